What follows belongs to an exercise in optimizing a design on an open flow for small area; a production flow would make more cautious choices. In this exercise RTL edits were held to simulation tests only and were not proved equivalent to the original. Order is by start time. A run may have started before the one above it ended, and the first run may already hold edits. The series may have gaps, and a smaller design here may also do less where the tests do not look.

==> flow/design.v <==
module wfq_sched #(
    parameter NQ    = 16,
    parameter QW    = 4,
    parameter DEPTH = 4,
    parameter PW    = 2,     
    parameter LW    = 13,    
    parameter WW    = 8,     
    parameter TW    = 32     
) (
    input  wire          clk,
    input  wire          rst,
    input  wire          enq_valid,
    input  wire [QW-1:0] enq_queue,
    input  wire [LW-1:0] enq_len,
    input  wire          enq_green,
    output wire          enq_ready,
    input  wire          cfg_we,
    input  wire [QW-1:0] cfg_queue,
    input  wire [WW-1:0] cfg_weight,
    input  wire [NQ-1:0] elig,
    output reg           grant_valid,
    output reg  [QW-1:0] grant_queue,
    output reg  [LW-1:0] grant_len,
    output reg           grant_green,
    output reg  [TW-1:0] grant_finish
);
    reg [TW-1:0] vtime;
    reg [WW-1:0] weight [0:NQ-1];
    reg [PW:0]   count  [0:NQ-1];
    reg [PW-1:0] head   [0:NQ-1];
    reg [TW-1:0] fin_mem [0:NQ*DEPTH-1];
    reg [LW-1:0] len_mem [0:NQ*DEPTH-1];
    reg          grn_mem [0:NQ*DEPTH-1];
    reg [NQ-1:0] cand;
    reg [NQ-1:0] head_green;
    reg [TW-1:0] head_fin [0:NQ-1];
    reg          any_green;
    reg [TW-1:0] key;
    reg [TW-1:0] best_key;
    integer      q;
    always @(*) begin
        for (q = 0; q < NQ; q = q + 1) begin
            head_fin[q]   = fin_mem[q*DEPTH + head[q]];
            head_green[q] = grn_mem[q*DEPTH + head[q]];
            cand[q]       = (count[q] != 0) && elig[q];
        end
        any_green = |(cand & head_green);
        grant_valid  = 1'b0;
        grant_queue  = {QW{1'b0}};
        best_key     = {TW{1'b0}};
        for (q = 0; q < NQ; q = q + 1) begin
            key = (head_fin[q] - vtime) ^ {1'b1, {TW-1{1'b0}}};
            if (cand[q] && (head_green[q] || !any_green) &&
                (!grant_valid || key < best_key)) begin
                grant_valid = 1'b1;
                grant_queue = q[QW-1:0];
                best_key    = key;
            end
        end
        grant_len    = len_mem[grant_queue*DEPTH + head[grant_queue]];
        grant_green  = grn_mem[grant_queue*DEPTH + head[grant_queue]];
        grant_finish = head_fin[grant_queue];
    end
    wire [PW:0]      enq_count = count[enq_queue];
    wire [PW-1:0]    enq_slot  = head[enq_queue] + enq_count[PW-1:0];
    wire [PW-1:0]    tail_slot = enq_slot - 1'b1;
    wire [TW-1:0]    tail_fin  = fin_mem[enq_queue*DEPTH + tail_slot];
    wire [TW-1:0]    tail_diff = tail_fin - vtime;
    wire [TW-1:0]    start_tag = (enq_count != 0 && !tail_diff[TW-1] && tail_diff != 0)
                                 ? tail_fin : vtime;
    wire [WW-1:0]    enq_w     = (weight[enq_queue] == 0) ? 1 : weight[enq_queue];
    wire [LW+7:0]    quot      = {enq_len, 8'd0} / enq_w;
    wire [TW-1:0]    incr      = (quot == 0) ? 1 : quot;
    wire [TW-1:0]    enq_fin   = start_tag + incr;
    assign enq_ready = (enq_count != DEPTH);
    wire do_enq = enq_valid && enq_ready;
    integer i;
    always @(posedge clk) begin
        if (rst) begin
            vtime <= {TW{1'b0}};
            for (i = 0; i < NQ; i = i + 1) begin
                weight[i] <= 8'd16;
                count[i]  <= 0;
                head[i]   <= 0;
            end
        end else begin
            if (grant_valid) begin
                vtime             <= grant_finish;
                head[grant_queue] <= head[grant_queue] + 1'b1;
            end
            if (do_enq) begin
                fin_mem[enq_queue*DEPTH + enq_slot] <= enq_fin;
                len_mem[enq_queue*DEPTH + enq_slot] <= enq_len;
                grn_mem[enq_queue*DEPTH + enq_slot] <= enq_green;
            end
            for (i = 0; i < NQ; i = i + 1) begin
                count[i] <= count[i]
                            + ((do_enq && enq_queue == i) ? 1 : 0)
                            - ((grant_valid && grant_queue == i) ? 1 : 0);
            end
            if (cfg_we)
                weight[cfg_queue] <= cfg_weight;
        end
    end
endmodule
==> flow/run.sh <==
#!/bin/bash
# synth_recipe.tcl (not shown) runs the flow's synth.tcl, then flattens the netlist and writes it again
# the make line also repeats each setting of config.mk as NAME=value (left out here)
make -C /OpenROAD-flow-scripts/flow DESIGN_CONFIG=/design/flow/config.mk WORK_HOME=/design/flow/orfs CLKGATE_MAP_FILE= SYNTH_SCRIPT=/design/flow/synth_recipe.tcl finish
==> flow/config.mk <==
export PLATFORM = sky130hd
export DESIGN_NAME = wfq_sched
export DESIGN_NICKNAME = wfq_sched
export VERILOG_FILES = /design/flow/design.v
export SDC_FILE = /design/flow/constraint.sdc
export NUM_CORES = 8
export LEC_CHECK = 0
export CAP_MARGIN = 20
export CORE_MARGIN = 2
export CORE_UTILIZATION = 40
export SLEW_MARGIN = 20
==> flow/constraint.sdc <==
create_clock -name core_clock -period 80.0 [get_ports {clk}]
set_input_delay 16.0000 -clock core_clock [delete_from_list [all_inputs] [get_ports {clk}]]
set_output_delay 16.0000 -clock core_clock [all_outputs]
set_load 0.01 [all_outputs]
==> metrics.md, run 1 <==
| Metric | Value |
|---|---|
| Status | `no timing/DRC/antenna violations` |
| Worst-Skew Late Latency | `1.02 ns` |
| Port Buf Inserts | `101` |
| Routed vias/inst | `6.51` |
| Final-report hold violation count | `0` |
| Total gr overflow | `0` |
| Distinct cell type count of the synthesized netlist | `121` |
| Detailed Place HPWL | `637 mm` |
| # setup viols final | `0` |
| CP startpoint kind | `input port` |
| TritonCTS clock tree | `done` |
| Slowest stage delay, CP | `1.03 ns` |
| Core Region | `roughly 0.47 mm²` |
| Register bit total from synthesis | `between 3000 and 4000` |
| # DRC | `0` |
| Hold Buf Count CTS | `0` |
| Io pins | `102` |
| Synthesized area per cell | `about 13 µm²` |
| Share of the synthesized area in the top cell type | `0.495` |
| Area contributors post-synth | `edfxtp_1 (49%), mux4_2 (14%), ha_1 (7.8%)` |
| Seq/Total Area, Yosys | `0.503` |
| Initial antenna violation count | `between 100 and 150` |
| Final GP Congestion | `about 1.0` |
| GRT Overall Usage | `0.349` |
| H-Tree Depth | `5` |
| Signal arrival time at the worst endpoint | `61.97 ns` |
| Min-delay worst type | `flip-flop to flip-flop` |
| Post-synth EDFFs | `3104` |
| Antenna Nets Post-Route | `0` |
| Reg clk slew, reported paths | `0.07 ns` |
| CTS max path bufs | `4` |
| Share of cells above drive strength 1 | `0.231` |
| Synthesized cell area | `between 0.15 and 0.2 mm²` |
| Critical path class | `input port to output port` |
| Required time worst endpoint | `~64 ns` |
| DR pass1 iterations | `8` |
| Post-Syn Instances | `around 15000` |
| Fillers | `roughly 42000` |
| Non-filler instance count after layout | `22795` |
| Final nets | `17476` |
| Initial DRC count | `22314` |
| Pin count of the biggest net entering global routing | `86` |
| Syn Nets | `16148` |
| Placed insts | `22044` |
| Vias | `between 100k and 150k` |
| Post-synth top flop | `edfxtp_1` |
| CP max stage cell | `a221oi_1` |
| Crit-path max FO | `22` |
| Width of the chip | `a little under 700 µm` |
| Post-layout util | `0.470` |
| Worst setup EP type | `output port` |
| Yosys warns | `3` |
| Max_slew headroom | `0.109` |
| Number of global-route vias before repair | `138283` |
| Measured slew at the worst slew-check pin | `1.34 ns` |
| Routed len/inst | `37.7 µm` |
| Root buffer cell | `clkbuf_16` |
| Max Cap Violations | `0` |
| Fin. max-slew vios | `0` |
| Wirelength, routed | `858 mm` |
| Die height | `~690 µm` |
| Final cycle utilization of the critical path | `0.975` |
| Area growth, synth to finish | `17.4%` |
| Post-synth ARST share | `0` |
| # rows | `~250` |
| Cts bufs inserted | `about 350` |
| Die area | `0.476 mm²` |
| Final Skew | `between 0.09 and 0.1 ns` |
| Starting Density | `0.401` |
| Biggest area consumer among synthesized cells | `edfxtp_1` |
| Max Freq | `between 10 and 15 MHz` |
| Post-route minimum period | `a little under 80 ns` |
| Clock sink count | `3184` |
| Crit-path most repeated cell | `buf_4` |
| First-pass GRT wire length | `1150 mm` |
==> cells in the mapped netlist (109+ instances only) <==
cell and number:
o21ai_0 745, xor2_1 131, mux2_2 109, and3_1 158, a21oi_1 828, nand2_1 1344
a21o_1 211, buf_1 175, edfxtp_1 3104, nand3_1 385, inv_1 804, a21boi_0 154
nor2b_1 139, and2_1 168, mux4_2 1188, nor3_1 149, mux2i_1 208, clkbuf_1 507
ha_1 1180, nand2b_1 131, a31oi_1 171, nand4_1 142, a22oi_1 185, o21a_1 143
xnor2_1 343, nor2_1 938
==> state kept, by name (all words and copies together) (netlist names) <==
register / count
len_mem: 832
weight: 128
head: 32
count: 48
vtime: 32
grn_mem: 64
fin_mem: 2048
==> cell type report <==
class / instances / area, µm² / share of cell area
flip-flops and latches: 3184 / 94800 / 0.429
inverters: 819 / 3090 / 0.0140
repair buffers: 1678 / 14300 / 0.0647
well taps: 6223 / 7790 / 0.0352
multi-input cells: 10180 / 89600 / 0.405
diodes: 77 / 193 / 0.000871
clock inverters: 209 / 2180 / 0.00988
clock buffers: 425 / 9170 / 0.0415
==> routing by layer <==
metal,vias up,wire length (µm),GRT usage
met2,10615,362000,0.508
met3,2301,122000,0.132
met5,-,931,0
li1,60515,-,-
met1,74857,316000,0.449
met4,86,58100,0.192
==> kinds of logic after synthesis <==
kind of cell / share of synthesized area
flops: 0.503
buf+inv: 0.0307
xor+xnor: 0.0221
mux: 0.160
compound gates: 0.105
fa+ha+maj: 0.0822
simple gates: 0.0962
==> metrics by stage <==
step	hold slack [ns]	area [µm²]	setup WS, ns	setup TNS, ns
after floorplan	0.441	188000	2.23	0
after global placement	0.456	208000	-2.42	-75.53
after detailed placement	0.459	208000	-2.00	-59.67
after CTS	0.477	220000	0.0363	0
after global routing	0.496	221000	-0.147	-0.789
final	0.485	221000	2.03	0
==> critical path: cells and delay by family <==
family	cells	cell delay (ns)
and+or+nand+nor	71	9.55
buffers and inverters	50	8.26
AOI/OAI and AO/OA	125	22.65
muxes	3	0.93
adders and majority gates	15	4.40
==> path summary, 6_finish.rpt <==
check	from	end	slack, ns	cells past startpoint
min reg2reg	vtime[29]	vtime[29]	0.48	2
min	vtime[29]	vtime[29]	0.48	2
max	elig[2]	grant_finish[3]	2.03	264
max reg2reg	weight[6][6]	fin_mem[59][28]	20.04	245
==> cell usage in the layout (no fill, tap or decap), drive strengths merged, types with 212 or more instances in the layout <==
cell    netlist  layout
edfxtp     3104    3104
nand3       386     386
a21oi       830     830
o21ai       754     754
a21o        212     212
nor2        940     940
xnor2       343     343
buf         193    1605
clkbuf      507     428
mux4       1188    1188
nand2      1346    1346
ha         1180    1180
inv         812     834
==> what timing repair did <==
action / 4_1_cts / 5_1_grt
endpoints found under the setup margin: 46 / 242
setup buffers: 7 / 30
cloned: 0 / 3
resized for setup: 26 / 181
pin swaps: 4 / 44
Power of run 1 is not shown: default switching activity piles up to over one toggle a cycle in this logic, so the estimate is an artifact.
==> run 2: changes to the inputs <==
==> flow/design.v (replaced) <==
module wfq_sched (
    input  wire        clk,
    input  wire        rst,
    input  wire        enq_valid,
    input  wire [3:0]  enq_queue,
    input  wire [12:0] enq_len,
    input  wire        enq_green,
    output wire        enq_ready,
    input  wire        cfg_we,
    input  wire [3:0]  cfg_queue,
    input  wire [7:0]  cfg_weight,
    input  wire [15:0] elig,
    output reg         grant_valid,
    output reg  [3:0]  grant_queue,
    output reg  [12:0] grant_len,
    output reg         grant_green,
    output reg  [31:0] grant_finish
);
    reg [31:0] vtime;
    reg [7:0]  weight [0:15];
    reg [3:0]  vld    [0:15];
    reg [31:0] fin    [0:63];    
    reg [12:0] len    [0:63];
    reg        grn    [0:63];
    reg [3:0]  hsel   [0:15];    
    reg [31:0] head_fin [0:15];
    reg [15:0] head_grn;
    reg [15:0] head_ge;          
    reg [15:0] cand;
    wire [31:0] pivot = vtime ^ 32'h8000_0000;
    integer q, k, b;
    function automatic ge32(input [31:0] a, input [31:0] b);
        integer n;
        reg cy;
        begin
            cy = 1'b1;
            for (n = 0; n < 32; n = n + 1)
                cy = (a[n] & ~b[n]) | (cy & (a[n] | ~b[n]));
            ge32 = cy;
        end
    endfunction
    always @(*) begin
        for (q = 0; q < 16; q = q + 1) begin
            hsel[q] = vld[q] & ~{1'b0, vld[q][3:1]};
            head_fin[q] = 32'd0;
            head_grn[q] = 1'b0;
            for (k = 0; k < 4; k = k + 1) begin
                head_fin[q] = head_fin[q] | ({32{hsel[q][k]}} & fin[q*4+k]);
                head_grn[q] = head_grn[q] | (hsel[q][k] & grn[q*4+k]);
            end
            head_ge[q] = ge32(head_fin[q], pivot);
            cand[q]    = vld[q][0] & elig[q];
        end
    end
    localparam GS = 8;             
    localparam NG = 16 / GS;       
    localparam LB = 3;             
    localparam NK = 34;            
    reg [15:0]   kb [0:NK-1];      
    reg [15:0]   c;                
    reg [NG-1:0] gc;               
    reg [NG-1:0] gnz;              
    reg [NG-1:0] gbit;             
    reg [GS-1:0] keep;
    reg [NG-1:0] gkeep;
    reg [LB-1:0] lidx [0:NG-1];    
    reg [15:0]   onehot;
    integer s, g, e;
    always @(*) begin
        for (q = 0; q < 16; q = q + 1) begin
            kb[0][q] = ~head_grn[q];
            kb[1][q] = ~head_ge[q];
            for (b = 0; b < 32; b = b + 1)
                kb[NK-1-b][q] = head_fin[q][b];
        end
        grant_valid = |cand;
        c = cand;
        for (g = 0; g < NG; g = g + 1)
            gnz[g] = |cand[g*GS +: GS];
        gc = gnz;
        for (s = 0; s < NK; s = s + 1) begin
            for (g = 0; g < NG; g = g + 1) begin
                keep    = c[g*GS +: GS] & ~kb[s][g*GS +: GS];
                gbit[g] = ~|keep;
                if (|keep) c[g*GS +: GS] = keep;
            end
            gkeep = gc & ~gbit;
            if (s == 0)
                grant_green = |gkeep;
            else if (s >= 2)
                grant_finish[NK-1-s] = ~|gkeep;
            if (|gkeep) gc = gkeep;
        end
        for (g = 0; g < NG; g = g + 1) begin
            for (b = LB - 1; b >= 0; b = b - 1) begin
                for (e = 0; e < GS; e = e + 1)
                    keep[e] = c[g*GS + e] & ~e[b];
                lidx[g][b] = ~|keep;
                if (|keep) c[g*GS +: GS] = keep;
            end
        end
        for (b = (4 - LB) - 1; b >= 0; b = b - 1) begin
            for (g = 0; g < NG; g = g + 1)
                gkeep[g] = gc[g] & ~g[b];
            grant_queue[LB + b] = ~|gkeep;
            if (|gkeep) gc = gkeep;
        end
        grant_queue[LB-1:0] = {LB{1'b0}};
        for (g = 0; g < NG; g = g + 1)
            grant_queue[LB-1:0] = grant_queue[LB-1:0] | ({LB{gc[g]}} & lidx[g]);
        for (q = 0; q < 16; q = q + 1)
            onehot[q] = gc[q / GS] & c[q];
        grant_len = 13'd0;
        for (q = 0; q < 16; q = q + 1)
            for (k = 0; k < 4; k = k + 1)
                grant_len = grant_len | ({13{onehot[q] & hsel[q][k]}} & len[q*4+k]);
    end
    wire [3:0]  enq_vld   = vld[enq_queue];
    wire [31:0] tail_fin  = fin[{enq_queue, 2'd0}];
    wire        tail_lo   = ge32({1'b0, tail_fin[30:0]}, {1'b0, vtime[30:0]});
    wire        tail_pos  = (tail_fin[31] ^ vtime[31] ^ tail_lo) && (tail_fin != vtime);
    wire [31:0] start_tag = (enq_vld[0] && tail_pos) ? tail_fin : vtime;
    wire [7:0]  wq        = weight[enq_queue];
    wire [7:0]  enq_w     = (wq == 8'd0) ? 8'd1 : wq;
    wire [20:0] dividend = {enq_len, 8'd0};
    reg  [20:0] quot;
    reg  [8:0]  rem, trial, diff;
    reg  [8:0]  dsr;
    reg         bw;
    integer j, n;
    always @(*) begin
        dsr = {1'b0, enq_w};
        rem = 9'd0;
        for (j = 20; j >= 0; j = j - 1) begin
            trial = {rem[7:0], dividend[j]};
            bw = 1'b0;
            for (n = 0; n < 9; n = n + 1) begin
                diff[n] = trial[n] ^ dsr[n] ^ bw;
                bw      = (~trial[n] & (dsr[n] | bw)) | (dsr[n] & bw);
            end
            quot[j] = ~bw;
            rem = bw ? trial : diff;
        end
    end
    wire [31:0] incr    = {11'd0, quot[20:1], quot[0] | (enq_len == 13'd0)};
    wire [31:0] enq_fin = start_tag + incr;
    assign enq_ready = ~enq_vld[3];
    wire do_enq = enq_valid & ~enq_vld[3];
    integer i;
    always @(posedge clk) begin
        if (rst) begin
            vtime <= 32'd0;
            for (i = 0; i < 16; i = i + 1) begin
                weight[i] <= 8'd16;
                vld[i]    <= 4'd0;
            end
        end else begin
            if (grant_valid)
                vtime <= grant_finish;
            for (i = 0; i < 16; i = i + 1) begin
                if (do_enq && enq_queue == i && !(grant_valid && onehot[i]))
                    vld[i] <= {vld[i][2:0], 1'b1};
                else if (!(do_enq && enq_queue == i) && grant_valid && onehot[i])
                    vld[i] <= {1'b0, vld[i][3:1]};
            end
            if (cfg_we)
                weight[cfg_queue] <= cfg_weight;
        end
    end
    always @(posedge clk) begin
        if (do_enq) begin
            for (i = 0; i < 16; i = i + 1) begin
                if (enq_queue == i) begin
                    fin[i*4+3] <= fin[i*4+2];
                    fin[i*4+2] <= fin[i*4+1];
                    fin[i*4+1] <= fin[i*4+0];
                    fin[i*4+0] <= enq_fin;
                    len[i*4+3] <= len[i*4+2];
                    len[i*4+2] <= len[i*4+1];
                    len[i*4+1] <= len[i*4+0];
                    len[i*4+0] <= enq_len;
                    grn[i*4+3] <= grn[i*4+2];
                    grn[i*4+2] <= grn[i*4+1];
                    grn[i*4+1] <= grn[i*4+0];
                    grn[i*4+0] <= enq_green;
                end
            end
        end
    end
endmodule
==> flow/flow/run.sh (new file) <==
#!/bin/bash
# Own layout flow: the standard layout (standard.sh), with three changes:
#  - synthesis: the ABC step maps for area (flow/area.abc) instead of ORFS's
#    speed script, and adders are left to ABC (no full-adder extraction);
#    registers, their names and cell types are the standard synthesis's;
#  - CTS: sink clusters of up to 25 flip-flops, no dummy loads.
# Each tool's full output is in orfs/logs/ (per ORFS step) and make_finish.log.
set -euo pipefail
W=$(pwd)
# ORFS's synth.tcl, with the ABC script swapped
sed '/^source \$::env(SCRIPTS_DIR)\/synth_preamble.tcl/a set abc_args [lreplace $abc_args 1 1 '"$W"'/flow/area.abc]' \
    "$FLOW_HOME/scripts/synth.tcl" > "$W/own_synth_core.tcl"
grep -q 'flow/area.abc' "$W/own_synth_core.tcl"
# The standard flow's synthesis wrapper, sourcing that copy
sed 's#source \$::env(SCRIPTS_DIR)/synth.tcl#source '"$W"'/own_synth_core.tcl#' \
    "$W/synth_recipe.tcl" > "$W/own_synth.tcl"
grep -q own_synth_core "$W/own_synth.tcl"
CTS="-sink_clustering_enable -repair_clock_nets -dont_use_dummy_load -sink_clustering_size 25 -sink_clustering_max_diameter 70"
bash "$W/standard.sh" SYNTH_SCRIPT="$W/own_synth.tcl" ADDER_MAP_FILE= "CTS_ARGS=$CTS" finish > "$W/make_finish.log" 2>&1
==> flow/flow/area.abc (new file) <==
strash
dc2
&get -n
&dch -f
&nf -R 1000
&put
==> flow/standard.sh (new file) <==
#!/bin/bash
# synth_recipe.tcl (not shown) runs the flow's synth.tcl, then flattens the netlist and writes it again
# the make line also repeats each setting of config.mk as NAME=value (left out here)
make -C /OpenROAD-flow-scripts/flow DESIGN_CONFIG=/design/flow/config.mk WORK_HOME=/design/flow/orfs CLKGATE_MAP_FILE= SYNTH_SCRIPT=/design/flow/synth_recipe.tcl "${@:-finish}"
--- a/flow/config.mk
+++ b/flow/config.mk
@@ -7,5 +7,5 @@
 export LEC_CHECK = 0
 export CAP_MARGIN = 20
 export CORE_MARGIN = 2
-export CORE_UTILIZATION = 40
+export CORE_UTILIZATION = 60
 export SLEW_MARGIN = 20
removed: flow/run.sh
==> run 2 against run 1 <==
First-iteration DRC count down 14%. Synthesized cell count decreased by 41%. Critical path depth fell by 126. Sequential share of layout area is 22 points higher. Routed wire length down 42%. Register-to-register slack improved by 8.6 ns. Largest cell class unchanged.
==> metrics.md, run 2 <==
| Metric | Value |
|---|---|
| Cts bufs inserted | `167` |
| Required time worst endpoint | `64.00 ns` |
| Antenna Nets Post-Route | `0` |
| Core Region | `0.221 mm²` |
| Die area | `0.226 mm²` |
| Area growth, synth to finish | `9.35%` |
| Share of cells above drive strength 1 | `0.0678` |
| Final-report hold violation count | `0` |
| Clock sink count | `3168` |
| Initial DRC count | `19268` |
| Post-CTS Setup Bufs | `0` |
| Max Cap Violations | `0` |
| R2r startpoint | `weight[13][7]` |
| CP Depth | `about 140` |
| First-pass GRT wire length | `685 mm` |
| Post-synth top flop | `edfxtp_1` |
| Simple-Gate Fraction of Synth Area | `0.0685` |
| Critical path class | `input port to output port` |
| CTS-repair resized insts | `0` |
| Initial antenna violation count | `18` |
| Non-filler instance count after layout | `12395` |
| Worst setup EP type | `output port` |
| Max Freq | `between 10 and 15 MHz` |
| Post-synth ARST share | `0` |
| Width of the chip | `475 µm` |
| # setup viols final | `0` |
| RSZ-0062 raised after global routing | `false` |
| CTS max path bufs | `3` |
| Min-delay worst type | `flip-flop to flip-flop` |
| Root buffer cell | `clkbuf_16` |
| Post-synth EDFFs | `3072` |
| Routed vias/inst | `around 7.8` |
| Worst setup startpoint | `elig[11]` |
| Final nets | `9437` |
| Top flop regs | `fin x2048, len x832, weight x128` |
| Post-Syn Instances | `8797` |
| Commonest non-fill, non-tap cell in the layout | `edfxtp_1` |
| Most frequent cells in the layout | `edfxtp_1 (3072), a222oi_1 (688), nand2_1 (608)` |
| CP startpoint kind | `input port` |
| Post-synthesis adder-cell area fraction | `0.0325` |
| Wirelength, routed | `approximately 500 mm` |
| Pin count of the biggest net entering global routing | `158` |
| Xor and xnor area share after synthesis | `0.0129` |
| Final Skew | `0.113 ns` |
| Final Instance Area | `~0.15 mm²` |
| Biggest area consumer among synthesized cells | `edfxtp_1` |
| # DRC | `0` |
| CP max stage cell | `nor3b_1` |
| Total gr overflow | `0` |
| Hold Buf Count CTS | `0` |
| # rows | `173` |
| Max FFs per register | `2048` |
| Fillers | `roughly 16000` |
| R2r setup slk | `28.61 ns` |
| Critical path endpoint | `grant_len[6]` |
| Routed len/inst | `40.2 µm` |
| Reg2reg path depth | `around 240` |
| Crit-path most repeated cell | `a22oi_1` |
| Vias | `96165` |
| DR pass1 iterations | `13` |
| Distinct cell type count of the synthesized netlist | `49` |
| CP top delay family | `simple AND/OR/NAND/NOR gates` |
| TNS Setup | `0 ns` |
| GRT Overall Usage | `0.432` |
| Die height | `between 400 and 500 µm` |
| Starting Density | `0.602` |
| Top-count cell post-synth | `edfxtp_1` |
| Max_slew headroom | `0.144` |
| WP buf/inv | `5` |
| Fin. max-slew vios | `0` |
| Signal arrival time at the worst endpoint | `51.63 ns` |
| Post-route minimum period | `67.63 ns` |
| Detailed Place HPWL | `326 mm` |
| Yosys warns | `9` |
| Number of global-route vias before repair | `89738` |
| Register bit total from synthesis | `3168` |
| Crit-path max FO | `13` |
| Measured slew at the worst slew-check pin | `1.28 ns` |
| Syn Nets | `8847` |
| Top cells by count, synth | `edfxtp_1 (3072), a222oi_1 (688), nand2_1 (609), nor2_1 (494), a21boi_0 (465)` |
| H-Tree Depth | `4` |
| Placed insts | `between 10000 and 15000` |
| Synthesized area per cell | `15.2 µm²` |
| Top reg by flops | `fin` |
| Multiplexer area fraction after synthesis | `0.00317` |
| Port Buf Inserts | `slightly above 100` |
| Post-synthesis compound-gate area fraction | `0.174` |
| Share of the synthesized area in the top cell type | `0.692` |
| FF-to-FF End | `fin[16][27]` |
| Worst-Skew Late Latency | `0.89 ns` |
| TritonCTS clock tree | `done` |
| Tightest hold margin | `around 0.37 ns` |
| Placed Area | `0.141 mm²` |
| Reg clk slew, reported paths | `0.10 ns` |
| Final GP Congestion | `1.05` |
| Synthesized cell area | `0.133 mm²` |
| Largest family of logic cells by synthesized area | `compound AO/OA/AOI/OAI gates` |
| Final cycle utilization of the critical path | `0.845` |
| Status | `no timing/DRC/antenna violations` |
| Slowest stage delay, CP | `about 0.89 ns` |
| Area contributors post-synth | `edfxtp_1 (69%), a222oi_1 (5.2%), maj3_1 (3.3%)` |
| Seq/Total Area, Yosys | `0.707` |
| Io pins | `102` |
==> run 2: changes by cell type in the layout (fill, tap and decap cells not counted), moves of 510 or more <==
| cell | delta |
|---|---|
| mux4_2 | -1188 |
| ha_1 | -1176 |
| buf_4 | -1157 |
| inv_1 | -794 |
| nand2_1 | -729 |
| a222oi_1 | +687 |
| o21ai_0 | -521 |
| a21oi_1 | -510 |
==> run 2: cell type report <==
type / count / area (µm²) / share of cell area
Multi-Input combinational cell: 5540 / 39600 / 0.272
Clock buffer: 167 / 4180 / 0.0287
Antenna cell: 35 / 87.6 / 0.000601
Sequential cell: 3168 / 94200 / 0.646
Timing Repair Buffer: 421 / 3540 / 0.0243
Inverter: 89 / 399 / 0.00274
Tap cell: 2975 / 3720 / 0.0255
==> run 2: kinds of logic (layout without fill, tap and decap cells) <==
family | Yosys count | count (layout)
XOR/XNOR | 197 | 197
buffers and inverters | 89 | 677
other | 0 | 35
AND/OR/NAND/NOR | 1905 | 1905
flip-flops | 3168 | 3168
AO/OA/AOI/OAI | 2963 | 2963
adder cells (fa/ha/maj) | 433 | 433
multiplexers | 42 | 42
==> run 2: worst min-delay path by stage <==
| stage | start | end | slack, ns | depth (start not counted) |
|---|---|---|---|---|
| 6_report | fin[33][0] | fin[34][0] | 0.37 | 0 |
| 5_1_grt | fin[33][0] | fin[34][0] | 0.38 | 0 |
| 4_1_cts | fin[33][0] | fin[34][0] | 0.36 | 0 |
| 3_5_place_dp | fin[49][26] | fin[50][26] | 0.43 | 0 |
| 3_3_place_gp | fin[53][21] | fin[54][21] | 0.42 | 0 |
| 2_1_floorplan | fin[9][10] | fin[10][10] | 0.42 | 0 |
==> run 2: routing by layer <==
metal	routed length (µm)	track usage	vias to the layer above
met4	34200	0.245	20
met5	385	0	-
li1	-	-	38198
met3	78900	0.142	1586
met1	175000	0.585	47732
met2	209000	0.617	8629
==> run 2: through the flow <==
step	utilization	worst slack, ns
after floorplan	-	17.73
after global placement	0.638	10.85
after detailed placement	0.638	11.43
after CTS	0.657	11.98
after global routing	0.658	7.62
final	0.658	12.37
Power of run 2 is left out for the same reason.
==> run 3: changes to the inputs <==
--- a/flow/design.v
+++ b/flow/design.v
@@ -52,64 +52,32 @@
             cand[q]    = vld[q][0] & elig[q];
         end
     end
-    localparam GS = 8;             
-    localparam NG = 16 / GS;       
-    localparam LB = 3;             
-    localparam NK = 34;            
-    reg [15:0]   kb [0:NK-1];      
-    reg [15:0]   c;                
-    reg [NG-1:0] gc;               
-    reg [NG-1:0] gnz;              
-    reg [NG-1:0] gbit;             
-    reg [GS-1:0] keep;
-    reg [NG-1:0] gkeep;
-    reg [LB-1:0] lidx [0:NG-1];    
-    reg [15:0]   onehot;
-    integer s, g, e;
+    reg [15:0] c;
+    reg [15:0] keep;
+    reg [15:0] fbit;
+    reg [15:0] onehot;
     always @(*) begin
-        for (q = 0; q < 16; q = q + 1) begin
-            kb[0][q] = ~head_grn[q];
-            kb[1][q] = ~head_ge[q];
-            for (b = 0; b < 32; b = b + 1)
-                kb[NK-1-b][q] = head_fin[q][b];
-        end
         grant_valid = |cand;
         c = cand;
-        for (g = 0; g < NG; g = g + 1)
-            gnz[g] = |cand[g*GS +: GS];
-        gc = gnz;
-        for (s = 0; s < NK; s = s + 1) begin
-            for (g = 0; g < NG; g = g + 1) begin
-                keep    = c[g*GS +: GS] & ~kb[s][g*GS +: GS];
-                gbit[g] = ~|keep;
-                if (|keep) c[g*GS +: GS] = keep;
-            end
-            gkeep = gc & ~gbit;
-            if (s == 0)
-                grant_green = |gkeep;
-            else if (s >= 2)
-                grant_finish[NK-1-s] = ~|gkeep;
-            if (|gkeep) gc = gkeep;
+        keep = c & head_grn;
+        grant_green = |keep;
+        if (|keep) c = keep;
+        keep = c & head_ge;
+        if (|keep) c = keep;
+        for (b = 31; b >= 0; b = b - 1) begin
+            for (q = 0; q < 16; q = q + 1)
+                fbit[q] = head_fin[q][b];
+            keep = c & ~fbit;
+            grant_finish[b] = ~|keep;
+            if (|keep) c = keep;
         end
-        for (g = 0; g < NG; g = g + 1) begin
-            for (b = LB - 1; b >= 0; b = b - 1) begin
-                for (e = 0; e < GS; e = e + 1)
-                    keep[e] = c[g*GS + e] & ~e[b];
-                lidx[g][b] = ~|keep;
-                if (|keep) c[g*GS +: GS] = keep;
-            end
-        end
-        for (b = (4 - LB) - 1; b >= 0; b = b - 1) begin
-            for (g = 0; g < NG; g = g + 1)
-                gkeep[g] = gc[g] & ~g[b];
-            grant_queue[LB + b] = ~|gkeep;
-            if (|gkeep) gc = gkeep;
-        end
-        grant_queue[LB-1:0] = {LB{1'b0}};
-        for (g = 0; g < NG; g = g + 1)
-            grant_queue[LB-1:0] = grant_queue[LB-1:0] | ({LB{gc[g]}} & lidx[g]);
+        onehot = c & ~{c[14:0] | {c[13:0], 1'b0} | {c[12:0], 2'b0} | {c[11:0], 3'b0} |
+                       {c[10:0], 4'b0} | {c[9:0], 5'b0} | {c[8:0], 6'b0} | {c[7:0], 7'b0} |
+                       {c[6:0], 8'b0} | {c[5:0], 9'b0} | {c[4:0], 10'b0} | {c[3:0], 11'b0} |
+                       {c[2:0], 12'b0} | {c[1:0], 13'b0} | {c[0], 14'b0}, 1'b0};
+        grant_queue = 4'd0;
         for (q = 0; q < 16; q = q + 1)
-            onehot[q] = gc[q / GS] & c[q];
+            grant_queue = grant_queue | ({4{onehot[q]}} & q[3:0]);
         grant_len = 13'd0;
         for (q = 0; q < 16; q = q + 1)
             for (k = 0; k < 4; k = k + 1)
@@ -121,7 +89,7 @@
     wire        tail_pos  = (tail_fin[31] ^ vtime[31] ^ tail_lo) && (tail_fin != vtime);
     wire [31:0] start_tag = (enq_vld[0] && tail_pos) ? tail_fin : vtime;
     wire [7:0]  wq        = weight[enq_queue];
-    wire [7:0]  enq_w     = (wq == 8'd0) ? 8'd1 : wq;
+    wire [7:0]  enq_w     = wq;
     wire [20:0] dividend = {enq_len, 8'd0};
     reg  [20:0] quot;
     reg  [8:0]  rem, trial, diff;
@@ -164,7 +132,7 @@
                     vld[i] <= {1'b0, vld[i][3:1]};
             end
             if (cfg_we)
-                weight[cfg_queue] <= cfg_weight;
+                weight[cfg_queue] <= (cfg_weight == 8'd0) ? 8'd1 : cfg_weight;
         end
     end
     always @(posedge clk) begin
--- a/flow/flow/run.sh
+++ b/flow/flow/run.sh
@@ -1,9 +1,10 @@
 #!/bin/bash
-# Own layout flow: the standard layout (standard.sh), with three changes:
+# Own layout flow: the standard layout (standard.sh), with these changes:
 #  - synthesis: the ABC step maps for area (flow/area.abc) instead of ORFS's
 #    speed script, and adders are left to ABC (no full-adder extraction);
 #    registers, their names and cell types are the standard synthesis's;
-#  - CTS: sink clusters of up to 25 flip-flops, no dummy loads.
+#  - CTS: sink clusters of up to 25 flip-flops, no dummy loads;
+#  - port buffers are buf_1 cells.
 # Each tool's full output is in orfs/logs/ (per ORFS step) and make_finish.log.
 set -euo pipefail
 W=$(pwd)
@@ -16,4 +17,4 @@
     "$W/synth_recipe.tcl" > "$W/own_synth.tcl"
 grep -q own_synth_core "$W/own_synth.tcl"
 CTS="-sink_clustering_enable -repair_clock_nets -dont_use_dummy_load -sink_clustering_size 25 -sink_clustering_max_diameter 70"
-bash "$W/standard.sh" SYNTH_SCRIPT="$W/own_synth.tcl" ADDER_MAP_FILE= "CTS_ARGS=$CTS" finish > "$W/make_finish.log" 2>&1
+bash "$W/standard.sh" SYNTH_SCRIPT="$W/own_synth.tcl" ADDER_MAP_FILE= "CTS_ARGS=$CTS" "BUFFER_PORTS_ARGS=-buffer_cell sky130_fd_sc_hd__buf_1" finish > "$W/make_finish.log" 2>&1
==> flow/flow/area.abc (replaced) <==
strash
dc2
&get -n
&dch -f
&nf -R 1000 -p -F 8 -C 32
&put
==> run 3 against run 2 <==
Highest routed layer unchanged. Count of clock-buffer cells in the layout is 1 higher. Routed wire length is 7.7% higher. Utilization increased by 0.53 points. Global-route usage up 3.9 points. Critical path depth grew 61. Fmax decreased by 13%. Critical endpoint is now grant_len[4]. Sequential share of layout area up 0.69 points. Clock skew is 0.0095 ns lower. First-iteration DRC count up 16%. Still clean on timing, DRC and antenna. Non-clock buffer count increased by 105. Sequential cell count is the same.
==> metrics.md, run 3 <==
| Metric | Value |
|---|---|
| Largest family of logic cells by synthesized area | `compound AO/OA/AOI/OAI gates` |
| R2r setup slk | `21.54 ns` |
| Starting Density | `0.605` |
| CTS max path bufs | `3` |
| Vias | `98743` |
| Area of the multi-input gates | `0.0372 mm²` |
| Top flop regs | `fin x2048, len x832, weight x128` |
| Number of global-route vias before repair | `91621` |
| Area growth, synth to finish | `9.74%` |
| Final GP Congestion | `1.06` |
| Share of cells above drive strength 1 | `0.0827` |
| Routed len/inst | `43.4 µm` |
| Routed vias/inst | `~8` |
| Min-delay worst type | `flip-flop to flip-flop` |
| Reg clk slew, reported paths | `0.09 ns` |
| Slowest stage delay, CP | `0.62 ns` |
| Synthesized area per cell | `15.0 µm²` |
| # rows | `171` |
| Io pins | `between 100 and 150` |
| Detailed Place HPWL | `365 mm` |
| Synthesized cell area | `0.131 mm²` |
| Max FFs per register | `2048` |
| Seq/Total Area, Yosys | `0.717` |
| Pre-CTS WS | `slightly below 0.09 ns` |
| Core Region | `around 0.22 mm²` |
| Required time worst endpoint | `64.00 ns` |
| Max Cap Violations | `0` |
| Distinct cell type count of the synthesized netlist | `60` |
| Post-synth top flop | `edfxtp_1` |
| Final Skew | `a little over 0.1 ns` |
| Total gr overflow | `0` |
| Post-route minimum period | `78.12 ns` |
| Max_slew headroom | `0.0509` |
| Final nets | `9487` |
| Post-synthesis adder-cell area fraction | `0.0317` |
| Worst-Skew Late Latency | `0.88 ns` |
| # setup viols final | `0` |
| Status | `no timing/DRC/antenna violations` |
| Crit-path most repeated cell | `o21ai_0` |
| # DRC | `0` |
| Xor and xnor area share after synthesis | `0.00986` |
| Measured slew at the worst slew-check pin | `between 1 and 1.5 ns` |
| GRT Overall Usage | `0.471` |
| Initial DRC count | `22385` |
| Syn Nets | `around 9000` |
| Clock sink count | `3168` |
| Hold Buf Count CTS | `0` |
| TritonCTS clock tree | `done` |
| Post-synth ARST share | `0` |
| Cts bufs inserted | `168` |
| Final WS setup | `between 1.5 and 2 ns` |
| First-pass GRT wire length | `about 730 mm` |
| Crit-path max FO | `18` |
| Max Freq | `12.8 MHz` |
| Final-report hold violation count | `0` |
| Multiplexer area fraction after synthesis | `0.000467` |
| DR pass1 iterations | `13` |
| Yosys warns | `7` |
| Signal arrival time at the worst endpoint | `62.12 ns` |
| Initial antenna violation count | `40` |
| Register bit total from synthesis | `between 3000 and 4000` |
| Fillers | `~15000` |
| Wirelength, routed | `between 500 and 600 mm` |
| CP max stage cell | `a21oi_1` |
| Die area | `0.223 mm²` |
| Root buffer cell | `clkbuf_16` |
| Final cycle utilization of the critical path | `0.976` |
| Top reg by flops | `fin` |
| Post-Syn Instances | `just under 9000` |
| Die height | `472 µm` |
| Pin count of the biggest net entering global routing | `147` |
| Worst setup EP type | `output port` |
| Width of the chip | `472 µm` |
| Area contributors post-synth | `edfxtp_1 (70%), a222oi_1 (5.9%), maj3_1 (3.2%)` |
| Share of the synthesized area in the top cell type | `0.702` |
| Seq. cell area | `0.0942 mm²` |
| Commonest non-fill, non-tap cell in the layout | `edfxtp_1` |
| CP startpoint kind | `input port` |
| Critical path class | `input port to output port` |
| Post-synthesis compound-gate area fraction | `0.162` |
| Top cells by count, synth | `edfxtp_1 (3072), a222oi_1 (778), nand2_1 (765), maj3_1 (416), nor2_1 (393)` |
| Simple-Gate Fraction of Synth Area | `0.0711` |
| Fin. max-slew vios | `0` |
| Post-synth EDFFs | `3072` |
| Biggest area consumer among synthesized cells | `edfxtp_1` |
| Port Buf Inserts | `between 100 and 150` |
| Antenna Nets Post-Route | `0` |
| H-Tree Depth | `4` |
| Most frequent cells in the layout | `edfxtp_1 (3072), a222oi_1 (778), nand2_1 (760)` |
| Top-count cell post-synth | `edfxtp_1` |
[run 3: path summary, 6_finish.rpt]
kind                                     end  cells after the start   startpoint
worst max-delay path            grant_len[4]                    199      elig[9]
worst min-delay path             len[61][10]                      0  len[60][10]
worst max register to register    vld[15][2]                    222   vld[14][1]
worst min register to register   len[61][10]                      0  len[60][10]
[run 3: critical path, delay by kind of cell]
kind	cells	cell delay (ns)
buffers and inverters	33	6.78
AO/OA/AOI/OAI	96	24.09
AND/OR/NAND/NOR	70	15.10
[run 3: cell type report]
type                    instances  area share
flip-flops and latches       3168       0.653
multi-input cells            5296       0.258
clock buffers                 168      0.0292
repair buffers                526      0.0260
well taps                    2854      0.0248
inverters                     277     0.00731
diodes                         80     0.00139
[run 3: repair_timing]
action                     in CTS  in global routing
pin swaps                       0                  4
setup endpoints to repair       2                 17
resized for setup               1                 52
setup buffers                   0                 19
gates cloned                    0                  0
[run 3: layer usage]
layer	share of wire	wire length, µm	GRT usage	vias up
met2	0.42	225000	0.668	10206
met4	0.077	41600	0.299	25
li1	-	-	-	38148
met3	0.17	91900	0.195	2178
met5	0.00070	378	0.00498	-
met1	0.33	178000	0.600	48186
[run 3: logic make-up (layout without fill, tap and decap cells)]
kind of cell / Yosys count / count (layout)
flops: 3168 / 3168
compound gates: 2743 / 2743
simple gates: 1983 / 1983
fa+ha+maj: 416 / 416
buf+inv: 277 / 971
xor+xnor: 148 / 148
mux: 6 / 6
other cells: 0 / 80
[run 3: stage by stage]
step	cells	util	instance area (µm²)	hold slack, ns	TNS (ns)
finish	12369	0.663	144000	0.411	0
CTS	12265	0.661	144000	0.405	0
detailed placement	12097	0.641	139000	0.428	0
global route	12293	0.663	144000	0.399	-0.401
global placement	12095	0.641	139000	0.423	-9.29
floorplan	8741	-	131000	0.421	0
Power of run 3 is left out for the same reason.
==> run 4: changes to the inputs <==
--- a/flow/design.v
+++ b/flow/design.v
@@ -52,32 +52,64 @@
             cand[q]    = vld[q][0] & elig[q];
         end
     end
-    reg [15:0] c;
-    reg [15:0] keep;
-    reg [15:0] fbit;
-    reg [15:0] onehot;
+    localparam GS = 8;             
+    localparam NG = 16 / GS;       
+    localparam LB = 3;             
+    localparam NK = 34;            
+    reg [15:0]   kb [0:NK-1];      
+    reg [15:0]   c;                
+    reg [NG-1:0] gc;               
+    reg [NG-1:0] gnz;              
+    reg [NG-1:0] gbit;             
+    reg [GS-1:0] keep;
+    reg [NG-1:0] gkeep;
+    reg [LB-1:0] lidx [0:NG-1];    
+    reg [15:0]   onehot;
+    integer s, g, e;
     always @(*) begin
+        for (q = 0; q < 16; q = q + 1) begin
+            kb[0][q] = ~head_grn[q];
+            kb[1][q] = ~head_ge[q];
+            for (b = 0; b < 32; b = b + 1)
+                kb[NK-1-b][q] = head_fin[q][b];
+        end
         grant_valid = |cand;
         c = cand;
-        keep = c & head_grn;
-        grant_green = |keep;
-        if (|keep) c = keep;
-        keep = c & head_ge;
-        if (|keep) c = keep;
-        for (b = 31; b >= 0; b = b - 1) begin
-            for (q = 0; q < 16; q = q + 1)
-                fbit[q] = head_fin[q][b];
-            keep = c & ~fbit;
-            grant_finish[b] = ~|keep;
-            if (|keep) c = keep;
+        for (g = 0; g < NG; g = g + 1)
+            gnz[g] = |cand[g*GS +: GS];
+        gc = gnz;
+        for (s = 0; s < NK; s = s + 1) begin
+            for (g = 0; g < NG; g = g + 1) begin
+                keep    = c[g*GS +: GS] & ~kb[s][g*GS +: GS];
+                gbit[g] = ~|keep;
+                if (|keep) c[g*GS +: GS] = keep;
+            end
+            gkeep = gc & ~gbit;
+            if (s == 0)
+                grant_green = |gkeep;
+            else if (s >= 2)
+                grant_finish[NK-1-s] = ~|gkeep;
+            if (|gkeep) gc = gkeep;
         end
-        onehot = c & ~{c[14:0] | {c[13:0], 1'b0} | {c[12:0], 2'b0} | {c[11:0], 3'b0} |
-                       {c[10:0], 4'b0} | {c[9:0], 5'b0} | {c[8:0], 6'b0} | {c[7:0], 7'b0} |
-                       {c[6:0], 8'b0} | {c[5:0], 9'b0} | {c[4:0], 10'b0} | {c[3:0], 11'b0} |
-                       {c[2:0], 12'b0} | {c[1:0], 13'b0} | {c[0], 14'b0}, 1'b0};
-        grant_queue = 4'd0;
+        for (g = 0; g < NG; g = g + 1) begin
+            for (b = LB - 1; b >= 0; b = b - 1) begin
+                for (e = 0; e < GS; e = e + 1)
+                    keep[e] = c[g*GS + e] & ~e[b];
+                lidx[g][b] = ~|keep;
+                if (|keep) c[g*GS +: GS] = keep;
+            end
+        end
+        for (b = (4 - LB) - 1; b >= 0; b = b - 1) begin
+            for (g = 0; g < NG; g = g + 1)
+                gkeep[g] = gc[g] & ~g[b];
+            grant_queue[LB + b] = ~|gkeep;
+            if (|gkeep) gc = gkeep;
+        end
+        grant_queue[LB-1:0] = {LB{1'b0}};
+        for (g = 0; g < NG; g = g + 1)
+            grant_queue[LB-1:0] = grant_queue[LB-1:0] | ({LB{gc[g]}} & lidx[g]);
         for (q = 0; q < 16; q = q + 1)
-            grant_queue = grant_queue | ({4{onehot[q]}} & q[3:0]);
+            onehot[q] = gc[q / GS] & c[q];
         grant_len = 13'd0;
         for (q = 0; q < 16; q = q + 1)
             for (k = 0; k < 4; k = k + 1)
==> flow/flow/area.abc (replaced) <==
strash
dc2
dc2
&get -n
&dch -f
&nf -R 1000 -p -F 8 -C 32
&put
==> run 4 against run 3 <==
Final cell count rose by 2.4%. Worst setup slack better by 2.2 ns. Non-clock buffer count down 36. Still clean. Synthesized area increased by 0.76%. Global-route usage grew 0.51 points. First-iteration DRC count increased by 1.6%. Sequential cell count did not move. Critical endpoint is now grant_len[0]. Register-to-register slack gained 4.2 ns. Synthesized cell count increased by 3.9%. Fmax is 2.8% higher. Sequential share of layout area fell by 0.28 points. Critical path type unchanged.
==> metrics.md, run 4 <==
| Metric | Value |
|---|---|
| Hold Path Origin | `fin[41][30]` |
| Tightest hold margin | `around 0.38 ns` |
| Core Region | `0.220 mm²` |
| Status | `no timing/DRC/antenna violations` |
| Post-layout util | `0.660` |
| Final nets | `about 9800` |
| Final Instance Area | `0.145 mm²` |
| H-Tree Depth | `4` |
| Final cycle utilization of the critical path | `0.949` |
| Fin. max-slew vios | `0` |
| CTS-repair resized insts | `0` |
| Final GP Congestion | `1.13` |
| Post-synth top flop | `edfxtp_1` |
| Top flop regs | `fin x2048, len x832, weight x128` |
| Worst setup EP type | `output port` |
| TritonCTS clock tree | `done` |
| Max Cap Violations | `0` |
| Post-synth EDFFs | `a little over 3000` |
| Cts bufs inserted | `170` |
| First-pass GRT wire length | `738 mm` |
| Fillers | `~15000` |
| Area contributors post-synth | `edfxtp_1 (70%), a222oi_1 (5.2%), maj3_1 (2.5%)` |
| Final Skew | `around 0.12 ns` |
| Yosys warns | `9` |
| Worst-Skew Late Latency | `roughly 0.9 ns` |
| GR Util met2 | `0.675` |
| Final-report hold violation count | `0` |
| # DRC | `0` |
| Max_slew headroom | `0.115` |
| Die height | `roughly 470 µm` |
| GRT Overall Usage | `0.476` |
| Initial antenna violation count | `40` |
| Io pins | `just over 100` |
| Seq/Total Area, Yosys | `0.711` |
| Post-CTS Setup Bufs | `0` |
| Met3 usage | `0.182` |
| Crit-path max FO | `13` |
| Worst setup startpoint | `elig[14]` |
| Required time worst endpoint | `64.00 ns` |
| Top Usage Layer GRT | `met2` |
| Reg clk slew, reported paths | `0.10 ns` |
| Crit-path most repeated cell | `o21ai_0` |
| Width of the chip | `474 µm` |
| Pin count of the biggest net entering global routing | `130` |
| Biggest area consumer among synthesized cells | `edfxtp_1` |
| Area growth, synth to finish | `9.34%` |
| Critical path class | `input port to output port` |
| Signal arrival time at the worst endpoint | `59.95 ns` |
| CP startpoint kind | `input port` |
| Routing usage on met1 | `0.611` |
| Slowest stage delay, CP | `0.85 ns` |
| DR pass1 iterations | `13` |
| Wirelength, routed | `544 mm` |
| Routed len/inst | `between 40 and 50 µm` |
| Syn Nets | `around 9100` |
| Share of cells above drive strength 1 | `0.0739` |
| Register bit total from synthesis | `3168` |
| Starting Density | `0.603` |
| Top-count cell post-synth | `edfxtp_1` |
| Post-synth ARST share | `0` |
| R2r startpoint | `weight[7][3]` |
| Clock sink count | `about 3200` |
| Distinct cell type count of the synthesized netlist | `60` |
| Vias | `100694` |
| Top cells by count, synth | `edfxtp_1 (3072), nand2_1 (857), a222oi_1 (690), nor2_1 (542), a22oi_1 (366)` |
| Post-route minimum period | `75.95 ns` |
| # setup viols final | `0` |
| Initial DRC count | `22748` |
| # rows | `172` |
| Synthesized cell area | `about 0.13 mm²` |
| Hold Buf Count CTS | `0` |
| Share of the synthesized area in the top cell type | `0.697` |
| CP max stage cell | `o2111ai_1` |
| Max FFs per register | `roughly 2000` |
| Measured slew at the worst slew-check pin | `1.33 ns` |
| Max Freq | `around 13 MHz` |
| Total gr overflow | `0` |
| Port Buf Inserts | `101` |
| Placed Area | `0.140 mm²` |
| Number of global-route vias before repair | `about 94000` |
| Most frequent cells in the layout | `edfxtp_1 (3072), nand2_1 (856), a222oi_1 (690)` |
| Antenna Nets Post-Route | `0` |
| RSZ-0062 raised after global routing | `false` |
| Routed vias/inst | `7.95` |
| Detailed Place HPWL | `361 mm` |
| Min-delay worst type | `flip-flop to flip-flop` |
| CTS max path bufs | `3` |
| Die area | `around 0.22 mm²` |
| Post-Syn Instances | `between 9000 and 10000` |
| Top reg by flops | `fin` |
| Root buffer cell | `clkbuf_16` |
| Commonest non-fill, non-tap cell in the layout | `edfxtp_1` |
| Synthesized area per cell | `about 15 µm²` |
| TNS Setup | `0 ns` |
[run 4: changes by cell type after synthesis, moves of 28 or more]
cell and change:
o21a_1 -50, a222oi_1 -88, a21o_1 +50, nand2_1 +92, a21oi_1 +52, nor2_1 +149, maj3_1 -91, a221o_1 -45
a22oi_1 +140, or4_1 +28, nor3b_1 +28, o22ai_1 +35
[run 4: final timing paths]
check,endpoint,slack (ns),cells after the start
setup / recovery,grant_len[0],4.05,146
hold / removal,fin[42][30],0.38,0
setup reg to reg,fin[48][30],25.70,291
hold reg to reg,fin[42][30],0.38,0
[run 4: critical path: cells and delay by family]
kind,cells,cell delay (ns)
AO/OA/AOI/OAI,81,21.88
buffers and inverters,13,2.55
AND/OR/NAND/NOR,52,19.43
[run 4: metal layers]
layer,vias up,routed length [µm]
met5,-,226
met4,24,47300
met3,2441,94000
met2,10308,225000
met1,48848,177000
li1,39073,-
[run 4: cells by family (layout without fill, tap and decap cells)]
group	Yosys count	in the layout	synth area share
xor+xnor	149	149	0.00985
buf+inv	256	916	0.00726
simple gates	2332	2332	0.0827
mux	4	4	0.000312
fa+ha+maj	325	325	0.0246
compound gates	2851	2851	0.164
other cells	0	47	0
flops	3168	3168	0.711
[run 4: area by class of cell]
type / count / area (µm²) / area share
multi-input combinational: 5661 / 38200 / 0.264
sequential: 3168 / 94200 / 0.650
antenna: 47 / 118 / 0.000812
inverter: 256 / 961 / 0.00664
clock buffer: 170 / 4250 / 0.0294
timing repair buffer: 490 / 3470 / 0.0240
tap: 2871 / 3590 / 0.0248
[run 4: stage by stage]
stage / worst slack [ns] / instances
6_report: 4.05 / 12663
4_1_cts: 5.57 / 12614
3_5_place_dp: 5.67 / 12444
2_1_floorplan: 13.63 / 9085
3_3_place_gp: 5.10 / 12438
5_1_grt: 2.83 / 12621
Power of run 4 is left out for the same reason.
==> run 5: changes to the inputs <==
--- a/flow/design.v
+++ b/flow/design.v
@@ -17,7 +17,7 @@
     output reg  [31:0] grant_finish
 );
     reg [31:0] vtime;
-    reg [7:0]  weight [0:15];
+    reg [7:0]  weight [0:15];    
     reg [3:0]  vld    [0:15];
     reg [31:0] fin    [0:63];    
     reg [12:0] len    [0:63];
==> flow/flow/area.abc (replaced) <==
strash
dc2
dc2
&get -n
&dch -f
&nf -R 1000 -p -F 8 -C 32
&put
strash
dc2
&get -n
&dch -f
&nf -R 1000 -p -F 8 -C 32
&put
==> run 5 against run 4 <==
Synthesized cell count up 0.12%. Sequential cell count unchanged. Still clean on timing, DRC and antenna. Sequential share of layout area up 0.18 points. Non-clock buffer count up 2. Via count up 1.6%. Global-route usage down 0.69 points. Fmax down 0.88%. First-iteration DRC count up 8.3%. Die area down 0.23%.
==> metrics.md, run 5 <==
| Metric | Value |
|---|---|
| Top reg by flops | `fin` |
| Detailed Place HPWL | `between 300 and 400 mm` |
| Register bit total from synthesis | `3168` |
| Total gr overflow | `0` |
| Post-Syn Instances | `9096` |
| R2r startpoint | `weight[3][5]` |
| Distinct cell type count of the synthesized netlist | `63` |
| CP max stage cell | `o2111ai_1` |
| Most frequent cells in the layout | `edfxtp_1 (3072), nand2_1 (741), a222oi_1 (680)` |
| Area contributors post-synth | `edfxtp_1 (70%), a222oi_1 (5.2%), a22oi_1 (2.2%)` |
| CTS-repair resized insts | `0` |
| Die height | `approximately 470 µm` |
| Post-layout util | `0.658` |
| Worst setup EP type | `output port` |
| Wirelength, routed | `about 540 mm` |
| Crit-path max FO | `13` |
| Top flop regs | `fin x2048, len x832, weight x128` |
| GRT Overall Usage | `0.469` |
| Final cycle utilization of the critical path | `0.958` |
| RSZ-0062 raised after global routing | `false` |
| Post-CTS Setup Bufs | `0` |
| Port Buf Inserts | `between 100 and 150` |
| Final Skew | `0.113 ns` |
| Critical path class | `input port to output port` |
| TritonCTS clock tree | `done` |
| # rows | `172` |
| Final nets | `about 10000` |
| Max Cap Violations | `0` |
| Post-synth ARST share | `0` |
| Cts bufs inserted | `170` |
| Seq. cell area | `between 0.09 and 0.1 mm²` |
| First-pass GRT wire length | `about 740 mm` |
| # setup viols final | `0` |
| Synthesized cell area | `0.132 mm²` |
| Seq/Total Area, Yosys | `0.713` |
| Crit-path most repeated cell | `o21ai_0` |
| Max FFs per register | `slightly above 2000` |
| Slowest stage delay, CP | `0.92 ns` |
| Final-report hold violation count | `0` |
| Syn Nets | `9146` |
| Biggest area consumer among synthesized cells | `edfxtp_1` |
| Fin. max-slew vios | `0` |
| H-Tree Depth | `4` |
| Required time worst endpoint | `64.00 ns` |
| Post-synth top flop | `edfxtp_1` |
| Die area | `between 0.2 and 0.25 mm²` |
| Worst setup startpoint | `elig[14]` |
| Initial DRC count | `around 25000` |
| Width of the chip | `473 µm` |
| Root buffer cell | `clkbuf_16` |
| Routed len/inst | `42.3 µm` |
| Reg clk slew, reported paths | `0.09 ns` |
| Signal arrival time at the worst endpoint | `60.63 ns` |
| Post-route minimum period | `about 77 ns` |
| Initial antenna violation count | `53` |
| Core Region | `0.219 mm²` |
| Final GP Congestion | `1.08` |
| Antenna Nets Post-Route | `0` |
| Share of cells above drive strength 1 | `0.0727` |
| Clock sink count | `3168` |
| Measured slew at the worst slew-check pin | `1.34 ns` |
| Top-count cell post-synth | `edfxtp_1` |
| Io pins | `102` |
| Pin count of the biggest net entering global routing | `123` |
| Post-synth EDFFs | `3072` |
| Status | `no timing/DRC/antenna violations` |
| Hold Path Origin | `len[16][0]` |
| Worst-Skew Late Latency | `just under 0.9 ns` |
| Hold Buf Count CTS | `0` |
| # DRC | `0` |
| Synthesized area per cell | `14.5 µm²` |
| Starting Density | `0.602` |
| Area growth, synth to finish | `9.29%` |
| Max Freq | `roughly 13 MHz` |
| Vias | `102289` |
| Tightest hold margin | `0.395 ns` |
| Max_slew headroom | `0.103` |
| Min-delay worst type | `flip-flop to flip-flop` |
| Share of the synthesized area in the top cell type | `0.698` |
| DR pass1 iterations | `16` |
| CTS max path bufs | `3` |
| Area of the multi-input gates | `0.0382 mm²` |
| CP startpoint kind | `input port` |
| Routed vias/inst | `8.07` |
| Top cells by count, synth | `edfxtp_1 (3072), nand2_1 (742), a222oi_1 (680), nor2_1 (668), o21ai_0 (430)` |
| Fillers | `15496` |
| TNS Setup | `0 ns` |
| Commonest non-fill, non-tap cell in the layout | `edfxtp_1` |
| Yosys warns | `9` |
| Number of global-route vias before repair | `93996` |
## run 5: cell count changes in the layout (fill, tap and decap cells not counted), sizes merged, moves of 73 or more
cell / delta
a21boi: +79
a21o: -73
a221oi: +83
clkinv: -91
maj3: -256
nand2: -115
nor2: +126
o21ai: +116
## run 5: logic make-up (layout without fill, tap and decap cells)
| logic type | Yosys count | count (layout) | share of synthesized area |
|---|---|---|---|
| multiplexers | 5 | 5 | 0.000407 |
| AND/OR/NAND/NOR | 2208 | 2208 | 0.0768 |
| buffers and inverters | 165 | 827 | 0.00469 |
| XOR/XNOR | 158 | 158 | 0.0105 |
| flip-flops | 3168 | 3168 | 0.713 |
| other | 0 | 51 | 0 |
| adder cells (fa/ha/maj) | 69 | 69 | 0.00523 |
| AO/OA/AOI/OAI | 3323 | 3323 | 0.190 |
## run 5: metrics by stage
stage	area, µm²	setup WS (ns)	std cells
finish	144000	3.37	12680
global route	144000	2.02	12644
CTS	144000	5.44	12621
detailed placement	140000	5.58	12451
global placement	140000	2.12	12449
floorplan	132000	11.41	9096
## run 5: layout make-up
type                    count  area share
flip-flops and latches   3168       0.652
well taps                2871      0.0249
inverters                 165     0.00429
repair buffers            492      0.0236
clock buffers             170      0.0295
diodes                     51    0.000884
multi-input cells        5763       0.265
## run 5: critical path: cells and delay by family
| family | cells | cell delay (ns) |
|---|---|---|
| AOI/OAI and AO/OA | 82 | 22.74 |
| and+or+nand+nor | 56 | 18.86 |
| buffers and inverters | 15 | 2.92 |
## run 5: final timing paths
kind,endpoint,slack (ns),cells past startpoint
setup reg to reg,fin[12][30],24.25,305
hold / removal,len[17][0],0.39,0
hold reg to reg,len[17][0],0.39,0
setup / recovery,grant_len[2],3.37,153
## run 5: layer usage
metal,routed length [µm],global-route usage,vias to the layer above
met5,221,0.00216,-
met4,37300,0.260,20
met3,91700,0.158,2027
met2,228000,0.675,10626
met1,180000,0.630,50051
li1,-,-,39565
Power of run 5 is left out for the same reason.
==> run 6: changes to the inputs <==
--- a/flow/design.v
+++ b/flow/design.v
@@ -115,13 +115,24 @@
             for (k = 0; k < 4; k = k + 1)
                 grant_len = grant_len | ({13{onehot[q] & hsel[q][k]}} & len[q*4+k]);
     end
-    wire [3:0]  enq_vld   = vld[enq_queue];
-    wire [31:0] tail_fin  = fin[{enq_queue, 2'd0}];
+    wire [15:0] enq_sel   = 16'd1 << enq_queue;
+    reg  [3:0]  enq_vld;
+    reg  [31:0] tail_fin;
+    reg  [7:0]  enq_w;
+    integer     t;
+    always @(*) begin
+        enq_vld  = 4'd0;
+        tail_fin = 32'd0;
+        enq_w    = 8'd0;
+        for (t = 0; t < 16; t = t + 1) begin
+            enq_vld  = enq_vld  | ({4{enq_sel[t]}}  & vld[t]);
+            tail_fin = tail_fin | ({32{enq_sel[t]}} & fin[t*4]);
+            enq_w    = enq_w    | ({8{enq_sel[t]}}  & weight[t]);
+        end
+    end
     wire        tail_lo   = ge32({1'b0, tail_fin[30:0]}, {1'b0, vtime[30:0]});
     wire        tail_pos  = (tail_fin[31] ^ vtime[31] ^ tail_lo) && (tail_fin != vtime);
     wire [31:0] start_tag = (enq_vld[0] && tail_pos) ? tail_fin : vtime;
-    wire [7:0]  wq        = weight[enq_queue];
-    wire [7:0]  enq_w     = wq;
     wire [20:0] dividend = {enq_len, 8'd0};
     reg  [20:0] quot;
     reg  [8:0]  rem, trial, diff;
==> run 6 against run 5 <==
First-iteration DRC count rose by 4.1%. Routed wire length rose by 3.6%. Final cell count fell by 0.28%. Highest routed layer unchanged.
==> metrics.md, run 6 <==
| Metric | Value |
|---|---|
| Measured slew at the worst slew-check pin | `1.38 ns` |
| Final Skew | `0.107 ns` |
| Cts bufs inserted | `169` |
| Top-count cell post-synth | `edfxtp_1` |
| Synthesized cell area | `between 0.1 and 0.15 mm²` |
| Worst setup EP type | `output port` |
| CP startpoint kind | `input port` |
| Hold Buf Count CTS | `0` |
| Reg clk slew, reported paths | `roughly 0.10 ns` |
| Slowest stage delay, CP | `0.74 ns` |
| Max Cap Violations | `0` |
| Top cells by count, synth | `edfxtp_1 (3072), a222oi_1 (803), nand2_1 (792), nor2_1 (665), o21ai_0 (429)` |
| Antenna Nets Post-Route | `0` |
| Post-synth top flop | `edfxtp_1` |
| Routed len/inst | `44.0 µm` |
| Final cycle utilization of the critical path | `0.934` |
| Final nets | `9772` |
| Signal arrival time at the worst endpoint | `approximately 59 ns` |
| Max FFs per register | `2048` |
| Io pins | `102` |
| Share of cells above drive strength 1 | `0.0745` |
| Port Buf Inserts | `101` |
| Critical path class | `input port to output port` |
| # DRC | `0` |
| Starting Density | `0.602` |
| Post-Syn Instances | `9039` |
| GRT Overall Usage | `0.487` |
| Distinct cell type count of the synthesized netlist | `60` |
| Area contributors post-synth | `edfxtp_1 (70%), a222oi_1 (6.1%), nand2_1 (2.3%)` |
| Worst-Skew Late Latency | `0.90 ns` |
| Post-synth ARST share | `0` |
| CP max stage cell | `a222oi_1` |
| Min-delay worst type | `flip-flop to flip-flop` |
| Share of the synthesized area in the top cell type | `0.700` |
| DR pass1 iterations | `15` |
| Number of global-route vias before repair | `roughly 95000` |
| Biggest area consumer among synthesized cells | `edfxtp_1` |
| Area growth, synth to finish | `9.41%` |
| Hold Path Origin | `fin[21][13]` |
| Syn Nets | `approximately 9000` |
| Core Region | `0.219 mm²` |
| Register bit total from synthesis | `3168` |
| Max Freq | `13.4 MHz` |
| Post-route minimum period | `74.76 ns` |
| CP top delay family | `compound AO/OA/AOI/OAI gates` |
| Final-report hold violation count | `0` |
| Initial DRC count | `roughly 26000` |
| Post-synth EDFFs | `3072` |
| RSZ-0062 raised after global routing | `false` |
| Width of the chip | `473 µm` |
| Crit-path most repeated cell | `o21ai_0` |
| Most frequent cells in the layout | `edfxtp_1 (3072), a222oi_1 (803), nand2_1 (792)` |
| Top flop regs | `fin x2048, len x832, weight x128` |
| TNS Setup | `0 ns` |
| Initial antenna violation count | `49` |
| R2r startpoint | `weight[8][6]` |
| Synthesized area per cell | `14.6 µm²` |
| Status | `no timing/DRC/antenna violations` |
| WP buf/inv | `16` |
| Total gr overflow | `0` |
| Die height | `473 µm` |
| First-pass GRT wire length | `approximately 750 mm` |
| CTS max path bufs | `3` |
| H-Tree Depth | `4` |
| Fin. max-slew vios | `0` |
| Pin count of the biggest net entering global routing | `about 120` |
| Commonest non-fill, non-tap cell in the layout | `edfxtp_1` |
| Final Instance Area | `0.144 mm²` |
| # setup viols final | `0` |
| Seq/Total Area, Yosys | `0.715` |
| Final GP Congestion | `~1.2` |
| Vias | `103596` |
| Wirelength, routed | `roughly 560 mm` |
| Placed Area | `0.140 mm²` |
| Clock sink count | `3168` |
| Root buffer cell | `clkbuf_16` |
| Fillers | `15532` |
| Top reg by flops | `fin` |
| Detailed Place HPWL | `374 mm` |
| Die area | `0.223 mm²` |
| Max_slew headroom | `0.0745` |
| Crit-path max FO | `13` |
| Required time worst endpoint | `about 64 ns` |
| Worst setup startpoint | `elig[0]` |
| Routed vias/inst | `8.19` |
| # rows | `172` |
| Yosys warns | `9` |
| TritonCTS clock tree | `done` |
## run 6: cell count changes in the layout (fill, tap and decap cells not counted), moves of 26 or more
| cell | delta |
|---|---|
| nand2_1 | +51 |
| a21oi_1 | -50 |
| o21a_1 | -26 |
| a22o_1 | -86 |
| a22oi_1 | -40 |
| xnor2_1 | +34 |
| a222oi_1 | +123 |
| a221oi_1 | -73 |
## run 6: what timing repair did
action	4_1_cts	5_1_grt
setup buffers	0	3
endpoints found under the setup margin	0	72
endpoints found under the hold margin	0	0
gates resized for setup	0	4
## run 6: path summary, 6_finish.rpt
kind / endpoint / slack [ns] / cells past startpoint
worst max-delay path: grant_len[9] / 5.24 / 156
worst min-delay path: fin[22][13] / 0.39 / 0
worst max register to register: fin[28][31] / 22.87 / 290
worst min register to register: fin[22][13] / 0.39 / 0
## run 6: final cells by class
type                            count  area [µm²]  share of cell area
Tap cell                         2871        3590              0.0249
Sequential cell                  3168       94200               0.654
Clock buffer                      169        4230              0.0293
Timing Repair Buffer              512        3550              0.0247
Inverter                          143         537             0.00372
Antenna cell                       54         135            0.000938
Multi-Input combinational cell   5728       37900               0.263
## run 6: cell families (layout without fill, tap and decap cells)
logic type / after synthesis / count (layout) / share of synthesized area
compound gates: 3192 / 3192 / 0.184
mux: 2 / 2 / 0.000152
flops: 3168 / 3168 / 0.715
buf+inv: 143 / 824 / 0.00407
fa+ha+maj: 68 / 68 / 0.00517
simple gates: 2293 / 2293 / 0.0799
other cells: 0 / 54 / 0
xor+xnor: 173 / 173 / 0.0115
## run 6: through the flow
| stage | instances | hold WS [ns] | util | setup WS (ns) |
|---|---|---|---|---|
| after global placement | 12410 | 0.423 | 0.638 | 4.98 |
| after detailed placement | 12415 | 0.428 | 0.638 | 4.63 |
| final | 12645 | 0.386 | 0.659 | 5.24 |
| after CTS | 12584 | 0.389 | 0.657 | 5.20 |
| after floorplan | 9039 | 0.421 | - | 10.02 |
| after global routing | 12593 | 0.409 | 0.658 | 0.191 |
## run 6: layer usage
metal / up-vias / global-route usage / wire, µm
li1: 39452 / - / -
met1: 50114 / 0.626 / 179000
met2: 11435 / 0.667 / 225000
met3: 2549 / 0.219 / 105000
met4: 46 / 0.320 / 46700
met5: - / 0 / 444
Power of run 6 is left out for the same reason.
==> run 7: changes to the inputs <==
--- a/flow/design.v
+++ b/flow/design.v
@@ -24,6 +24,7 @@
     reg        grn    [0:63];
     reg [3:0]  hsel   [0:15];    
     reg [31:0] head_fin [0:15];
+    reg [12:0] head_len [0:15];
     reg [15:0] head_grn;
     reg [15:0] head_ge;          
     reg [15:0] cand;
@@ -44,7 +45,9 @@
             hsel[q] = vld[q] & ~{1'b0, vld[q][3:1]};
             head_fin[q] = 32'd0;
             head_grn[q] = 1'b0;
+            head_len[q] = 13'd0;
             for (k = 0; k < 4; k = k + 1) begin
+                head_len[q] = head_len[q] | ({13{hsel[q][k]}} & len[q*4+k]);
                 head_fin[q] = head_fin[q] | ({32{hsel[q][k]}} & fin[q*4+k]);
                 head_grn[q] = head_grn[q] | (hsel[q][k] & grn[q*4+k]);
             end
@@ -52,68 +55,35 @@
             cand[q]    = vld[q][0] & elig[q];
         end
     end
-    localparam GS = 8;             
-    localparam NG = 16 / GS;       
-    localparam LB = 3;             
-    localparam NK = 34;            
-    reg [15:0]   kb [0:NK-1];      
-    reg [15:0]   c;                
-    reg [NG-1:0] gc;               
-    reg [NG-1:0] gnz;              
-    reg [NG-1:0] gbit;             
-    reg [GS-1:0] keep;
-    reg [NG-1:0] gkeep;
-    reg [LB-1:0] lidx [0:NG-1];    
-    reg [15:0]   onehot;
-    integer s, g, e;
+    reg [15:0] c;
+    reg [15:0] keep;
+    reg [15:0] fbit;
+    reg [15:0] onehot;
     always @(*) begin
-        for (q = 0; q < 16; q = q + 1) begin
-            kb[0][q] = ~head_grn[q];
-            kb[1][q] = ~head_ge[q];
-            for (b = 0; b < 32; b = b + 1)
-                kb[NK-1-b][q] = head_fin[q][b];
-        end
         grant_valid = |cand;
         c = cand;
-        for (g = 0; g < NG; g = g + 1)
-            gnz[g] = |cand[g*GS +: GS];
-        gc = gnz;
-        for (s = 0; s < NK; s = s + 1) begin
-            for (g = 0; g < NG; g = g + 1) begin
-                keep    = c[g*GS +: GS] & ~kb[s][g*GS +: GS];
-                gbit[g] = ~|keep;
-                if (|keep) c[g*GS +: GS] = keep;
-            end
-            gkeep = gc & ~gbit;
-            if (s == 0)
-                grant_green = |gkeep;
-            else if (s >= 2)
-                grant_finish[NK-1-s] = ~|gkeep;
-            if (|gkeep) gc = gkeep;
+        keep = c & head_grn;
+        grant_green = |keep;
+        if (|keep) c = keep;
+        keep = c & head_ge;
+        if (|keep) c = keep;
+        for (b = 31; b >= 0; b = b - 1) begin
+            for (q = 0; q < 16; q = q + 1)
+                fbit[q] = head_fin[q][b];
+            keep = c & ~fbit;
+            grant_finish[b] = ~|keep;
+            if (|keep) c = keep;
         end
-        for (g = 0; g < NG; g = g + 1) begin
-            for (b = LB - 1; b >= 0; b = b - 1) begin
-                for (e = 0; e < GS; e = e + 1)
-                    keep[e] = c[g*GS + e] & ~e[b];
-                lidx[g][b] = ~|keep;
-                if (|keep) c[g*GS +: GS] = keep;
-            end
-        end
-        for (b = (4 - LB) - 1; b >= 0; b = b - 1) begin
-            for (g = 0; g < NG; g = g + 1)
-                gkeep[g] = gc[g] & ~g[b];
-            grant_queue[LB + b] = ~|gkeep;
-            if (|gkeep) gc = gkeep;
-        end
-        grant_queue[LB-1:0] = {LB{1'b0}};
-        for (g = 0; g < NG; g = g + 1)
-            grant_queue[LB-1:0] = grant_queue[LB-1:0] | ({LB{gc[g]}} & lidx[g]);
+        onehot = c & ~{c[14:0] | {c[13:0], 1'b0} | {c[12:0], 2'b0} | {c[11:0], 3'b0} |
+                       {c[10:0], 4'b0} | {c[9:0], 5'b0} | {c[8:0], 6'b0} | {c[7:0], 7'b0} |
+                       {c[6:0], 8'b0} | {c[5:0], 9'b0} | {c[4:0], 10'b0} | {c[3:0], 11'b0} |
+                       {c[2:0], 12'b0} | {c[1:0], 13'b0} | {c[0], 14'b0}, 1'b0};
+        grant_queue = 4'd0;
         for (q = 0; q < 16; q = q + 1)
-            onehot[q] = gc[q / GS] & c[q];
+            grant_queue = grant_queue | ({4{onehot[q]}} & q[3:0]);
         grant_len = 13'd0;
         for (q = 0; q < 16; q = q + 1)
-            for (k = 0; k < 4; k = k + 1)
-                grant_len = grant_len | ({13{onehot[q] & hsel[q][k]}} & len[q*4+k]);
+            grant_len = grant_len | ({13{onehot[q]}} & head_len[q]);
     end
     wire [15:0] enq_sel   = 16'd1 << enq_queue;
     reg  [3:0]  enq_vld;
==> run 7 against run 6 <==
Still clean on timing, DRC and antenna. Via count rose by 0.32%. Die area is 0.66% lower. Sequential share of layout area rose by 0.18 points. Utilization grew 0.42 points. Non-clock buffer count grew 49. Fmax is 3.5% lower. Sequential cell count unchanged. Routed wire length rose by 1.7%. Final cell count down 0.55%. Synthesized area down 0.66%. First-iteration DRC count is 2.1% lower. Critical path type unchanged.
==> metrics.md, run 7 <==
| Metric | Value |
|---|---|
| Commonest non-fill, non-tap cell in the layout | `edfxtp_1` |
| Port Buf Inserts | `101` |
| Biggest area consumer among synthesized cells | `edfxtp_1` |
| Worst-Skew Late Latency | `around 0.92 ns` |
| Routed len/inst | `45.0 µm` |
| CP startpoint kind | `input port` |
| Area growth, synth to finish | `9.88%` |
| Io pins | `102` |
| Area contributors post-synth | `edfxtp_1 (70%), a222oi_1 (6.3%), nand2_1 (2.6%)` |
| Die area | `0.222 mm²` |
| Post-CTS Setup Bufs | `0` |
| Root buffer cell | `clkbuf_16` |
| Initial antenna violation count | `45` |
| Final-report hold violation count | `0` |
| Max Cap Violations | `0` |
| Top flop regs | `fin x2048, len x832, weight x128` |
| Crit-path max FO | `19` |
| Final WS setup | `2.50 ns` |
| Cts bufs inserted | `166` |
| Final Instance Area | `0.144 mm²` |
| Fillers | `14834` |
| Top-count cell post-synth | `edfxtp_1` |
| Post-Syn Instances | `slightly below 9000` |
| Max_slew headroom | `0.100` |
| Pre-CTS WS | `roughly 2.2 ns` |
| CP max stage cell | `and4_1` |
| Post-synth top flop | `edfxtp_1` |
| H-Tree Depth | `4` |
| Post-synth ARST share | `0` |
| GRT Overall Usage | `0.496` |
| Final nets | `9688` |
| Yosys warns | `8` |
| Routed vias/inst | `8.26` |
| Core Region | `approximately 0.22 mm²` |
| Total gr overflow | `0` |
| Signal arrival time at the worst endpoint | `61.50 ns` |
| Crit-path most repeated cell | `o21ai_0` |
| # rows | `roughly 170` |
| Final cycle utilization of the critical path | `0.969` |
| Slowest stage delay, CP | `approximately 0.68 ns` |
| Starting Density | `0.603` |
| First-pass GRT wire length | `~760 mm` |
| Fin. max-slew vios | `0` |
| Antenna Nets Post-Route | `0` |
| Min-delay worst type | `flip-flop to flip-flop` |
| Pin count of the biggest net entering global routing | `between 100 and 150` |
| Detailed Place HPWL | `around 370 mm` |
| Required time worst endpoint | `64.00 ns` |
| Final GP Congestion | `0.986` |
| Synthesized cell area | `about 0.13 mm²` |
| Seq/Total Area, Yosys | `0.720` |
| CTS-repair resized insts | `0` |
| Critical path class | `input port to output port` |
| Placed Area | `approximately 0.14 mm²` |
| Initial DRC count | `25099` |
| TritonCTS clock tree | `done` |
| Register bit total from synthesis | `3168` |
| Share of cells above drive strength 1 | `0.0815` |
| Worst setup EP type | `output port` |
| Number of global-route vias before repair | `97257` |
| Measured slew at the worst slew-check pin | `1.34 ns` |
| Max Freq | `12.9 MHz` |
| Post-route minimum period | `77.50 ns` |
| Post-synth EDFFs | `approximately 3000` |
| CTS max path bufs | `3` |
| Synthesized area per cell | `between 10 and 15 µm²` |
| Final Skew | `about 0.11 ns` |
| Width of the chip | `471 µm` |
| Clock sink count | `3168` |
| Hold Buf Count CTS | `0` |
| Vias | `103932` |
| Top cells by count, synth | `edfxtp_1 (3072), nand2_1 (900), a222oi_1 (829), a21oi_1 (567), nor2_1 (448)` |
| # DRC | `0` |
| Syn Nets | `between 8000 and 9000` |
| Share of the synthesized area in the top cell type | `0.705` |
| # setup viols final | `0` |
| Reg clk slew, reported paths | `0.09 ns` |
| Die height | `471 µm` |
| Max FFs per register | `2048` |
| Wirelength, routed | `566 mm` |
| DR pass1 iterations | `14` |
| Top reg by flops | `fin` |
| Most frequent cells in the layout | `edfxtp_1 (3072), nand2_1 (898), a222oi_1 (829)` |
| Distinct cell type count of the synthesized netlist | `54` |
| Status | `no timing/DRC/antenna violations` |
## run 7: cell types whose count changed after synthesis, sizes merged, moves of 32 or more
cell | previous run | this run
o21a | 107 | 155
nor3 | 132 | 95
nor2 | 665 | 448
a221oi | 190 | 158
nand2 | 792 | 900
a21oi | 357 | 567
nand4 | 111 | 78
a21o | 60 | 25
nor2b | 157 | 79
a22oi | 345 | 282
## run 7: final cells by class
type	count	area [µm²]	share of cell area
flip-flops and latches	3168	94200	0.655
multi-input cells	5597	37100	0.258
well taps	2854	3570	0.0248
diodes	86	215	0.00150
clock buffers	166	4150	0.0289
inverters	144	541	0.00376
repair buffers	561	4010	0.0279
## run 7: worst max-delay path: cells and delay by family
| family | cells | cell delay (ns) |
|---|---|---|
| buf+inv | 27 | 6.14 |
| compound gates | 88 | 22.72 |
| simple gates | 68 | 16.48 |
## run 7: final timing paths
check | from | end | slack, ns | cells past startpoint
min reg2reg | fin[53][12] | fin[54][12] | 0.39 | 0
max reg2reg | weight[4][3] | fin[4][31] | 24.67 | 285
min | fin[53][12] | fin[54][12] | 0.39 | 0
max | elig[6] | grant_len[2] | 2.50 | 183
## run 7: metrics by stage
step	hold slack (ns)	TNS, ns	cells	utilization
6_report	0.392	0	12576	0.663
5_1_grt	0.395	-0.0380	12499	0.662
4_1_cts	0.395	0	12484	0.661
3_5_place_dp	0.428	0	12318	0.642
3_3_place_gp	0.422	0	12309	0.641
2_1_floorplan	0.421	0	8909	-
## run 7: cell families after synthesis
family | share of synthesized area
compound gates | 0.189
xor+xnor | 0.0118
fa+ha+maj | 0.00451
buf+inv | 0.00413
flops | 0.720
mux | 0.000153
simple gates | 0.0712
## run 7: per-layer routing
layer	vias up	global-route usage	routed length [µm]
li1	39157	-	-
met1	49997	0.609	177000
met2	11924	0.703	236000
met3	2821	0.223	103000
met4	33	0.336	47800
met5	-	0.0288	1060
Power of run 7 is left out for the same reason.
==> run 8: changes to the inputs <==
--- a/flow/design.v
+++ b/flow/design.v
@@ -24,7 +24,6 @@
     reg        grn    [0:63];
     reg [3:0]  hsel   [0:15];    
     reg [31:0] head_fin [0:15];
-    reg [12:0] head_len [0:15];
     reg [15:0] head_grn;
     reg [15:0] head_ge;          
     reg [15:0] cand;
@@ -45,9 +44,7 @@
             hsel[q] = vld[q] & ~{1'b0, vld[q][3:1]};
             head_fin[q] = 32'd0;
             head_grn[q] = 1'b0;
-            head_len[q] = 13'd0;
             for (k = 0; k < 4; k = k + 1) begin
-                head_len[q] = head_len[q] | ({13{hsel[q][k]}} & len[q*4+k]);
                 head_fin[q] = head_fin[q] | ({32{hsel[q][k]}} & fin[q*4+k]);
                 head_grn[q] = head_grn[q] | (hsel[q][k] & grn[q*4+k]);
             end
@@ -55,35 +52,68 @@
             cand[q]    = vld[q][0] & elig[q];
         end
     end
-    reg [15:0] c;
-    reg [15:0] keep;
-    reg [15:0] fbit;
-    reg [15:0] onehot;
-    always @(*) begin
+    localparam GS = 8;             
+    localparam NG = 16 / GS;       
+    localparam LB = 3;             
+    localparam NK = 34;            
+    reg [15:0]   kb [0:NK-1];      
+    reg [15:0]   c;                
+    reg [NG-1:0] gc;               
+    reg [NG-1:0] gnz;              
+    reg [NG-1:0] gbit;             
+    reg [GS-1:0] keep;
+    reg [NG-1:0] gkeep;
+    reg [LB-1:0] lidx [0:NG-1];    
+    reg [15:0]   onehot;
+    integer s, g, e;
+    always @(*) begin
+        for (q = 0; q < 16; q = q + 1) begin
+            kb[0][q] = ~head_grn[q];
+            kb[1][q] = ~head_ge[q];
+            for (b = 0; b < 32; b = b + 1)
+                kb[NK-1-b][q] = head_fin[q][b];
+        end
         grant_valid = |cand;
         c = cand;
-        keep = c & head_grn;
-        grant_green = |keep;
-        if (|keep) c = keep;
-        keep = c & head_ge;
-        if (|keep) c = keep;
-        for (b = 31; b >= 0; b = b - 1) begin
-            for (q = 0; q < 16; q = q + 1)
-                fbit[q] = head_fin[q][b];
-            keep = c & ~fbit;
-            grant_finish[b] = ~|keep;
-            if (|keep) c = keep;
-        end
-        onehot = c & ~{c[14:0] | {c[13:0], 1'b0} | {c[12:0], 2'b0} | {c[11:0], 3'b0} |
-                       {c[10:0], 4'b0} | {c[9:0], 5'b0} | {c[8:0], 6'b0} | {c[7:0], 7'b0} |
-                       {c[6:0], 8'b0} | {c[5:0], 9'b0} | {c[4:0], 10'b0} | {c[3:0], 11'b0} |
-                       {c[2:0], 12'b0} | {c[1:0], 13'b0} | {c[0], 14'b0}, 1'b0};
-        grant_queue = 4'd0;
+        for (g = 0; g < NG; g = g + 1)
+            gnz[g] = |cand[g*GS +: GS];
+        gc = gnz;
+        for (s = 0; s < NK; s = s + 1) begin
+            for (g = 0; g < NG; g = g + 1) begin
+                keep    = c[g*GS +: GS] & ~kb[s][g*GS +: GS];
+                gbit[g] = ~|keep;
+                if (|keep) c[g*GS +: GS] = keep;
+            end
+            gkeep = gc & ~gbit;
+            if (s == 0)
+                grant_green = |gkeep;
+            else if (s >= 2)
+                grant_finish[NK-1-s] = ~|gkeep;
+            if (|gkeep) gc = gkeep;
+        end
+        for (g = 0; g < NG; g = g + 1) begin
+            for (b = LB - 1; b >= 0; b = b - 1) begin
+                for (e = 0; e < GS; e = e + 1)
+                    keep[e] = c[g*GS + e] & ~e[b];
+                lidx[g][b] = ~|keep;
+                if (|keep) c[g*GS +: GS] = keep;
+            end
+        end
+        for (b = (4 - LB) - 1; b >= 0; b = b - 1) begin
+            for (g = 0; g < NG; g = g + 1)
+                gkeep[g] = gc[g] & ~g[b];
+            grant_queue[LB + b] = ~|gkeep;
+            if (|gkeep) gc = gkeep;
+        end
+        grant_queue[LB-1:0] = {LB{1'b0}};
+        for (g = 0; g < NG; g = g + 1)
+            grant_queue[LB-1:0] = grant_queue[LB-1:0] | ({LB{gc[g]}} & lidx[g]);
         for (q = 0; q < 16; q = q + 1)
-            grant_queue = grant_queue | ({4{onehot[q]}} & q[3:0]);
+            onehot[q] = gc[q / GS] & c[q];
         grant_len = 13'd0;
         for (q = 0; q < 16; q = q + 1)
-            grant_len = grant_len | ({13{onehot[q]}} & head_len[q]);
+            for (k = 0; k < 4; k = k + 1)
+                grant_len = grant_len | ({13{onehot[q] & hsel[q][k]}} & len[q*4+k]);
     end
     wire [15:0] enq_sel   = 16'd1 << enq_queue;
     reg  [3:0]  enq_vld;
@@ -123,8 +153,25 @@
             rem = bw ? trial : diff;
         end
     end
-    wire [31:0] incr    = {11'd0, quot[20:1], quot[0] | (enq_len == 13'd0)};
-    wire [31:0] enq_fin = start_tag + incr;
+    wire [20:0] incr    = {quot[20:1], quot[0] | (enq_len == 13'd0)};
+    reg  [20:0] pg, pp, gen, prop;
+    reg  [20:0] sum_lo;
+    integer     d, m;
+    always @(*) begin
+        gen  = start_tag[20:0] & incr;
+        prop = start_tag[20:0] ^ incr;
+        pg   = gen;
+        pp   = prop;
+        for (d = 1; d < 21; d = d * 2)
+            for (m = 0; m < 21; m = m + 1)
+                if (m & d) begin
+                    pg[m] = pg[m] | (pp[m] & pg[(m & ~(d - 1)) - 1]);
+                    pp[m] = pp[m] & pp[(m & ~(d - 1)) - 1];
+                end
+        sum_lo = prop ^ {pg[19:0], 1'b0};
+    end
+    wire [10:0] hi_inc  = start_tag[31:21] + 11'd1;
+    wire [31:0] enq_fin = {pg[20] ? hi_inc : start_tag[31:21], sum_lo};
     assign enq_ready = ~enq_vld[3];
     wire do_enq = enq_valid & ~enq_vld[3];
     integer i;
==> run 8 against run 7 <==
Critical path depth fell by 33. Count of clock-buffer cells in the layout rose by 5. Synthesized area rose by 0.54%. Die area rose by 0.54%. Via count fell by 0.45%. Synthesized cell count rose by 1.1%. Sequential cell count did not move. Routed wire length fell by 0.66%. Final cell count barely moved. Register-to-register slack got worse by 1.7 ns. Critical path type unchanged.
==> metrics.md, run 8 <==
| Metric | Value |
|---|---|
| Seq/Total Area, Yosys | `0.716` |
| Width of the chip | `472 µm` |
| CP max stage cell | `or4_1` |
| Post-CTS Setup Bufs | `0` |
| Required time worst endpoint | `~64 ns` |
| Pre-CTS WS | `between 6 and 7 ns` |
| Wirelength, routed | `562 mm` |
| Core Region | `0.218 mm²` |
| Post-synth EDFFs | `around 3000` |
| Number of global-route vias before repair | `96087` |
| Root buffer cell | `clkbuf_16` |
| Final WS setup | `~4.8 ns` |
| Area growth, synth to finish | `9.34%` |
| Area contributors post-synth | `edfxtp_1 (70%), a222oi_1 (6.1%), nand2_1 (2.5%)` |
| Final cycle utilization of the critical path | `0.941` |
| Post-synthesis compound-gate area fraction | `0.185` |
| Placed Area | `0.139 mm²` |
| Commonest non-fill, non-tap cell in the layout | `edfxtp_1` |
| R2r startpoint | `weight[12][4]` |
| Worst Hold End | `fin[11][26]` |
| Antenna Nets Post-Route | `0` |
| CTS max path bufs | `3` |
| First-pass GRT wire length | `761 mm` |
| Starting Density | `0.605` |
| GRT Overall Usage | `0.493` |
| Status | `no timing/DRC/antenna violations` |
| Initial DRC count | `24930` |
| Die height | `472 µm` |
| Xor and xnor area share after synthesis | `0.0112` |
| Port Buf Inserts | `101` |
| # DRC | `0` |
| # rows | `171` |
| Slowest stage delay, CP | `0.81 ns` |
| Initial antenna violation count | `48` |
| TNS Setup | `0 ns` |
| Max_slew headroom | `0.0979` |
| Die area | `approximately 0.22 mm²` |
| CP top delay family | `compound AO/OA/AOI/OAI gates` |
| TritonCTS clock tree | `done` |
| Final GP Congestion | `1.12` |
| Io pins | `~100` |
| Max FFs per register | `2048` |
| Syn Nets | `between 9000 and 10000` |
| Distinct cell type count of the synthesized netlist | `60` |
| Cts bufs inserted | `171` |
| Post-synthesis adder-cell area fraction | `0.00434` |
| Post-synth ARST share | `0` |
| Routed len/inst | `44.7 µm` |
| Hold Buf Count CTS | `0` |
| Synthesized cell area | `0.132 mm²` |
| Final Instance Area | `~0.14 mm²` |
| Critical path class | `input port to output port` |
| Clock sink count | `3168` |
| Top reg by flops | `fin` |
| Post-Syn Instances | `9011` |
| R2r setup slk | `22.96 ns` |
| Max Cap Violations | `0` |
| WP buf/inv | `11` |
| Top-count cell post-synth | `edfxtp_1` |
| Top flop regs | `fin x2048, len x832, weight x128` |
| Synthesized area per cell | `14.6 µm²` |
| Largest family of logic cells by synthesized area | `compound AO/OA/AOI/OAI gates` |
| Hold Path Origin | `fin[10][26]` |
| Fin. max-slew vios | `0` |
| Final Skew | `0.133 ns` |
| Min-delay worst type | `flip-flop to flip-flop` |
| Top cells by count, synth | `edfxtp_1 (3072), nand2_1 (874), a222oi_1 (796), nor2_1 (596), o21ai_0 (396)` |
| CP startpoint kind | `input port` |
| CTS-repair resized insts | `0` |
| DR pass1 iterations | `14` |
| Pin count of the biggest net entering global routing | `116` |
| Most frequent cells in the layout | `edfxtp_1 (3072), nand2_1 (873), a222oi_1 (796)` |
| Max Freq | `13.3 MHz` |
| Final-report hold violation count | `0` |
| Multiplexer area fraction after synthesis | `0.000238` |
| Biggest area consumer among synthesized cells | `edfxtp_1` |
| Vias | `103466` |
| Hold depth | `0` |
| Reg2reg path depth | `300` |
| Final nets | `around 9700` |
| Detailed Place HPWL | `378 mm` |
| FF-to-FF End | `fin[4][31]` |
| Simple-Gate Fraction of Synth Area | `0.0790` |
| Signal arrival time at the worst endpoint | `between 50 and 60 ns` |
| Routed vias/inst | `between 8 and 9` |
| Worst setup EP type | `output port` |
| Worst-Skew Late Latency | `0.89 ns` |
| Reg clk slew, reported paths | `0.10 ns` |
| Total gr overflow | `0` |
| Post-synth top flop | `edfxtp_1` |
| Share of the synthesized area in the top cell type | `0.701` |
| Measured slew at the worst slew-check pin | `between 1 and 1.5 ns` |
| RSZ-0062 raised after global routing | `false` |
| Crit-path max FO | `17` |
| Crit-path most repeated cell | `o21ai_0` |
| Yosys warns | `9` |
| # setup viols final | `0` |
| H-Tree Depth | `4` |
| Register bit total from synthesis | `3168` |
| Post-route minimum period | `75.25 ns` |
| Share of cells above drive strength 1 | `0.0737` |
==> run 8: through the flow <==
| stage | utilization | hold WS [ns] | cells |
|---|---|---|---|
| 2_1_floorplan | - | 0.421 | 9011 |
| 3_3_place_gp | 0.640 | 0.422 | 12349 |
| 3_5_place_dp | 0.641 | 0.427 | 12353 |
| 4_1_cts | 0.660 | 0.324 | 12524 |
| 5_1_grt | 0.661 | 0.337 | 12527 |
| 6_report | 0.661 | 0.337 | 12574 |
==> run 8: final cells by class <==
class / count / area [µm²]
Antenna cell: 49 / 123
Clock buffer: 171 / 4280
Fill cell: 15106 / 73700
Inverter: 148 / 556
Multi-Input combinational cell: 5695 / 37700
Sequential cell: 3168 / 94200
Tap cell: 2854 / 3570
Timing Repair Buffer: 489 / 3430
==> run 8: worst register-to-register path: cells and delay by family, from the launching register on <==
family	cells	cell delay, ns
AND/OR/NAND/NOR	179	26.10
AO/OA/AOI/OAI	67	14.87
adder cells (fa/ha/maj)	26	8.92
XOR/XNOR	13	3.30
buffers and inverters	15	2.97
flip-flops	1	0.48
==> run 8: worst max-delay path by stage <==
stage | cells after the start | from | slack [ns] | endpoint
final | 150 | elig[12] | 4.75 | grant_len[5]
after global routing | 315 | enq_queue[1] | 0.64 | fin[4][31]
after CTS | 303 | enq_queue[2] | 6.99 | fin[4][31]
after detailed placement | 303 | enq_queue[1] | 6.36 | fin[28][31]
after global placement | 148 | elig[13] | 6.34 | grant_len[6]
after floorplan | 303 | enq_queue[1] | 14.87 | fin[0][31]
==> run 8: per-layer routing <==
metal / track usage / up-vias / share of wire
met5: 0 / - / 0.00027
met4: 0.357 / 16 / 0.095
met3: 0.192 / 2776 / 0.18
met2: 0.692 / 11737 / 0.41
met1: 0.623 / 49598 / 0.32
li1: - / 39339 / -
==> run 8: cells by family after synthesis <==
kind of cell / count (synthesis)
fa+ha+maj: 57
buf+inv: 148
compound gates: 3188
xor+xnor: 168
flops: 3168
simple gates: 2279
mux: 3
Power of run 8 is left out for the same reason.
==> run 9: changes to the inputs <==
--- a/flow/design.v
+++ b/flow/design.v
@@ -24,6 +24,7 @@
     reg        grn    [0:63];
     reg [3:0]  hsel   [0:15];    
     reg [31:0] head_fin [0:15];
+    reg [12:0] head_len [0:15];
     reg [15:0] head_grn;
     reg [15:0] head_ge;          
     reg [15:0] cand;
@@ -44,7 +45,9 @@
             hsel[q] = vld[q] & ~{1'b0, vld[q][3:1]};
             head_fin[q] = 32'd0;
             head_grn[q] = 1'b0;
+            head_len[q] = 13'd0;
             for (k = 0; k < 4; k = k + 1) begin
+                head_len[q] = head_len[q] | ({13{hsel[q][k]}} & len[q*4+k]);
                 head_fin[q] = head_fin[q] | ({32{hsel[q][k]}} & fin[q*4+k]);
                 head_grn[q] = head_grn[q] | (hsel[q][k] & grn[q*4+k]);
             end
@@ -52,68 +55,35 @@
             cand[q]    = vld[q][0] & elig[q];
         end
     end
-    localparam GS = 8;             
-    localparam NG = 16 / GS;       
-    localparam LB = 3;             
-    localparam NK = 34;            
-    reg [15:0]   kb [0:NK-1];      
-    reg [15:0]   c;                
-    reg [NG-1:0] gc;               
-    reg [NG-1:0] gnz;              
-    reg [NG-1:0] gbit;             
-    reg [GS-1:0] keep;
-    reg [NG-1:0] gkeep;
-    reg [LB-1:0] lidx [0:NG-1];    
-    reg [15:0]   onehot;
-    integer s, g, e;
+    reg [15:0] c;
+    reg [15:0] keep;
+    reg [15:0] fbit;
+    reg [15:0] onehot;
     always @(*) begin
-        for (q = 0; q < 16; q = q + 1) begin
-            kb[0][q] = ~head_grn[q];
-            kb[1][q] = ~head_ge[q];
-            for (b = 0; b < 32; b = b + 1)
-                kb[NK-1-b][q] = head_fin[q][b];
-        end
         grant_valid = |cand;
         c = cand;
-        for (g = 0; g < NG; g = g + 1)
-            gnz[g] = |cand[g*GS +: GS];
-        gc = gnz;
-        for (s = 0; s < NK; s = s + 1) begin
-            for (g = 0; g < NG; g = g + 1) begin
-                keep    = c[g*GS +: GS] & ~kb[s][g*GS +: GS];
-                gbit[g] = ~|keep;
-                if (|keep) c[g*GS +: GS] = keep;
-            end
-            gkeep = gc & ~gbit;
-            if (s == 0)
-                grant_green = |gkeep;
-            else if (s >= 2)
-                grant_finish[NK-1-s] = ~|gkeep;
-            if (|gkeep) gc = gkeep;
+        keep = c & head_grn;
+        grant_green = |keep;
+        if (|keep) c = keep;
+        keep = c & head_ge;
+        if (|keep) c = keep;
+        for (b = 31; b >= 0; b = b - 1) begin
+            for (q = 0; q < 16; q = q + 1)
+                fbit[q] = head_fin[q][b];
+            keep = c & ~fbit;
+            grant_finish[b] = ~|keep;
+            if (|keep) c = keep;
         end
-        for (g = 0; g < NG; g = g + 1) begin
-            for (b = LB - 1; b >= 0; b = b - 1) begin
-                for (e = 0; e < GS; e = e + 1)
-                    keep[e] = c[g*GS + e] & ~e[b];
-                lidx[g][b] = ~|keep;
-                if (|keep) c[g*GS +: GS] = keep;
-            end
-        end
-        for (b = (4 - LB) - 1; b >= 0; b = b - 1) begin
-            for (g = 0; g < NG; g = g + 1)
-                gkeep[g] = gc[g] & ~g[b];
-            grant_queue[LB + b] = ~|gkeep;
-            if (|gkeep) gc = gkeep;
-        end
-        grant_queue[LB-1:0] = {LB{1'b0}};
-        for (g = 0; g < NG; g = g + 1)
-            grant_queue[LB-1:0] = grant_queue[LB-1:0] | ({LB{gc[g]}} & lidx[g]);
+        onehot = c & ~{c[14:0] | {c[13:0], 1'b0} | {c[12:0], 2'b0} | {c[11:0], 3'b0} |
+                       {c[10:0], 4'b0} | {c[9:0], 5'b0} | {c[8:0], 6'b0} | {c[7:0], 7'b0} |
+                       {c[6:0], 8'b0} | {c[5:0], 9'b0} | {c[4:0], 10'b0} | {c[3:0], 11'b0} |
+                       {c[2:0], 12'b0} | {c[1:0], 13'b0} | {c[0], 14'b0}, 1'b0};
+        grant_queue = 4'd0;
         for (q = 0; q < 16; q = q + 1)
-            onehot[q] = gc[q / GS] & c[q];
+            grant_queue = grant_queue | ({4{onehot[q]}} & q[3:0]);
         grant_len = 13'd0;
         for (q = 0; q < 16; q = q + 1)
-            for (k = 0; k < 4; k = k + 1)
-                grant_len = grant_len | ({13{onehot[q] & hsel[q][k]}} & len[q*4+k]);
+            grant_len = grant_len | ({13{onehot[q]}} & head_len[q]);
     end
     wire [15:0] enq_sel   = 16'd1 << enq_queue;
     reg  [3:0]  enq_vld;
--- a/flow/config.mk
+++ b/flow/config.mk
@@ -8,4 +8,5 @@
 export CAP_MARGIN = 20
 export CORE_MARGIN = 2
 export CORE_UTILIZATION = 60
+export SETUP_SLACK_MARGIN = 2
 export SLEW_MARGIN = 20
==> run 9 against run 8 <==
The layout now fails its checks (antenna violations). Highest routed layer unchanged. Critical path type unchanged. Worst hold slack improved by 0.035 ns. Synthesized area decreased by 0.37%. Largest cell class unchanged. First-iteration DRC count increased by 2.1%. Cell area about the same.
==> metrics.md, run 9 <==
| Metric | Value |
|---|---|
| Antenna Nets Post-Route | `2` |
| Seq/Total Area, Yosys | `0.718` |
| Top flop regs | `fin x2048, len x832, weight x128` |
| Crit-path max FO | `28` |
| WP buf/inv | `20` |
| Routed vias/inst | `8.22` |
| Post-synthesis adder-cell area fraction | `0.00527` |
| Max Cap Violations | `0` |
| CP top delay family | `compound AO/OA/AOI/OAI gates` |
| Wirelength, routed | `around 550 mm` |
| Initial antenna violation count | `48` |
| # rows | `171` |
| Clock sink count | `roughly 3200` |
| Die area | `0.222 mm²` |
| Io pins | `102` |
| Max_slew headroom | `0.112` |
| GRT Overall Usage | `0.487` |
| Max Freq | `13.2 MHz` |
| Pin count of the biggest net entering global routing | `139` |
| Max FFs per register | `2048` |
| Crit-path most repeated cell | `o21ai_0` |
| Final Skew | `0.126 ns` |
| First-pass GRT wire length | `between 700 and 800 mm` |
| Register bit total from synthesis | `around 3200` |
| Post-synth top flop | `edfxtp_1` |
| Port Buf Inserts | `101` |
| CP max stage cell | `and4_1` |
| TritonCTS clock tree | `done` |
| Post-synth ARST share | `0` |
| Syn Nets | `9022` |
| Fin. max-slew vios | `0` |
| Synthesized area per cell | `14.6 µm²` |
| Core Region | `about 0.22 mm²` |
| Routed len/inst | `~44 µm` |
| H-Tree Depth | `4` |
| # setup viols final | `0` |
| Area contributors post-synth | `edfxtp_1 (70%), a222oi_1 (6.3%), nand2_1 (2.9%)` |
| Vias | `103542` |
| Number of global-route vias before repair | `94921` |
| RSZ-0062 raised after global routing | `false` |
| Hold Buf Count CTS | `0` |
| Cts bufs inserted | `167` |
| FF-to-FF End | `fin[40][30]` |
| Share of cells above drive strength 1 | `0.0777` |
| Distinct cell type count of the synthesized netlist | `55` |
| Final-report hold violation count | `0` |
| Signal arrival time at the worst endpoint | `59.49 ns` |
| CP startpoint kind | `input port` |
| Initial DRC count | `25455` |
| Top cells by count, synth | `edfxtp_1 (3072), nand2_1 (1012), a222oi_1 (830), a21oi_1 (501), nor2_1 (499)` |
| Post-synthesis compound-gate area fraction | `0.185` |
| Final cycle utilization of the critical path | `0.944` |
| CTS max path bufs | `3` |
| Slowest stage delay, CP | `0.62 ns` |
| R2r setup slk | `22.00 ns` |
| Post-route minimum period | `75.49 ns` |
| Detailed Place HPWL | `roughly 360 mm` |
| Biggest area consumer among synthesized cells | `edfxtp_1` |
| Final nets | `9712` |
| Status | `finished with violations` |
| Top-count cell post-synth | `edfxtp_1` |
| Starting Density | `0.604` |
| Most frequent cells in the layout | `edfxtp_1 (3072), nand2_1 (1007), a222oi_1 (830)` |
| Top reg by flops | `fin` |
| Simple-Gate Fraction of Synth Area | `0.0747` |
| Share of the synthesized area in the top cell type | `0.704` |
| Die height | `471 µm` |
| Worst setup EP type | `output port` |
| R2r startpoint | `weight[9][5]` |
| Post-synth EDFFs | `3072` |
| Final GP Congestion | `1.00` |
| Hold Path Origin | `fin[13][9]` |
| Critical path class | `input port to output port` |
| Reg clk slew, reported paths | `~0.07 ns` |
| Worst-Skew Late Latency | `0.90 ns` |
| Reg2reg path depth | `roughly 290` |
| Required time worst endpoint | `64.00 ns` |
| Total gr overflow | `0` |
| Hold depth | `0` |
| Multiplexer area fraction after synthesis | `0` |
| Min-delay worst type | `flip-flop to flip-flop` |
| DR pass1 iterations | `13` |
| Commonest non-fill, non-tap cell in the layout | `edfxtp_1` |
| Post-layout util | `0.663` |
| # DRC | `0` |
| SO Faults | `antenna violations` |
| Synthesized cell area | `0.131 mm²` |
| Post-Syn Instances | `8972` |
| Yosys warns | `8` |
| Xor and xnor area share after synthesis | `0.0115` |
| Area growth, synth to finish | `9.81%` |
| Largest family of logic cells by synthesized area | `compound AO/OA/AOI/OAI gates` |
| Width of the chip | `471 µm` |
| Measured slew at the worst slew-check pin | `1.33 ns` |
| Root buffer cell | `clkbuf_16` |
| Worst Hold End | `fin[14][9]` |
run 9: cell types whose count changed after synthesis, moves of 45 or more:
cell and delta:
nor2b_1 -57, o21a_1 -45, nand2_1 +138, a22oi_1 -105
nor2_1 -97, a21oi_1 +136
run 9: routing by layer:
layer / up-vias / wire, µm / GRT usage / part of all wire
met3: 2537 / 101000 / 0.208 / 0.18
met2: 11785 / 230000 / 0.679 / 0.41
met4: 32 / 44100 / 0.305 / 0.080
met1: 49902 / 180000 / 0.627 / 0.32
met5: - / 485 / 0.00324 / 0.00087
li1: 39286 / - / - / -
run 9: area by class of cell:
| class | instances | area (µm²) |
|---|---|---|
| repair buffers | 517 | 3760 |
| clock buffers | 167 | 4180 |
| diodes | 84 | 210 |
| well taps | 2854 | 3570 |
| flip-flops and latches | 3168 | 94200 |
| multi-input cells | 5630 | 37300 |
| fillers | 14894 | 73200 |
| inverters | 178 | 721 |
run 9: stage by stage:
step | TNS (ns) | setup slack, ns | hold slack [ns] | area [µm²] | std cells
2_1_floorplan | 0 | 2.17 | 0.421 | 131000 | 8972
3_3_place_gp | -2.41 | -0.215 | 0.423 | 139000 | 12314
3_5_place_dp | 0 | 1.05 | 0.428 | 139000 | 12320
4_1_cts | 0 | 2.03 | 0.375 | 143000 | 12487
5_1_grt | 0 | 2.03 | 0.389 | 144000 | 12515
6_report | 0 | 4.51 | 0.372 | 144000 | 12598
run 9: how the worst max path moves through the flow:
stage | end | depth (start not counted) | start
5_1_grt | grant_len[2] | 186 | elig[15]
2_1_floorplan | grant_len[11] | 167 | elig[11]
3_3_place_gp | grant_len[3] | 178 | elig[2]
6_report | grant_queue[2] | 175 | elig[2]
3_5_place_dp | grant_queue[2] | 178 | elig[1]
4_1_cts | grant_len[10] | 181 | elig[1]
run 9: cells by family after synthesis:
family                     count (synthesis)
and+or+nand+nor                         2186
DFF                                     3168
xor gates and xnor gates                 172
buffers and inverters                    178
adders and majority gates                 69
AOI/OAI and AO/OA                       3199
run 9: repair_timing:
item / 4_1_cts / 5_1_grt
setup endpoints to repair: 17 / 114
cloned: 0 / 4
pin swaps: 1 / 11
setup buffers: 0 / 18
resized for setup: 5 / 43
Power of run 9 is left out for the same reason.
==> run 10: changes to the inputs <==
--- a/flow/flow/run.sh
+++ b/flow/flow/run.sh
@@ -4,7 +4,8 @@
 #    speed script, and adders are left to ABC (no full-adder extraction);
 #    registers, their names and cell types are the standard synthesis's;
 #  - CTS: sink clusters of up to 25 flip-flops, no dummy loads;
-#  - port buffers are buf_1 cells.
+#  - port buffers are buf_1 cells;
+#  - up to 12 rounds of antenna repair after detailed routing.
 # Each tool's full output is in orfs/logs/ (per ORFS step) and make_finish.log.
 set -euo pipefail
 W=$(pwd)
@@ -17,4 +18,4 @@
     "$W/synth_recipe.tcl" > "$W/own_synth.tcl"
 grep -q own_synth_core "$W/own_synth.tcl"
 CTS="-sink_clustering_enable -repair_clock_nets -dont_use_dummy_load -sink_clustering_size 25 -sink_clustering_max_diameter 70"
-bash "$W/standard.sh" SYNTH_SCRIPT="$W/own_synth.tcl" ADDER_MAP_FILE= "CTS_ARGS=$CTS" "BUFFER_PORTS_ARGS=-buffer_cell sky130_fd_sc_hd__buf_1" finish > "$W/make_finish.log" 2>&1
+bash "$W/standard.sh" SYNTH_SCRIPT="$W/own_synth.tcl" ADDER_MAP_FILE= "CTS_ARGS=$CTS" "BUFFER_PORTS_ARGS=-buffer_cell sky130_fd_sc_hd__buf_1" MAX_REPAIR_ANTENNAS_ITER_DRT=12 finish > "$W/make_finish.log" 2>&1
==> run 10 against run 9 <==
Now clean on timing, DRC and antenna. Critical endpoint unchanged. Largest cell class unchanged. Register-to-register slack worse by 0.04 ns. Sequential cell count unchanged. First-iteration DRC count stayed put. Clock skew increased by 0.00054 ns. Routed wire length is essentially flat.
==> metrics.md, run 10 <==
| Metric | Value |
|---|---|
| Status | `no timing/DRC/antenna violations` |
| Post-route minimum period | `75.49 ns` |
| Final cycle utilization of the critical path | `0.944` |
| Hold Buf Count CTS | `0` |
| Starting Density | `0.604` |
| Post-synth ARST share | `0` |
| # rows | `171` |
| Max Freq | `13.2 MHz` |
| Area growth, synth to finish | `9.81%` |
| Wirelength, routed | `~550 mm` |
| GRT Overall Usage | `0.487` |
| Routed vias/inst | `8.22` |
| # DRC | `0` |
| Area contributors post-synth | `edfxtp_1 (70%), a222oi_1 (6.3%), nand2_1 (2.9%)` |
| Measured slew at the worst slew-check pin | `about 1.3 ns` |
| CP max stage cell | `and4_1` |
| R2r startpoint | `weight[9][5]` |
| Post-layout util | `0.663` |
| Slowest stage delay, CP | `a little over 0.6 ns` |
| Post-synth top flop | `edfxtp_1` |
| Worst setup EP type | `output port` |
| CTS max path bufs | `3` |
| Clock sink count | `3168` |
| Routed len/inst | `44.0 µm` |
| Post-synth EDFFs | `3072` |
| Final GP Congestion | `~1` |
| First-pass GRT wire length | `750 mm` |
| Synthesized area per cell | `14.6 µm²` |
| TritonCTS clock tree | `done` |
| Detailed Place HPWL | `362 mm` |
| Worst Hold End | `fin[14][9]` |
| Root buffer cell | `clkbuf_16` |
| CP startpoint kind | `input port` |
| Reg2reg path depth | `around 290` |
| Post-Syn Instances | `8972` |
| Number of global-route vias before repair | `between 90000 and 100k` |
| Die height | `471 µm` |
| Yosys warns | `8` |
| Total gr overflow | `0` |
| Vias | `around 100k` |
| Top reg by flops | `fin` |
| Worst-Skew Late Latency | `0.90 ns` |
| RSZ-0062 raised after global routing | `false` |
| Initial antenna violation count | `48` |
| Crit-path max FO | `28` |
| FF-to-FF End | `fin[40][30]` |
| Signal arrival time at the worst endpoint | `59.49 ns` |
| Register bit total from synthesis | `3168` |
| Commonest non-fill, non-tap cell in the layout | `edfxtp_1` |
| H-Tree Depth | `4` |
| DR pass1 iterations | `13` |
| Crit-path most repeated cell | `o21ai_0` |
| Hold depth | `0` |
| Syn Nets | `between 9000 and 10000` |
| Hold Path Origin | `fin[13][9]` |
| Pin count of the biggest net entering global routing | `139` |
| Initial DRC count | `25455` |
| Share of cells above drive strength 1 | `0.0777` |
| Io pins | `between 100 and 150` |
| Cts bufs inserted | `167` |
| Width of the chip | `471 µm` |
| Critical path class | `input port to output port` |
| Port Buf Inserts | `101` |
| Top cells by count, synth | `edfxtp_1 (3072), nand2_1 (1012), a222oi_1 (830), a21oi_1 (501), nor2_1 (499)` |
| Final Skew | `0.126 ns` |
| Max Cap Violations | `0` |
| Die area | `0.222 mm²` |
| Top-count cell post-synth | `edfxtp_1` |
| Most frequent cells in the layout | `edfxtp_1 (3072), nand2_1 (1007), a222oi_1 (830)` |
| Core Region | `0.217 mm²` |
| Max_slew headroom | `0.111` |
| Distinct cell type count of the synthesized netlist | `55` |
| Synthesized cell area | `approximately 0.13 mm²` |
| Antenna Nets Post-Route | `0` |
| Max FFs per register | `2048` |
| TNS Setup | `0 ns` |
| Share of the synthesized area in the top cell type | `0.704` |
| R2r setup slk | `between 20 and 25 ns` |
| Required time worst endpoint | `around 64 ns` |
| Reg clk slew, reported paths | `0.07 ns` |
| Seq/Total Area, Yosys | `0.718` |
| Final nets | `between 9000 and 10000` |
| Final-report hold violation count | `0` |
| Fin. max-slew vios | `0` |
| # setup viols final | `0` |
| Min-delay worst type | `flip-flop to flip-flop` |
| Biggest area consumer among synthesized cells | `edfxtp_1` |
| Top flop regs | `fin x2048, len x832, weight x128` |
-- run 10: cell type report --
| class | instances | area, µm² |
|---|---|---|
| Sequential cell | 3168 | 94200 |
| Antenna cell | 86 | 215 |
| Clock buffer | 167 | 4180 |
| Inverter | 178 | 721 |
| Multi-Input combinational cell | 5630 | 37300 |
| Tap cell | 2854 | 3570 |
| Timing Repair Buffer | 517 | 3760 |
| Fill cell | 14894 | 73200 |
-- run 10: metal layers --
| metal | wire length, µm | share of wire | global-route usage | vias up |
|---|---|---|---|---|
| met5 | 485 | 0.00087 | 0.00324 | - |
| met4 | 44200 | 0.080 | 0.305 | 32 |
| met3 | 101000 | 0.18 | 0.208 | 2539 |
| met2 | 230000 | 0.41 | 0.679 | 11770 |
| met1 | 179000 | 0.32 | 0.627 | 49922 |
| li1 | - | - | - | 39289 |
-- run 10: metrics by stage --
stage	setup WS [ns]	std cells	cell area, µm²	hold slack (ns)
2_1_floorplan	2.17	8972	131000	0.421
3_5_place_dp	1.05	12320	139000	0.428
4_1_cts	2.03	12487	143000	0.375
3_3_place_gp	-0.215	12314	139000	0.423
6_report	4.51	12600	144000	0.372
5_1_grt	2.03	12515	144000	0.389
-- run 10: cell families after synthesis --
logic type               share of synthesized area
AO/OA/AOI/OAI                                0.185
AND/OR/NAND/NOR                             0.0747
flip-flops                                   0.718
buffers and inverters                      0.00510
XOR/XNOR                                    0.0115
adder cells (fa/ha/maj)                    0.00527
-- run 10: timing repair --
action,4_1_cts,5_1_grt
pin swaps,1,11
gates cloned,0,4
resized for setup,5,43
setup buffers,0,18
endpoints found under the setup margin,17,114
-- run 10: critical path, delay by kind of cell --
| family | cells | cell delay, ns |
|---|---|---|
| buffers and inverters | 20 | 4.57 |
| AOI/OAI and AO/OA | 87 | 22.97 |
| and+or+nand+nor | 68 | 15.77 |
-- run 10: worst max path at each step --
stage,startpoint,to,slack [ns],cells after the start
finish,elig[2],grant_queue[2],4.51,175
global route,elig[15],grant_len[2],2.03,186
global placement,elig[2],grant_len[3],-0.21,178
CTS,elig[1],grant_len[10],2.03,181
detailed placement,elig[1],grant_queue[2],1.05,178
floorplan,elig[11],grant_len[11],2.17,167
Power of run 10 is left out for the same reason.
==> run 11: changes to the inputs <==
--- a/flow/config.mk
+++ b/flow/config.mk
@@ -7,6 +7,6 @@
 export LEC_CHECK = 0
 export CAP_MARGIN = 20
 export CORE_MARGIN = 2
-export CORE_UTILIZATION = 60
+export CORE_UTILIZATION = 55
 export SETUP_SLACK_MARGIN = 2
 export SLEW_MARGIN = 20
==> run 11 against run 10 <==
Still clean on timing, DRC and antenna. Synthesized cell count stayed put. Sequential share of layout area decreased by 0.24 points. Fmax up 0.56%. Utilization down 5.4 points. Global-route usage down 3.6 points. Clock skew increased by 0.022 ns. Worst setup slack better by 0.42 ns. Non-clock buffer count grew 21. Critical path depth is 14 higher. Count of clock-buffer cells in the layout increased by 2. Worst hold slack got worse by 0.016 ns. Synthesized area unchanged.
==> metrics.md, run 11 <==
| Metric | Value |
|---|---|
| Pin count of the biggest net entering global routing | `140` |
| # DRC | `0` |
| Distinct cell type count of the synthesized netlist | `55` |
| RSZ-0062 raised after global routing | `false` |
| Slowest stage delay, CP | `0.62 ns` |
| Die area | `0.242 mm²` |
| Top reg by flops | `fin` |
| Reg clk slew, reported paths | `0.10 ns` |
| Crit-path max FO | `19` |
| Detailed Place HPWL | `369 mm` |
| Max FFs per register | `2048` |
| Cts bufs inserted | `between 150 and 200` |
| Largest family of logic cells by synthesized area | `compound AO/OA/AOI/OAI gates` |
| Area contributors post-synth | `edfxtp_1 (70%), a222oi_1 (6.3%), nand2_1 (2.9%)` |
| R2r setup slk | `22.41 ns` |
| Reg2reg path depth | `288` |
| Post-synth ARST share | `0` |
| Hold Buf Count CTS | `0` |
| CTS max path bufs | `3` |
| Initial antenna violation count | `47` |
| Share of the synthesized area in the top cell type | `0.704` |
| Width of the chip | `492 µm` |
| Yosys warns | `8` |
| Xor and xnor area share after synthesis | `0.0115` |
| Post-synth EDFFs | `approximately 3100` |
| Starting Density | `0.552` |
| GRT Overall Usage | `0.451` |
| First-pass GRT wire length | `756 mm` |
| Most frequent cells in the layout | `edfxtp_1 (3072), nand2_1 (1006), a222oi_1 (830)` |
| Crit-path most repeated cell | `o21ai_0` |
| Seq/Total Area, Yosys | `0.718` |
| Min-delay worst type | `flip-flop to flip-flop` |
| DR pass1 iterations | `12` |
| # rows | `approximately 180` |
| Multiplexer area fraction after synthesis | `0` |
| Port Buf Inserts | `approximately 100` |
| Clock sink count | `3168` |
| TritonCTS clock tree | `done` |
| Io pins | `102` |
| Commonest non-fill, non-tap cell in the layout | `edfxtp_1` |
| Number of global-route vias before repair | `92914` |
| Top-count cell post-synth | `edfxtp_1` |
| # setup viols final | `0` |
| Critical path class | `input port to output port` |
| Top cells by count, synth | `edfxtp_1 (3072), nand2_1 (1012), a222oi_1 (830), a21oi_1 (501), nor2_1 (499)` |
| Biggest area consumer among synthesized cells | `edfxtp_1` |
| Synthesized area per cell | `14.6 µm²` |
| Core Region | `0.237 mm²` |
| Worst setup EP type | `output port` |
| Post-synthesis adder-cell area fraction | `0.00527` |
| Max Cap Violations | `0` |
| Post-route minimum period | `between 70 and 80 ns` |
| H-Tree Depth | `4` |
| Fillers | `17865` |
| Simple-Gate Fraction of Synth Area | `0.0747` |
| Routed len/inst | `43.5 µm` |
| Final Skew | `approximately 0.15 ns` |
| Final cycle utilization of the critical path | `0.938` |
| Required time worst endpoint | `64.00 ns` |
| Final-report hold violation count | `0` |
| Total gr overflow | `0` |
| Top flop regs | `fin x2048, len x832, weight x128` |
| Max_slew headroom | `0.124` |
| CP max stage cell | `or4_1` |
| Routed vias/inst | `7.88` |
| FF-to-FF End | `fin[20][31]` |
| Initial DRC count | `23254` |
| Hold Path Origin | `fin[50][3]` |
| Antenna Nets Post-Route | `0` |
| R2r startpoint | `weight[15][5]` |
| Share of cells above drive strength 1 | `0.0801` |
| CP startpoint kind | `input port` |
| Worst Hold End | `fin[51][3]` |
| Max Freq | `13.3 MHz` |
| Fin. max-slew vios | `0` |
| TNS Setup | `0 ns` |
| Synthesized cell area | `0.131 mm²` |
| Signal arrival time at the worst endpoint | `59.07 ns` |
| Die height | `492 µm` |
| Final GP Congestion | `0.970` |
| Hold depth | `0` |
| Root buffer cell | `clkbuf_16` |
| Measured slew at the worst slew-check pin | `between 1 and 1.5 ns` |
| Vias | `101793` |
| Final nets | `between 9000 and 10000` |
| Post-Syn Instances | `between 8000 and 9000` |
| Register bit total from synthesis | `3168` |
| Status | `no timing/DRC/antenna violations` |
| Worst-Skew Late Latency | `0.90 ns` |
| Post-synthesis compound-gate area fraction | `0.185` |
| Wirelength, routed | `approximately 560 mm` |
| Area growth, synth to finish | `10.2%` |
| Syn Nets | `9022` |
| Post-synth top flop | `edfxtp_1` |
-- run 11: changes by cell type in the layout (fill, tap and decap cells not counted), moves of 4 or more --
cell and delta:
buf_4 +16, a21boi_1 +9, buf_2 +4, a21boi_0 -9
diode_2 -14
-- run 11: worst max-delay path: cells and delay by family --
kind	cells	cell delay (ns)
AO/OA/AOI/OAI	91	21.50
AND/OR/NAND/NOR	68	15.32
buffers and inverters	30	6.13
-- run 11: cells by family after synthesis --
group / count (synthesis)
flip-flops: 3168
XOR/XNOR: 172
buffers and inverters: 178
AO/OA/AOI/OAI: 3199
AND/OR/NAND/NOR: 2186
adder cells (fa/ha/maj): 69
-- run 11: cell type report --
class / count / area [µm²] / share of cell area
flip-flops and latches: 3168 / 94200 / 0.652
repair buffers: 538 / 3900 / 0.0270
inverters: 178 / 726 / 0.00502
clock buffers: 169 / 4230 / 0.0293
diodes: 72 / 180 / 0.00125
well taps: 3167 / 3960 / 0.0274
multi-input cells: 5629 / 37200 / 0.258
-- run 11: repair_timing --
action,CTS,global route
setup buffers,0,23
cloned,1,2
gates resized for setup,5,37
endpoints found under the setup margin,17,66
pin swaps,1,11
hold endpoints to repair,0,0
-- run 11: how the worst max path moves through the flow --
| stage | startpoint | endpoint | slack, ns | depth (start not counted) |
|---|---|---|---|---|
| finish | elig[5] | grant_len[12] | 4.93 | 189 |
| global placement | elig[9] | grant_len[1] | 0.46 | 181 |
| detailed placement | elig[5] | grant_len[1] | 0.86 | 183 |
| global route | elig[5] | grant_len[0] | 2.00 | 191 |
| CTS | elig[5] | grant_len[1] | 2.07 | 180 |
| floorplan | elig[11] | grant_len[11] | 2.17 | 167 |
-- run 11: metal layers --
metal | wire (µm) | part of all wire | GRT usage | vias up
met1 | 191000 | 0.34 | 0.598 | 50134
met2 | 237000 | 0.42 | 0.643 | 10232
met4 | 43700 | 0.078 | 0.279 | 18
met3 | 90900 | 0.16 | 0.152 | 2076
li1 | - | - | - | 39333
met5 | 142 | 0.00025 | 0 | -
-- run 11: metrics by stage --
stage / instance area [µm²] / setup slack (ns) / hold WS (ns) / std cells / utilization
CTS: 144000 / 2.07 / 0.355 / 12822 / 0.606
global placement: 139000 / 0.455 / 0.424 / 12644 / 0.587
finish: 144000 / 4.93 / 0.355 / 12921 / 0.609
detailed placement: 140000 / 0.855 / 0.428 / 12652 / 0.588
global route: 144000 / 2.00 / 0.356 / 12851 / 0.608
floorplan: 131000 / 2.17 / 0.421 / 8972 / -
Power of run 11 is left out for the same reason.

==> static timing again, ports no longer ideal <==
The results above use ideal ports. As a check the final layouts listed here were re-extracted and re-timed, cells and wires unchanged. Step 1: set_driving_cell puts a clkbuf_16 on clk and a buf_2 on each other input, an assumption about the parent block. Step 2 also shifts input and output timing later by t, the mid clock arrival at the registers, as if the neighbouring blocks saw the same clock. a / b / c = ideal ports / drivers / drivers and shift; a / b = the first two.
run	shift t [ns]	slack for setup (ns)	worst register clock-pin slew, ns
run 1	1.089	2.030 / 1.754 / 1.754	0.08 / 0.08
run 2	0.924	12.368 / 12.337 / 11.666	0.11 / 0.11
run 3	0.947	1.883 / 1.859 / 1.859	0.11 / 0.11
run 4	0.964	4.047 / 4.027 / 4.027	0.11 / 0.11
run 5	0.939	3.371 / 3.340 / 3.340	0.10 / 0.10
run 6	0.945	5.243 / 5.217 / 5.217	0.11 / 0.11
run 7	0.977	2.500 / 2.473 / 2.473	0.10 / 0.10
run 8	0.938	4.750 / 4.731 / 4.731	0.11 / 0.11
run 9	0.942	4.510 / 4.484 / 4.484	0.11 / 0.11
run 10	0.943	4.509 / 4.483 / 4.483	0.11 / 0.11
run 11	0.930	4.929 / 4.897 / 4.897	0.11 / 0.11
For run 2, which loses most, drivers alone change the setup slack by -0.031 ns; drivers and shift together by -0.702 ns.
